This design comes from an exercise in tuning for small area, a short achievable clock period and few clock cycles per item on the open sky130 flow, not from production work.
Where RTL was checked, it was by simulation tests only, not by an equivalence proof against the original.
The runs stand in the order in which they began. Some may have run side by side, so a run need not build on the results above it, and the first need not be the original design.
Not every run is shown, and edits may drop behaviour that the tests do not exercise.
Only the layout flow was run in runs 6 to 8 and 14; the RTL was not checked for function there.
In runs 6 to 16 the design's own scripts or RTL, not TritonCTS, make the clock network.
The clock port is modelled as an ideal driver, which makes a skipped or thinned clock tree look cheaper than it is; a real chip needs a root buffer or a tree.
Power is estimated from default activity; no workload was simulated.

### run.sh
#!/bin/bash
# synth_recipe.tcl (not shown) runs the flow's synth.tcl, then flattens the netlist and writes it again
# the make line also repeats each setting of config.mk as NAME=value (left out here)
make -C /OpenROAD-flow-scripts/flow DESIGN_CONFIG=/design/flow/config.mk WORK_HOME=/design/flow/orfs CLKGATE_MAP_FILE= SYNTH_SCRIPT=/design/flow/synth_recipe.tcl finish
### config.mk
export PLATFORM = sky130hd
export DESIGN_NAME = xt1_c1_enc
export DESIGN_NICKNAME = xt1_c1_enc
export VERILOG_FILES = /design/flow/design.v
export SDC_FILE = /design/flow/constraint.sdc
export NUM_CORES = 4
export LEC_CHECK = 0
export CAP_MARGIN = 20
export CORE_MARGIN = 2
export CORE_UTILIZATION = 55
export PLACE_DENSITY = 0.65
export SLEW_MARGIN = 20
### constraint.sdc
create_clock -name core_clock -period 10.0 [get_ports {clk}]
set_input_delay 2.0000 -clock core_clock [delete_from_list [all_inputs] [get_ports {clk}]]
set_output_delay 2.0000 -clock core_clock [all_outputs]
set_load 0.01 [all_outputs]
### design.v
module xt1_c1_enc (
  input  wire       clk,
  input  wire       rst,         
  input  wire       in_valid,
  output wire       in_ready,
  input  wire [7:0] in_data,     
  output reg        out_valid,
  output reg  [7:0] out_data     
);
  reg  [4:0] phase;              
  reg  [9:0] cnt;                
  reg        rdy;                
  reg        vq;                 
  reg  [7:0] dq;                 
  reg        clr_rev;            
  reg        sh_rev;             
  reg        oact;               
  reg  [6:0] ocnt;               
  assign in_ready = rdy;
  wire acc    = in_valid && rdy;
  wire last   = (phase == 5'd31) && (cnt[9:5] == 5'd31);
  wire ph_end = (phase == 5'd31);
  always @(posedge clk) begin
    if (rst) begin
      phase   <= 5'd0;
      cnt     <= 10'd0;
      rdy     <= 1'b1;
      vq      <= 1'b0;
      clr_rev <= 1'b1;
      sh_rev  <= 1'b0;
      oact    <= 1'b0;
      ocnt    <= 7'd0;
    end else begin
      phase <= phase + 5'd1;
      cnt   <= cnt + {9'd0, vq};
      vq    <= acc;
      if (acc)
        rdy <= !last;
      else
        rdy <= !vq && (phase + 5'd1 == cnt[4:0]) && (!oact || ocnt == 7'd126);
      if (ph_end) begin
        clr_rev <= oact && (ocnt == 7'd126);
        sh_rev  <= acc && (cnt[9:5] != 5'd31);
      end
      if (vq && cnt == 10'd1023) begin
        oact <= 1'b1;
        ocnt <= 7'd0;
      end else if (oact) begin
        ocnt <= ocnt + 7'd1;
        if (ocnt == 7'd127)
          oact <= 1'b0;
      end
    end
  end
  always @(posedge clk)
    dq <= in_data;
  wire [7:0] gd = vq ? dq : 8'd0;
  reg  [255:0] x0, x1, x2, x3;
  function [7:0] rot;
    input [7:0] s0, b1, b2;
    input integer d;
    reg [23:0] w;
    begin
      w   = {s0, b1, b2};
      rot = w[16 - d +: 8];
    end
  endfunction
  reg [7:0] p1_1, p1_2, p1_3, p2_3;
  always @(posedge clk) begin
    p1_1 <= x1[7:0];
    p1_2 <= x2[7:0];
    p1_3 <= x3[7:0];
    p2_3 <= p1_3;
  end
  wire ph0  = (phase == 5'd0);
  wire ph01 = (phase[4:1] == 4'd0);
  wire [7:0] b1_1 = ph0  ? (x1[255:248] ^ gd) : p1_1;
  wire [7:0] b1_2 = ph0  ? (x2[255:248] ^ gd) : p1_2;
  wire [7:0] b1_3 = ph0  ? (x3[255:248] ^ gd) : p1_3;
  wire [7:0] b2_3 = ph01 ? x3[247:240] : p2_3;
  wire [7:0] w0 = clr_rev ? 8'd0 : x0[7:0];
  wire [7:0] w1 = clr_rev ? 8'd0 : sh_rev ? rot(x1[7:0], b1_1, 8'd0, 2)  : x1[7:0];
  wire [7:0] w2 = clr_rev ? 8'd0 : sh_rev ? rot(x2[7:0], b1_2, 8'd0, 6)  : x2[7:0];
  wire [7:0] w3 = clr_rev ? 8'd0 : sh_rev ? rot(x3[7:0], b1_3, b2_3, 14) : x3[7:0];
  always @(posedge clk) begin
    x0 <= {w0, x0[255:248] ^ gd, x0[247:8]};
    x1 <= {w1, x1[255:248] ^ gd, x1[247:8]};
    x2 <= {w2, x2[255:248] ^ gd, x2[247:8]};
    x3 <= {w3, x3[255:248] ^ gd, x3[247:8]};
  end
  function xbit;
    input [255:0] x;
    input integer p;             
    begin
      xbit = x[(p + 248) % 256];
    end
  endfunction
  reg [8:0] pp;                  
  reg [7:0] l0, l1, l3;
  integer   b;
  always @* begin
    for (b = 0; b < 9; b = b + 1)
      pp[b] = xbit(x0, b) ^ xbit(x1, b + 63) ^ xbit(x2, b + 189) ^ xbit(x3, b + 185);
    for (b = 0; b < 8; b = b + 1) begin
      l0[b] = xbit(x0, b);
      l1[b] = xbit(x1, b + 63);
      l3[b] = xbit(x3, b + 185);
    end
  end
  always @(posedge clk) begin
    if (rst)
      out_valid <= 1'b0;
    else
      out_valid <= oact;
    case (ocnt[6:5])
      2'd0: out_data <= pp[7:0];
      2'd1: out_data <= l0 ^ pp[8:1];
      2'd2: out_data <= l0 ^ l1 ^ pp[8:1];
      default: out_data <= l3 ^ pp[8:1];
    endcase
  end
endmodule
==> metrics.yaml, run 1 <==
die:
  die_h_um: 212.8
  die_width_um: 212.8
  row_count: 76
  core_sq_um: 43080
  initial_core_util_pct: 55.67
  io_pins: 21
  die_area_sq_um: 45290
timing:
  hold_ws_ns: 0.3128
  drv_slew: 0
  slew_headroom_pct: 44.75
  worst_pin_slew_ns: 0.8288
  hold_viol: 0
  finalSetupViolCount: 0
  fin_skew_ns: 0.01630
  rsz0062_at_grt: "false"
  fin_tns_setup_ns: 0
  clock.fmax_mhz: 283.9
  period_needed_ns: 3.522
  period_share_pct: 35.22
global_route:
  grt_max_degree: 41
  grt_pass1_vias: 9333
  grt_first_pass_wirelength_um: 48320
  groute.usage.overall_pct: 14.02
  grt_overflow: 0
  antenna_found_initial: 1
clock_tree:
  cts_made_buffers: 94
  cts_resized: 0
  cts_tree: "done"
  root_buffer: "clkbuf_16"
  cts_setup_buffers: 0
  htreeDepth: 3
  cts.sink_count: 1090
  clock_latency_ns: 0.61
  ctsHoldBuffers: 0
  cts_buffer_depth: 3
  path_clk_slew_ns: 0.06
synthesis:
  synth.distinct_cells: 32
  synth.net_count: 1433
  synthCells: 1412
  netlist_area_sq_um: 23980
  yosysTopAreaCell: "dfxtp_1"
  yosysSeqAreaShare_pct: 90.99
  synth_top_cells_by_area: "dfxtp_1 91%, xnor2_1 2.4%, xor2_1 0.73%"
  yosysWarnings: 1
  syn_area_per_cell_sq_um: 16.98
  synth_top_area_share_pct: 90.99
  ys_ff_latch: 1090
final_layout:
  fin_nets: 1537
  area_growth_pct: 17.86
  final_cell_mix: "1089 x dfxtp_1, 97 x clkbuf_16, 67 x xnor2_1, 37 x nor2_1, 26 x nand2_1"
  stdcell_count: 2177
  fillerInstances: 2950
  layout_commonest_cell: "dfxtp_1"
  drive_gt1_share_pct: 10.69
drt:
  first_iter_violations: 362
  antenna_left: 0
  vias_per_cell: 4.274
  drtPass1Iterations: 4
  num_vias: 9304
  wl_um: 30190
  remaining_drc_errors: 0
  wire_per_inst_um: 13.87
power_and_ir_drop:
  power.density_nw_per_um2: 299.0
  ir_worst_vdd_mv: 0.1657
  leakage_nw: 11.31
worst_setup_path:
  worstSetupStartpointType: "flop"
  cp_top_family: "buffers and inverters"
  cp_cell_sequence: "clkdlybuf4s50_1"
  crit_path_top_delay_cell: "clkdlybuf4s50_1"
  r2r_slack_ns: 7.31
  path_buf_inv: 1
  crit_arrival_ns: 1.52
  worst_ep_required_time_ns: 8.00
  end_kind: "output pin"
  critPathMaxStageDelay_ns: 0.56
  crit_fanout: 2
  crit_type: "reg -> out"
placement:
  io_buffers: 20
  dp.cells: 2005
  place.gp.congestion: 0.7280
  place_hpwl_um: 17280
hold_path:
  worstHoldPathType: "reg -> reg"
outcome:
  status: "complete, no violations"
flow_run:
  maxCapViolations: 0
==> path summary, 6_finish.rpt <==
check / start / to / depth (start not counted)
max: rdy / in_ready / 1
min: x3[201] / x3[193] / 0
max reg2reg: ocnt[5] / out_data[6] / 6
min reg2reg: x3[201] / x3[193] / 0
==> synth_stat cells <==
cell and n:
dfxtp_1 1090, xnor2_1 67, nor2_1 37, nand2_1 26, xor2_1 20, nand2b_1 18, o211ai_1 17, mux2i_1 14
nor2b_1 14, a21oi_1 13, nand3_1 13, ha_1 10, or2_2 10, clkbuf_1 9, a211oi_1 8, inv_1 8
o21ai_0 8, nand4_1 7, and3_1 5, buf_1 4, nor3_1 3, a2111oi_0 1, a211o_1 1, a31oi_1 1
and4_1 1, buf_2 1, nor4_4 1, nor4b_2 1, o211a_1 1, o21a_1 1, o31ai_1 1, o32ai_1 1
==> final cells by class <==
type                       instances  area, sq um  area share (%)
timing repair buffer              22        215.2          0.7614
antenna                            1        2.502        0.008853
sequential                      1090        21820           77.20
inverter                           8        30.03          0.1062
clock inverter                    36        596.8           2.111
clock buffer                     135         2790           9.871
multi-input combinational        300         2077           7.348
tap                              585        732.0           2.590
==> routing by layer <==
layer	global-route usage, %	share of wire (%)	vias to the layer above
met1	19.91	52	4413
met5	0	0	-
li1	-	-	4689
met2	20.08	41	140
met4	6.004	2.7	0
met3	4.104	4.0	62
==> per-stage QoR <==
step	setup slack (ns)	area (sq um)	utilization [%]	power, mW
2_1_floorplan	7.259	23980	-	4.691
6_report	6.478	28270	65.62	8.451
3_3_place_gp	6.480	24880	57.75	4.737
3_5_place_dp	6.425	24880	57.75	4.744
4_1_cts	6.430	28260	65.61	8.546
5_1_grt	6.417	28260	65.61	8.738
==> state kept, by name, indices dropped and copies added, names as in the netlist, 2 cells and up <==
| name | count |
|---|---|
| p1_3 | 8 |
| p1_2 | 6 |
| ocnt | 7 |
| dq | 8 |
| x0 | 256 |
| x2 | 256 |
| p1_1 | 2 |
| cnt | 10 |
| x3 | 256 |
| phase | 5 |
| x1 | 256 |
| out_data | 8 |
| p2_3 | 6 |
==> power by group <==
part,switching [mW],total [mW],internal (mW)
combinational,0.0380,0.0759,0.0379
clock,1.47,3.80,2.33
sequential,0.0507,4.57,4.52
total,1.56,8.45,6.89
==> worst reg2reg max path, delay by kind of cell (launching register included) <==
kind	cells	cell delay, ns
flip-flops	1	0.50
adder cells (fa/ha/maj)	1	0.65
AO/OA/AOI/OAI	2	0.78
AND/OR/NAND/NOR	2	0.53
buffers and inverters	1	0.11
==> kinds of logic after synthesis <==
kind of cell,Yosys count,synth area share [%]
mux,14,0.5843
simple gates,136,2.916
xor+xnor,87,3.177
flops,1090,90.99
buf+inv,22,0.3495
fa+ha+maj,10,0.5217
compound gates,53,1.461
Testbench counts, summed over its fixed seeds: cycles 55,304, codewords 48.
==> inputs of run 2 (changes only) <==
==> flow/run.sh (new file) <==
#!/bin/bash
# Own layout flow: the standard flow with
#  - port buffers of a fast cell (buf_4) instead of the default pick,
#  - clock tree without dummy loads and with its own buffer list,
set -euo pipefail
W=$(pwd)
F=$W/flow
export BUFFER_PORTS_ARGS="-buffer_cell sky130_fd_sc_hd__buf_4"
export CTS_ARGS="-sink_clustering_enable -repair_clock_nets -dont_use_dummy_load ${CTS_BUFS:+-buf_list {$CTS_BUFS}}"
export POST_CTS_TCL=$F/post_cts.tcl
export SETUP_EXTRA_MARGIN=${SETUP_EXTRA_MARGIN:-7.5}
bash standard.sh > $W/standard_flow.log 2>&1
==> flow/post_cts.tcl (new file) <==
# Extra setup repair after CTS: aim for slack well beyond the 10 ns clock.
estimate_parasitics -placement
repair_timing -setup -setup_margin $::env(SETUP_EXTRA_MARGIN) -repair_tns 100 -verbose
detailed_placement
check_placement -verbose
report_worst_slack -max
==> standard.sh (new file) <==
#!/bin/bash
# synth_recipe.tcl (not shown) runs the flow's synth.tcl, then flattens the netlist and writes it again
# the make line also repeats each setting of config.mk as NAME=value (left out here)
make -C /OpenROAD-flow-scripts/flow DESIGN_CONFIG=/design/flow/config.mk WORK_HOME=/design/flow/orfs CLKGATE_MAP_FILE= SYNTH_SCRIPT=/design/flow/synth_recipe.tcl "${@:-finish}"
removed: run.sh
==> run 2 against run 1 <==
The flow now stops in clock tree synthesis (4_1_cts). Synthesized area is the same. Synthesized cell count is the same.
==> metrics.yaml, run 2 <==
outcome:
  status: "stopped before the end"
  stop_stage: "clock tree synthesis (4_1_cts)"
  error: "[ERROR STA-0564] clock_tree_synthesis positional arguments not supported."
synthesis:
  syn_area_per_cell_sq_um: 16.98  # unchanged
  synthCells: 1412  # unchanged
  synth-edff-count: 0  # unchanged
  yosysTopAreaCell: "dfxtp_1"
  synth_top_cells_by_area: "dfxtp_1 91%, xnor2_1 2.4%, xor2_1 0.73%"
  synth_top_area_share_pct: 90.99  # unchanged
  ys_ff_latch: 1090  # unchanged
  synth.most_common_cell: "dfxtp_1"
  synth.net_count: 1433  # unchanged
  synth_commonest_cells: "1090 x dfxtp_1, 67 x xnor2_1, 37 x nor2_1"
  netlist_area_sq_um: 23980  # unchanged
  async_flop_share_pct: 0  # unchanged
  synth_ff_type: "dfxtp_1"
  yosysSeqAreaShare_pct: 90.99  # unchanged
  synth.distinct_cells: 32  # unchanged
  yosysWarnings: 1  # unchanged
die:
  die_h_um: 212.8  # unchanged
  initial_core_util_pct: 55.67  # unchanged
  io_pins: 21  # unchanged
  row_count: 76  # unchanged
  die_width_um: 212.8  # unchanged
placement:
  place_ws_ns: 7.013  # +0.5889 ns
  place_hpwl_um: 16800  # -2.8%
  place.gp.congestion: 0.7456  # +2.4%
  placed_area_sq_um: 24830  # -0.20%
  io_buffers: 20  # unchanged
  dp.cells: 2005  # unchanged
## run 2: cell counts after synthesis
Identical to the previous run, type by type.
## run 2: cell families after synthesis
kind of cell	share of synthesized area (%)
AOI/OAI and AO/OA	1.461
xor gates and xnor gates	3.177
adders and majority gates	0.5217
buffers and inverters	0.3495
DFF	90.99
muxes	0.5843
and+or+nand+nor	2.916
## run 2: power groups by stage
stage               combinational (mW)  clock, mW  sequential (mW)
floorplan                       0.0461          0             4.64
global placement                0.0726          0             4.66
detailed placement              0.0734          0             4.67
## run 2: worst max path at each step
stage               startpoint  end  slack [ns]  depth (start not counted)
floorplan             in_valid  rdy        7.26                          4
global placement      in_valid  rdy        7.04                          5
detailed placement    in_valid  rdy        7.01                          5
==> inputs of run 3 (changes only) <==
--- a/flow/run.sh
+++ b/flow/run.sh
@@ -7,5 +7,7 @@
 F=$W/flow
 export BUFFER_PORTS_ARGS="-buffer_cell sky130_fd_sc_hd__buf_4"
-export CTS_ARGS="-sink_clustering_enable -repair_clock_nets -dont_use_dummy_load ${CTS_BUFS:+-buf_list {$CTS_BUFS}}"
+CTS_ARGS="-sink_clustering_enable -repair_clock_nets -dont_use_dummy_load"
+if [[ -n "${CTS_BUFS:-}" ]]; then CTS_ARGS="$CTS_ARGS -buf_list {$CTS_BUFS}"; fi
+export CTS_ARGS
 export POST_CTS_TCL=$F/post_cts.tcl
 export SETUP_EXTRA_MARGIN=${SETUP_EXTRA_MARGIN:-7.5}
==> run 3 against run 2 <==
The run now finishes clean. Synthesized area did not move. Synthesized cell count did not move.
==> metrics.yaml, run 3 <==
flow_run:
  maxCapViolations: 0
synthesis:
  synthCells: 1412  # unchanged
  synth_top_area_share_pct: 90.99  # unchanged
  synth.distinct_cells: 32  # unchanged
  ys_ff_latch: 1090  # unchanged
  syn_area_per_cell_sq_um: 16.98  # unchanged
  yosysWarnings: 1  # unchanged
  synth_commonest_cells: "1090 x dfxtp_1, 67 x xnor2_1, 37 x nor2_1"
  synth-edff-count: 0  # unchanged
  yosysTopAreaCell: "dfxtp_1"
  synth.most_common_cell: "dfxtp_1"
  yosysSeqAreaShare_pct: 90.99  # unchanged
  synth_top_cells_by_area: "dfxtp_1 91%, xnor2_1 2.4%, xor2_1 0.73%"
  synth.net_count: 1433  # unchanged
  async_flop_share_pct: 0  # unchanged
  synth_ff_type: "dfxtp_1"
  netlist_area_sq_um: 23980  # unchanged
drt:
  remaining_drc_errors: 0
  num_vias: 9191
  first_iter_violations: 546
  wire_per_inst_um: 14.00
  antenna_left: 0
  drtPass1Iterations: 4
  vias_per_cell: 4.377
  wl_um: 29410
worst_setup_path:
  critPathMaxStageDelay_ns: 0.33
  path_buf_inv: 1
  worst_ep_required_time_ns: 8.00
  r2r_slack_ns: 7.63
  cp_cell_sequence: "buf_6"
  end_kind: "output pin"
  crit_type: "reg -> out"
  crit_arrival_ns: 1.04
  crit_path_top_delay_cell: "dfxtp_2"
  crit_fanout: 2
  cp_top_family: "flip-flops"
  worstSetupStartpointType: "flop"
die:
  core_sq_um: 43080
  initial_core_util_pct: 55.67  # unchanged
  die_width_um: 212.8  # unchanged
  row_count: 76  # unchanged
  die_h_um: 212.8  # unchanged
  io_pins: 21  # unchanged
  die_area_sq_um: 45290
timing:
  fin_tns_setup_ns: 0
  hold_viol: 0
  drv_slew: 0
  worst_pin_slew_ns: 0.8175
  slew_headroom_pct: 45.50
  period_needed_ns: 3.036
  fin_skew_ns: 0.05084
  finalSetupViolCount: 0
  rsz0062_at_grt: "false"
  period_share_pct: 30.36
  hold_ws_ns: 0.2860
  clock.fmax_mhz: 329.4
final_layout:
  layout_commonest_cell: "dfxtp_1"
  final_cell_mix: "1081 x dfxtp_1, 93 x clkbuf_16, 67 x xnor2_1, 37 x nor2_1, 26 x nand2_1"
  fin_nets: 1536
  drive_gt1_share_pct: 9.055
  area_growth_pct: 13.46
  final_area_sq_um: 27210
global_route:
  grt_max_degree: 41
  antenna_found_initial: 1
  grt_overflow: 0
  groute.usage.overall_pct: 13.61
  grt_first_pass_wirelength_um: 46780
  grt_pass1_vias: 9093
placement:
  placed_area_sq_um: 24830  # unchanged
  place.gp.congestion: 0.7456  # unchanged
  place_hpwl_um: 16800  # unchanged
  io_buffers: 20  # unchanged
clock_tree:
  cts_tree: "done"
  cts.sink_count: 1090
  clock_latency_ns: 0.61
  path_clk_slew_ns: 0.06
power_and_ir_drop:
  power.density_nw_per_um2: 279.0
  p_total_mw: 7.590
  leakage_nw: 10.83
  ir_worst_vdd_mv: 0.1822
hold_path:
  worstHoldPathType: "reg -> reg"
outcome:
  status: "complete, no violations"
## run 3: worst paths after layout
check                      to  startpoint  cells after the start
hold reg to reg       x0[206]     x0[214]                      0
setup / recovery     in_ready         rdy                      1
setup reg to reg  out_data[7]     ocnt[5]                      6
hold / removal        x0[206]     x0[214]                      0
## run 3: cell families (layout without fill, tap and decap cells)
family                     after synthesis  in the layout  synth area share [%]
and+or+nand+nor                        136            136                 2.916
muxes                                   14             14                0.5843
other                                    0              2                     0
buffers and inverters                   22            123                0.3495
adders and majority gates               10             10                0.5217
xor gates and xnor gates                87             87                 3.177
AOI/OAI and AO/OA                       53             53                 1.461
DFF                                   1090           1090                 90.99
## run 3: final cells by class
class / count / area (sq um)
Sequential cell: 1090 / 21830
Fill cell: 3056 / 15870
Clock buffer: 93 / 2327
Multi-Input combinational cell: 300 / 2079
Tap cell: 585 / 732.0
Timing Repair Buffer: 22 / 202.7
Inverter: 8 / 30.03
Antenna cell: 2 / 5.005
## run 3: per-stage QoR
stage / setup WS [ns] / cells / utilization, %
3_5_place_dp: 7.013 / 2005 / 57.63
2_1_floorplan: 7.259 / 1412 / -
5_1_grt: 6.920 / 2098 / 63.15
6_report: 6.964 / 2100 / 63.16
3_3_place_gp: 7.045 / 2005 / 57.63
## run 3: routing by layer
layer,GRT usage (%),routed length [um],up-vias
li1,-,-,4599
met5,0,0,-
met1,19.70,15090,4368
met2,19.22,12010,148
met3,3.677,1452,76
met4,6.004,854,0
## run 3: report_power, final
part | leakage (nW) | internal [mW] | switching (mW)
clock network | 1.15 | 1.63 | 1.31
registers | 8.91 | 4.52 | 0.0510
logic | 0.780 | 0.0376 | 0.0379
total | 10.8 | 6.19 | 1.40
==> inputs of run 4 (changes only) <==
--- a/design.v
+++ b/design.v
@@ -16,5 +16,5 @@
   reg        sh_rev;             
   reg        oact;               
-  reg  [6:0] ocnt;               
+  reg  [1:0] orev;               
   assign in_ready = rdy;
   wire acc    = in_valid && rdy;
@@ -30,5 +30,5 @@
       sh_rev  <= 1'b0;
       oact    <= 1'b0;
-      ocnt    <= 7'd0;
+      orev    <= 2'd0;
     end else begin
       phase <= phase + 5'd1;
@@ -38,15 +38,15 @@
         rdy <= !last;
       else
-        rdy <= !vq && (phase + 5'd1 == cnt[4:0]) && (!oact || ocnt == 7'd126);
+        rdy <= !vq && (phase + 5'd1 == cnt[4:0]) && (!oact || (orev == 2'd3 && ph_end));
       if (ph_end) begin
-        clr_rev <= oact && (ocnt == 7'd126);
+        clr_rev <= oact && (orev == 2'd3);
         sh_rev  <= acc && (cnt[9:5] != 5'd31);
       end
       if (vq && cnt == 10'd1023) begin
         oact <= 1'b1;
-        ocnt <= 7'd0;
-      end else if (oact) begin
-        ocnt <= ocnt + 7'd1;
-        if (ocnt == 7'd127)
+        orev <= 2'd0;
+      end else if (oact && phase == 5'd0) begin
+        orev <= orev + 2'd1;
+        if (orev == 2'd3)
           oact <= 1'b0;
       end
@@ -113,5 +113,5 @@
     else
       out_valid <= oact;
-    case (ocnt[6:5])
+    case (orev)
       2'd0: out_data <= pp[7:0];
       2'd1: out_data <= l0 ^ pp[8:1];
==> flow/run.sh (replaced) <==
#!/bin/bash
# Own layout flow: the standard flow (standard.sh) with
#  - port buffers of a fast cell instead of the default pick,
#  - a clock tree without dummy loads, with its own clustering,
set -euo pipefail
W=$(pwd)
F=$W/flow
source $F/knobs.sh
export BUFFER_PORTS_ARGS="-buffer_cell $PORT_BUF"
CTS_ARGS="-sink_clustering_enable -repair_clock_nets -dont_use_dummy_load $CTS_EXTRA"
if [[ -n "${CTS_BUFS:-}" ]]; then CTS_ARGS="$CTS_ARGS -buf_list {$CTS_BUFS}"; fi
export CTS_ARGS
export POST_CTS_TCL=$F/post_cts.tcl
export SETUP_EXTRA_MARGIN
bash standard.sh > $W/standard_flow.log 2>&1
==> flow/knobs.sh (new file) <==
PORT_BUF=sky130_fd_sc_hd__buf_4
CTS_EXTRA="-sink_clustering_size 20 -sink_clustering_max_diameter 60"
CTS_BUFS=""
SETUP_EXTRA_MARGIN=7.6
--- a/config.mk
+++ b/config.mk
@@ -8,5 +8,5 @@
 export CAP_MARGIN = 20
 export CORE_MARGIN = 2
-export CORE_UTILIZATION = 55
-export PLACE_DENSITY = 0.65
+export CORE_UTILIZATION = 70
+export PLACE_DENSITY = 0.8
 export SLEW_MARGIN = 20
==> run 4 against run 3 <==
Wire length increased by 14%. Maximum frequency shrank 0.71%. Clock power down 22%. Synthesized area fell by 0.87%. Die area shrank 22%. Largest power group unchanged. Register-to-register slack about the same.
==> metrics.yaml, run 4 <==
synthesis:
  synth_top_cells_by_area: "dfxtp_1 91%, xnor2_1 2.3%, mux2i_1 0.63%"
  yosysWarnings: 1  # unchanged
  syn_area_per_cell_sq_um: 17.12  # +0.77%
  yosysSeqAreaShare_pct: 91.37  # +0.38 points
  async_flop_share_pct: 0  # unchanged
  synthCells: 1389  # -1.6%
  yosysTopAreaCell: "dfxtp_1"
  synth.net_count: 1409  # -1.7%
  synth.distinct_cells: 34  # +6.3%
  synth.most_common_cell: "dfxtp_1"
  netlist_area_sq_um: 23770  # -0.87%
  synth-edff-count: 0  # unchanged
  ys_ff_latch: 1085  # -0.46%
  synth_ff_type: "dfxtp_1"
  synth_top_area_share_pct: 91.37  # +0.38 points
  synth_commonest_cells: "1085 x dfxtp_1, 63 x xnor2_1, 25 x nand2_1"
placement:
  place_hpwl_um: 18720  # +11%
  place.gp.congestion: 0.7715  # +3.5%
  place_ws_ns: 7.313  # +0.2994 ns
  io_buffers: 20  # unchanged
global_route:
  grt_overflow: 0  # unchanged
  antenna_found_initial: 5  # +4
  grt_first_pass_wirelength_um: 53050  # +13%
  grt_max_degree: 42  # +2.4%
  groute.usage.overall_pct: 19.87  # +6.3 points
  grt_pass1_vias: 9621  # +5.8%
power_and_ir_drop:
  p_total_mw: 6.916  # -8.9%
  power.density_nw_per_um2: 266.1  # -4.6%
  ir_worst_vdd_mv: 0.2088  # +15%
  leakage_nw: 10.34  # -4.6%
drt:
  vias_per_cell: 4.761  # +8.8%
  wire_per_inst_um: 17.65  # +26%
  num_vias: 9065  # -1.4%
  antenna_left: 0  # unchanged
  first_iter_violations: 466  # -15%
  remaining_drc_errors: 0  # unchanged
  wl_um: 33610  # +14%
  drtPass1Iterations: 4  # unchanged
worst_setup_path:
  worst_ep_required_time_ns: 8.00  # about the same
  crit_arrival_ns: 1.06  # +0.02 ns
  cp_top_family: "flip-flops"
  cp_cell_sequence: "buf_6"
  crit_fanout: 1  # -1
  crit_path_top_delay_cell: "dfxtp_2"
  critPathMaxStageDelay_ns: 0.36  # +0.03 ns
  end_kind: "output pin"
  path_buf_inv: 1  # unchanged
  crit_type: "reg -> out"
  worstSetupStartpointType: "flop"
timing:
  drv_slew: 0  # unchanged
  hold_viol: 0  # unchanged
  fin_tns_setup_ns: 0  # unchanged
  finalWorstSetupSlack_ns: 6.943  # -0.02159 ns
  worst_pin_slew_ns: 1.178  # +0.3608 ns
  hold_ws_ns: 0.3106  # +0.02455 ns
  period_share_pct: 30.57  # +0.22 points
  slew_headroom_pct: 21.24  # -24 points
  fin_skew_ns: 0.03309  # -0.01775 ns
  period_needed_ns: 3.057  # +0.02159 ns
  rsz0062_at_grt: "false"
  clock.fmax_mhz: 327.1  # -0.71%
  finalSetupViolCount: 0  # unchanged
final_layout:
  fin_nets: 1478  # -3.8%
  final_cell_mix: "1078 x dfxtp_1, 63 x xnor2_1, 60 x clkbuf_16, 25 x nand2_1, 24 x nor2_1"
  num_antenna_cells: 0  # -2
  area_growth_pct: 9.326
  drive_gt1_share_pct: 7.074  # -2.0 points
  layout_commonest_cell: "dfxtp_1"
die:
  die_area_sq_um: 35450  # -22%
  die_h_um: 188.3  # -12%
  io_pins: 21  # unchanged
  core_sq_um: 33450  # -22%
  row_count: 67  # -12%
  die_width_um: 188.3  # -12%
  initial_core_util_pct: 71.07  # +15 points
hold_path:
  worstHoldPathType: "reg -> reg"
outcome:
  status: "complete, no violations"
clock_tree:
  clock_latency_ns: 0.59  # -0.02 ns
  path_clk_slew_ns: 0.08  # +0.02 ns
  cts.sink_count: 1085  # -0.46%
  cts_tree: "done"
flow_run:
  maxCapViolations: 0  # unchanged
-- run 4: cell types whose count changed after synthesis, sizes merged, moves of 2 or more --
cell    delta
nand4      -5
a21oi      +4
nor3       +3
inv        -3
clkbuf     +2
o21ai      +4
xnor2      -4
dfxtp      -5
or3        +4
xor2       -5
a311o      +2
and3       -4
nor2      -13
a211oi     -2
-- run 4: area by class of cell --
class | count | area, sq um
clock buffers | 60 | 1501
fillers | 1702 | 7458
inverters | 5 | 18.77
multi-input cells | 283 | 1973
flip-flops and latches | 1085 | 21730
well taps | 448 | 560.5
repair buffers | 23 | 206.4
-- run 4: stage by stage --
stage | instances | utilization (%) | area [sq um]
after global routing | 1904 | 77.70 | 25990
after detailed placement | 1843 | 73.06 | 24440
after floorplan | 1389 | - | 23770
final | 1904 | 77.70 | 25990
after global placement | 1843 | 73.06 | 24440
-- run 4: logic make-up (layout without fill, tap and decap cells) --
group           count (synthesis)  count (layout)  share of synthesized area [%]
flops                        1085            1085                          91.37
simple gates                  122             122                          2.711
xor+xnor                       78              78                          2.874
compound gates                 59              59                          1.600
buf+inv                        21              88                         0.3421
mux                            15              15                         0.6316
fa+ha+maj                       9               9                         0.4737
-- run 4: final timing paths --
path          startpoint           to  slack (ns)  cells after the start
max          out_data[5]  out_data[5]        6.94                      1
min               x2[33]       x2[25]        0.31                      0
max reg2reg      orev[0]  out_data[0]        7.64                      6
min reg2reg       x2[33]       x2[25]        0.31                      0
-- run 4: power breakdown --
group	switching [mW]	total (mW)	internal, mW
combinational	0.0396	0.0763	0.0367
sequential	0.0609	4.56	4.49
clock	1.22	2.28	1.06
total	1.32	6.92	5.59
-- run 4: per-layer routing --
| metal | up-vias | GRT usage (%) | wire (um) |
|---|---|---|---|
| met5 | - | 0 | 0 |
| met4 | 0 | 5.966 | 626 |
| met3 | 55 | 3.706 | 1380 |
| met2 | 155 | 34.29 | 16600 |
| met1 | 4388 | 25.78 | 15000 |
| li1 | 4467 | - | - |
Testbench counts for the RTL of run 4, summed over its fixed seeds: cycles 55,304, codewords 48.
==> inputs of run 5 (changes only) <==
==> flow/knobs.sh (replaced) <==
PORT_BUF=sky130_fd_sc_hd__buf_4
CTS_EXTRA="-sink_clustering_size 30 -sink_clustering_max_diameter 100"
CTS_BUFS=""
SETUP_EXTRA_MARGIN=7.6
--- a/config.mk
+++ b/config.mk
@@ -8,5 +8,5 @@
 export CAP_MARGIN = 20
 export CORE_MARGIN = 2
-export CORE_UTILIZATION = 70
-export PLACE_DENSITY = 0.8
+export CORE_UTILIZATION = 55
+export PLACE_DENSITY = 0.65
 export SLEW_MARGIN = 20
==> run 5 against run 4 <==
Still clean. Non-clock buffer count shrank 2. Core utilization shrank 18 points. Maximum frequency down 0.34%. Count of clock-buffer cells in the layout fell by 18. First-iteration DRC count decreased by 7.9%. Cell area shrank 1.1%. Critical path type unchanged. Critical endpoint is now in_ready. Highest routed layer unchanged.
==> metrics.yaml, run 5 <==
synthesis:
  netlist_area_sq_um: 23770  # unchanged
  synth.most_common_cell: "dfxtp_1"
  synth-edff-count: 0  # unchanged
  synth_ff_type: "dfxtp_1"
  ys_ff_latch: 1085  # unchanged
  synth_commonest_cells: "1085 x dfxtp_1, 63 x xnor2_1, 25 x nand2_1"
  synth_top_area_share_pct: 91.37  # unchanged
  yosysTopAreaCell: "dfxtp_1"
  syn_area_per_cell_sq_um: 17.12  # unchanged
  async_flop_share_pct: 0  # unchanged
  synthCells: 1389  # unchanged
  synth_top_cells_by_area: "dfxtp_1 91%, xnor2_1 2.3%, mux2i_1 0.63%"
  yosysWarnings: 1  # unchanged
  synth.net_count: 1409  # unchanged
  synth.distinct_cells: 34  # unchanged
  yosysSeqAreaShare_pct: 91.37  # unchanged
die:
  die_width_um: 211.9  # +13%
  initial_core_util_pct: 55.43  # -16 points
  io_pins: 21  # unchanged
  die_area_sq_um: 44900  # +27%
  die_h_um: 211.9  # +13%
  core_sq_um: 42890  # +28%
  row_count: 76  # +13%
hold_path:
  worstHoldPathType: "reg -> reg"
worst_setup_path:
  worstSetupStartpointType: "flop"
  worst_ep_required_time_ns: 8.00  # about the same
  crit_type: "reg -> out"
  cp_top_family: "flip-flops"
  end_kind: "output pin"
  crit_path_top_delay_cell: "dfxtp_2"
  cp_cell_sequence: "buf_6"
  path_buf_inv: 1  # unchanged
  crit_arrival_ns: 1.07  # about the same
  critPathMaxStageDelay_ns: 0.37  # about the same
  crit_fanout: 4  # +3
  r2r_slack_ns: 7.86  # +0.22 ns
final_layout:
  drive_gt1_share_pct: 5.710  # -1.4 points
  fillerInstances: 3204  # +88%
  multi_input_area_sq_um: 1982  # +0.44%
  fin_nets: 1458  # -1.4%
  layout_commonest_cell: "dfxtp_1"
  area_growth_pct: 8.158
  ff_latch_area_sq_um: 21730  # about the same
  final_cell_mix: "1079 x dfxtp_1, 63 x xnor2_1, 42 x clkbuf_16, 25 x nand2_1, 24 x nor2_1"
outcome:
  status: "complete, no violations"
drt:
  first_iter_violations: 429  # -7.9%
  wl_um: 28230  # -16%
  remaining_drc_errors: 0  # unchanged
  num_vias: 8628  # -4.8%
  drtPass1Iterations: 4  # unchanged
  vias_per_cell: 4.265  # -10%
  wire_per_inst_um: 13.96  # -21%
  antenna_left: 0  # unchanged
placement:
  place_hpwl_um: 17030  # -9.0%
  place_ws_ns: 7.318  # +0.005030 ns
  place.gp.congestion: 0.7282  # -5.6%
  io_buffers: 20  # unchanged
global_route:
  antenna_found_initial: 2  # -3
  use_met3_pct: 3.323  # -0.38 points
  grt_use_met2_pct: 18.49  # -16 points
  groute.usage.overall_pct: 12.95  # -6.9 points
  grt_max_degree: 42  # unchanged
  grt_first_pass_wirelength_um: 43970  # -17%
  grt_pass1_vias: 8310  # -14%
  busiest_layer: "met1"
  gr-usage-met1_pct: 19.14  # -6.6 points
  grt_overflow: 0  # unchanged
timing:
  period_share_pct: 30.68  # +0.10 points
  drv_slew: 0  # unchanged
  clock.fmax_mhz: 326.0  # -0.34%
  period_needed_ns: 3.068  # +0.01047 ns
  finalSetupViolCount: 0  # unchanged
  rsz0062_at_grt: "false"
  hold_viol: 0  # unchanged
  worst_pin_slew_ns: 0.8856  # -0.2928 ns
  fin_skew_ns: 0.05942  # +0.02633 ns
  fin_tns_setup_ns: 0  # unchanged
  slew_headroom_pct: 40.96  # +20 points
  finalWorstSetupSlack_ns: 6.932  # -0.01047 ns
  hold_ws_ns: 0.2605  # -0.05010 ns
clock_tree:
  clock_latency_ns: 0.59  # about the same
  cts_tree: "done"
  cts.sink_count: 1085  # unchanged
  path_clk_slew_ns: 0.10  # +0.02 ns
power_and_ir_drop:
  leakage_nw: 10.11  # -2.2%
  ir_worst_vdd_mv: 0.2002  # -4.1%
  power.density_nw_per_um2: 253.5  # -4.8%
flow_run:
  maxCapViolations: 0  # unchanged
==> run 5: cell counts after synthesis <==
Identical to the previous run, type by type.
==> run 5: logic make-up (layout without fill, tap and decap cells) <==
| group | count (synthesis) | count (layout) | share of synthesized area (%) |
|---|---|---|---|
| DFF | 1085 | 1085 | 91.37 |
| and+or+nand+nor | 122 | 122 | 2.711 |
| xor gates and xnor gates | 78 | 78 | 2.874 |
| AOI/OAI and AO/OA | 59 | 59 | 1.600 |
| buffers and inverters | 21 | 68 | 0.3421 |
| muxes | 15 | 15 | 0.6316 |
| adders and majority gates | 9 | 9 | 0.4737 |
| other | 0 | 2 | 0 |
==> run 5: final timing paths <==
check | cells after the start | from | to
min | 0 | x2[148] | x2[140]
min reg2reg | 0 | x2[148] | x2[140]
max | 1 | rdy | in_ready
max reg2reg | 6 | orev[1] | out_data[7]
==> run 5: cell type report <==
cell class                      instances  share of cell area [%]
Sequential cell                      1085                   84.51
Clock buffer                           42                   4.088
Antenna cell                            2                 0.01946
Tap cell                              585                   2.847
Inverter                                5                 0.07299
Multi-Input combinational cell        283                   7.708
Timing Repair Buffer                   21                  0.7591
==> run 5: power breakdown <==
part | leakage (nW) | total, mW | switching [mW] | internal [mW]
registers | 8.86 | 4.55 | 0.0525 | 4.50
clock network | 0.518 | 1.89 | 1.13 | 0.759
logic | 0.731 | 0.0749 | 0.0379 | 0.0369
==> run 5: through the flow <==
stage          util, %  area [sq um]  total power [mW]  instances
2_1_floorplan        -         23770             4.670       1389
3_3_place_gp     57.36         24600             4.715       1979
3_5_place_dp     57.38         24610             4.721       1979
5_1_grt          59.94         25710             6.758       2021
6_report         59.95         25710             6.517       2023
==> run 5: per-layer routing <==
metal | wire, um | up-vias | share of wire [%]
met5 | 0 | - | 0
met4 | 787 | 0 | 2.8
met3 | 1242 | 58 | 4.4
met2 | 11320 | 91 | 40
met1 | 14880 | 4051 | 53
li1 | - | 4428 | -
==> inputs of run 6 (changes only) <==
==> design.v (replaced) <==
module xt1_c1_enc (
  input  wire       clk,
  input  wire       rst,         
  input  wire       in_valid,
  output wire       in_ready,
  input  wire [7:0] in_data,     
  output reg        out_valid,
  output reg  [7:0] out_data     
);
  reg  [4:0] phase;              
  reg  [9:0] cnt;                
  reg        rdy;                
  reg        clr_rev;            
  reg        sh_rev;             
  reg        oact;               
  reg  [1:0] orev;               
  assign in_ready = rdy;
  wire acc    = in_valid && rdy;
  wire ph_end = (phase == 5'd31);
  wire last   = ph_end && (cnt[9:5] == 5'd31);
  always @(posedge clk) begin
    if (rst) begin
      phase   <= 5'd0;
      cnt     <= 10'd0;
      rdy     <= 1'b1;
      clr_rev <= 1'b1;
      sh_rev  <= 1'b0;
      oact    <= 1'b0;
      orev    <= 2'd0;
    end else begin
      phase <= phase + 5'd1;
      if (acc) begin
        cnt <= cnt + 10'd1;
        rdy <= !last;
      end else begin
        rdy <= (phase + 5'd1 == cnt[4:0]) && (!oact || (orev == 2'd3 && ph_end));
      end
      if (ph_end) begin
        clr_rev <= oact && (orev == 2'd3);
        sh_rev  <= acc && (cnt[9:5] != 5'd31);
      end
      if (acc && last) begin
        oact <= 1'b1;
        orev <= 2'd0;
      end else if (oact && ph_end) begin
        orev <= orev + 2'd1;
        if (orev == 2'd3)
          oact <= 1'b0;
      end
    end
  end
  wire [7:0] gd = acc ? in_data : 8'd0;
  reg  [255:0] x0, x1, x2, x3;
  function [7:0] rot;
    input [7:0] s0, b1, b2;
    input integer d;
    reg [23:0] w;
    begin
      w   = {s0, b1, b2};
      rot = w[16 - d +: 8];
    end
  endfunction
  reg [7:0] p1_1, p1_2, p1_3, p2_3;
  always @(posedge clk) begin
    p1_1 <= x1[7:0];
    p1_2 <= x2[7:0];
    p1_3 <= x3[7:0];
    p2_3 <= p1_3;
  end
  wire ph0  = (phase == 5'd0);
  wire ph01 = (phase[4:1] == 4'd0);
  wire [7:0] b1_1 = ph0  ? x1[255:248] : p1_1;
  wire [7:0] b1_2 = ph0  ? x2[255:248] : p1_2;
  wire [7:0] b1_3 = ph0  ? x3[255:248] : p1_3;
  wire [7:0] b2_3 = ph01 ? x3[247:240] : p2_3;
  wire [7:0] w0 = clr_rev ? 8'd0 : x0[7:0];
  wire [7:0] w1 = clr_rev ? 8'd0 : sh_rev ? rot(x1[7:0], b1_1, 8'd0, 2)  : x1[7:0];
  wire [7:0] w2 = clr_rev ? 8'd0 : sh_rev ? rot(x2[7:0], b1_2, 8'd0, 6)  : x2[7:0];
  wire [7:0] w3 = clr_rev ? 8'd0 : sh_rev ? rot(x3[7:0], b1_3, b2_3, 14) : x3[7:0];
  always @(posedge clk) begin
    x0 <= {w0 ^ gd, x0[255:8]};
    x1 <= {w1 ^ gd, x1[255:8]};
    x2 <= {w2 ^ gd, x2[255:8]};
    x3 <= {w3 ^ gd, x3[255:8]};
  end
  reg [8:0] pp;                  
  reg [7:0] l0, l1, l3;
  integer   b;
  always @* begin
    for (b = 0; b < 9; b = b + 1)
      pp[b] = x0[b] ^ x1[(b + 63) % 256] ^ x2[(b + 189) % 256] ^ x3[(b + 185) % 256];
    for (b = 0; b < 8; b = b + 1) begin
      l0[b] = x0[b];
      l1[b] = x1[(b + 63) % 256];
      l3[b] = x3[(b + 185) % 256];
    end
  end
  always @(posedge clk) begin
    if (rst)
      out_valid <= 1'b0;
    else
      out_valid <= oact;
    case (orev)
      2'd0: out_data <= pp[7:0];
      2'd1: out_data <= l0 ^ pp[8:1];
      2'd2: out_data <= l0 ^ l1 ^ pp[8:1];
      default: out_data <= l3 ^ pp[8:1];
    endcase
  end
endmodule
==> flow/run.sh (replaced) <==
#!/bin/bash
# Own layout flow: the standard flow (standard.sh) with
#  - port buffers of a fast cell instead of the default pick,
set -euo pipefail
W=$(pwd)
F=$W/flow
source $F/knobs.sh
export BUFFER_PORTS_ARGS="-buffer_cell $PORT_BUF"
export PRE_CTS_TCL=$F/pre_cts.tcl
export POST_CTS_TCL=$F/post_cts.tcl
export MYTREE_DIR=$F MYTREE_NLEAF MYTREE_NROOT MYTREE_LEAF MYTREE_ROOT
export SETUP_EXTRA_MARGIN
bash standard.sh > $W/standard_flow.log 2>&1
==> flow/knobs.sh (replaced) <==
PORT_BUF=sky130_fd_sc_hd__buf_4
MYTREE_NLEAF=40
MYTREE_NROOT=4
MYTREE_LEAF=sky130_fd_sc_hd__clkbuf_16
MYTREE_ROOT=sky130_fd_sc_hd__clkbuf_16
SETUP_EXTRA_MARGIN=7.8
==> flow/mytree.tcl (new file) <==
# Two-level clock tree built by hand: the clock port drives NROOT root
# buffers, each drives the leaf buffers of its part of the die, and each leaf
# buffer drives the flip-flops of one cluster (k-means on their positions).
proc mytree_build {nleaf nroot leafcell rootcell} {
  set db [ord::get_db]
  set block [ord::get_db_block]
  set clknet [$block findNet clk]
  set sinks {}
  set xs {}
  set ys {}
  foreach it [$clknet getITerms] {
    set inst [$it getInst]
    set b [$inst getBBox]
    lappend sinks $it
    lappend xs [expr {([$b xMin] + [$b xMax]) / 2.0}]
    lappend ys [expr {([$b yMin] + [$b yMax]) / 2.0}]
  }
  set n [llength $sinks]
  puts "mytree: $n sinks"
  # k-means, seeded by a grid over the sinks' bounding box
  set x0 [tcl::mathfunc::min {*}$xs]; set x1 [tcl::mathfunc::max {*}$xs]
  set y0 [tcl::mathfunc::min {*}$ys]; set y1 [tcl::mathfunc::max {*}$ys]
  set g [expr {int(ceil(sqrt($nleaf)))}]
  set cx {}; set cy {}
  for {set i 0} {$i < $nleaf} {incr i} {
    set gx [expr {$i % $g}]; set gy [expr {$i / $g}]
    lappend cx [expr {$x0 + ($gx + 0.5) * ($x1 - $x0) / $g}]
    lappend cy [expr {$y0 + ($gy + 0.5) * ($y1 - $y0) / ceil(double($nleaf) / $g)}]
  }
  set cap [expr {int(ceil(1.15 * $n / $nleaf))}]
  for {set iter 0} {$iter < 30} {incr iter} {
    # assign, with a cap on cluster size: sinks in order of distance
    set cand {}
    for {set s 0} {$s < $n} {incr s} {
      set sx [lindex $xs $s]; set sy [lindex $ys $s]
      for {set k 0} {$k < $nleaf} {incr k} {
        set d [expr {abs($sx - [lindex $cx $k]) + abs($sy - [lindex $cy $k])}]
        lappend cand [list $d $s $k]
      }
    }
    set cand [lsort -real -index 0 $cand]
    set asg [lrepeat $n -1]
    set cnt [lrepeat $nleaf 0]
    set left $n
    foreach c $cand {
      lassign $c d s k
      if {[lindex $asg $s] >= 0} continue
      if {[lindex $cnt $k] >= $cap} continue
      lset asg $s $k
      lset cnt $k [expr {[lindex $cnt $k] + 1}]
      incr left -1
      if {$left == 0} break
    }
    set sx [lrepeat $nleaf 0.0]; set sy [lrepeat $nleaf 0.0]
    for {set s 0} {$s < $n} {incr s} {
      set k [lindex $asg $s]
      lset sx $k [expr {[lindex $sx $k] + [lindex $xs $s]}]
      lset sy $k [expr {[lindex $sy $k] + [lindex $ys $s]}]
    }
    set moved 0
    for {set k 0} {$k < $nleaf} {incr k} {
      set c [lindex $cnt $k]
      if {$c == 0} continue
      set nx [expr {[lindex $sx $k] / $c}]; set ny [expr {[lindex $sy $k] / $c}]
      set moved [expr {$moved + abs($nx - [lindex $cx $k]) + abs($ny - [lindex $cy $k])}]
      lset cx $k $nx; lset cy $k $ny
    }
    if {$moved < 1000} break
  }
  puts "mytree: k-means done after $iter iterations, cluster sizes $cnt"
  # roots: split leaves into nroot groups by angle around the die center
  set die [$block getDieArea]
  set mx [expr {([$die xMin] + [$die xMax]) / 2.0}]
  set my [expr {([$die yMin] + [$die yMax]) / 2.0}]
  set lm [$db findMaster $leafcell]
  set rm [$db findMaster $rootcell]
  set lw [$lm getWidth]; set lh [$lm getHeight]
  set rw [$rm getWidth]; set rh [$rm getHeight]
  set order {}
  for {set k 0} {$k < $nleaf} {incr k} {
    if {[lindex $cnt $k] == 0} continue
    lappend order [list [expr {atan2([lindex $cy $k] - $my, [lindex $cx $k] - $mx)}] $k]
  }
  set order [lsort -real -index 0 $order]
  set nl [llength $order]
  set leafbuf {}
  for {set k 0} {$k < $nleaf} {incr k} {
    if {[lindex $cnt $k] == 0} { lappend leafbuf {}; continue }
    set inst [odb::dbInst_create $block $lm "mytree_leaf_$k"]
    $inst setLocation [expr {int([lindex $cx $k] - $lw / 2)}] [expr {int([lindex $cy $k] - $lh / 2)}]
    $inst setPlacementStatus PLACED
    set net [odb::dbNet_create $block "mytree_leafnet_$k"]
    $net setSigType CLOCK
    [$inst findITerm X] connect $net
    lappend leafbuf $inst
  }
  for {set s 0} {$s < $n} {incr s} {
    set it [lindex $sinks $s]
    set k [lindex $asg $s]
    $it disconnect
    $it connect [[[lindex $leafbuf $k] findITerm X] getNet]
  }
  for {set r 0} {$r < $nroot} {incr r} {
    set lo [expr {$r * $nl / $nroot}]; set hi [expr {($r + 1) * $nl / $nroot}]
    set ax 0.0; set ay 0.0
    for {set j $lo} {$j < $hi} {incr j} {
      set k [lindex $order $j 1]
      set ax [expr {$ax + [lindex $cx $k]}]; set ay [expr {$ay + [lindex $cy $k]}]
    }
    set ax [expr {$ax / ($hi - $lo)}]; set ay [expr {$ay / ($hi - $lo)}]
    set inst [odb::dbInst_create $block $rm "mytree_root_$r"]
    $inst setLocation [expr {int($ax - $rw / 2)}] [expr {int($ay - $rh / 2)}]
    $inst setPlacementStatus PLACED
    [$inst findITerm A] connect $clknet
    set net [odb::dbNet_create $block "mytree_rootnet_$r"]
    $net setSigType CLOCK
    [$inst findITerm X] connect $net
    for {set j $lo} {$j < $hi} {incr j} {
      set k [lindex $order $j 1]
      [[lindex $leafbuf $k] findITerm A] connect $net
    }
    puts "mytree: root $r drives [expr {$hi - $lo}] leaves"
  }
  $clknet setSigType CLOCK
}
==> flow/pre_cts.tcl (new file) <==
# Build the clock tree by hand (see mytree.tcl) and turn the ORFS call of
# clock_tree_synthesis into a no-op; the rest of the CTS step (legalisation,
# timing repair) runs as usual.
source $::env(MYTREE_DIR)/mytree.tcl
mytree_build $::env(MYTREE_NLEAF) $::env(MYTREE_NROOT) $::env(MYTREE_LEAF) $::env(MYTREE_ROOT)
rename clock_tree_synthesis orfs_clock_tree_synthesis
proc clock_tree_synthesis {args} { puts "clock tree built by mytree.tcl" }
==> run 6 against run 5 <==
Power is 3.5% higher. Via count about the same. Synthesized cell count about the same. Critical path depth is the same. Combinational power up 84%. Critical path type unchanged. Highest routed layer unchanged. Synthesized area decreased by 0.78%. Worst hold slack improved by 0.036 ns. Clock power about the same. Global-route usage shrank 0.57 points.
==> metrics.yaml, run 6 <==
worst_setup_path:
  crit_arrival_ns: 0.89  # -0.18 ns
  crit_fanout: 1  # -3
  end_kind: "output pin"
  worst_ep_required_time_ns: 8.00  # about the same
  path_buf_inv: 1  # unchanged
  worstSetupStartpointType: "flop"
  cp_cell_sequence: "buf_6"
  crit_type: "reg -> out"
  critPathMaxStageDelay_ns: 0.38  # about the same
  crit_path_top_delay_cell: "dfxtp_2"
  cp_top_family: "flip-flops"
drt:
  wl_um: 27610  # -2.2%
  antenna_left: 0  # unchanged
  first_iter_violations: 478  # +11%
  num_vias: 8636  # +0.093%
  wire_per_inst_um: 13.93  # -0.18%
  remaining_drc_errors: 0  # unchanged
  vias_per_cell: 4.357  # +2.2%
  drtPass1Iterations: 4  # unchanged
global_route:
  groute.usage.overall_pct: 12.38  # -0.57 points
  antenna_found_initial: 1  # -1
  grt_first_pass_wirelength_um: 43710  # -0.60%
  grt_pass1_vias: 8378  # +0.82%
  grt_overflow: 0  # unchanged
  grt_max_degree: 41  # -2.4%
synthesis:
  synthAdderAreaFrac_pct: 0.4244  # -0.049 points
  yosysWarnings: 1  # unchanged
  synthCells: 1390  # +0.072%
  synth_comb_area_leader: "XOR/XNOR gates"
  yosysTopAreaCell: "dfxtp_1"
  async_flop_share_pct: 0  # unchanged
  synth-simple-area-share_pct: 2.981  # +0.27 points
  syn_area_per_cell_sq_um: 16.97  # -0.86%
  synth_mux_area_share_pct: 0.4244  # -0.21 points
  synth_ff_type: "dfxtp_1"
  synth_top_cells_by_area: "dfxtp_1 91%, xnor2_1 2.6%, nand2_1 0.91%"
  ys_ff_latch: 1076  # -0.83%
  synth_top_area_share_pct: 91.33  # about the same
  synth_compound_area_share_pct: 1.273  # -0.33 points
  synth-edff-count: 0  # unchanged
  synth.distinct_cells: 37  # +8.8%
  synth.net_count: 1409  # unchanged
  synth_commonest_cells: "1076 x dfxtp_1, 69 x xnor2_1, 57 x nand2_1"
  synth.most_common_cell: "dfxtp_1"
  yosysSeqAreaShare_pct: 91.33  # about the same
  netlist_area_sq_um: 23590  # -0.78%
  synthXorXnorAreaFrac_pct: 3.119  # +0.25 points
placement:
  dp.cells: 1929  # -2.5%
  place.gp.congestion: 0.8477  # +16%
  io_buffers: 20  # unchanged
  place_ws_ns: 6.632  # -0.6853 ns
  place_hpwl_um: 17150  # +0.72%
power_and_ir_drop:
  ir_worst_vdd_mv: 0.2113  # +5.5%
  leakage_nw: 10.23  # +1.2%
  power.density_nw_per_um2: 262.5  # +3.6%
  p_total_mw: 6.742  # +3.5%
clock_tree:
  clock_latency_ns: 0.40  # -0.19 ns
  path_clk_slew_ns: 0.10  # about the same
hold_path:
  worstHoldPathType: "reg -> reg"
final_layout:
  final_cell_mix: "1068 x dfxtp_1, 68 x xnor2_1, 49 x nand2_1, 45 x clkbuf_16, 37 x nor2_1"
  layout_commonest_cell: "dfxtp_1"
  drive_gt1_share_pct: 6.999  # +1.3 points
  fin_nets: 1464  # +0.41%
  stdcell_count: 1982  # -2.0%
  ff_latch_area_sq_um: 21550  # -0.81%
  num_antenna_cells: 0  # -2
  multi_input_area_sq_um: 2018  # +1.8%
  area_growth_pct: 8.885
  fillerInstances: 3088  # -3.6%
die:
  die_area_sq_um: 44560  # -0.77%
  io_pins: 21  # unchanged
  die_width_um: 211.1  # -0.38%
  core_sq_um: 42130  # -1.8%
  die_h_um: 211.1  # -0.38%
  row_count: 75  # -1.3%
  initial_core_util_pct: 55.98  # +0.55 points
timing:
  period_needed_ns: 2.889  # -0.1785 ns
  rsz0062_at_grt: "false"
  period_share_pct: 28.89  # -1.8 points
  worst_pin_slew_ns: 0.6868  # -0.1988 ns
  hold_viol: 0  # unchanged
  slew_headroom_pct: 53.90  # +13 points
  finalWorstSetupSlack_ns: 7.111  # +0.1785 ns
  clock.fmax_mhz: 346.1  # +6.2%
  fin_skew_ns: 0.03022  # -0.02920 ns
  finalSetupViolCount: 0  # unchanged
  drv_slew: 0  # unchanged
  fin_tns_setup_ns: 0  # unchanged
flow_run:
  maxCapViolations: 0  # unchanged
outcome:
  status: "complete, no violations"
==> run 6: report_power, final <==
group / internal [mW] / switching (mW)
Sequential: 4.62 / 0.102
Clock: 0.792 / 1.09
Combinational: 0.0714 / 0.0662
==> run 6: layer usage <==
layer  share of wire (%)  track usage (%)  vias up
li1                    -                -     4431
met1                  52            19.06     4026
met2                  40            18.56      124
met3                 4.6            1.799       55
met4                 2.7            2.938        0
met5                   0                0        -
==> run 6: kinds of logic (layout without fill, tap and decap cells) <==
logic type,Yosys count,after routing
simple gates,147,148
flops,1076,1076
fa+ha+maj,8,8
xor+xnor,84,84
buf+inv,25,77
compound gates,40,40
mux,10,10
==> run 6: path summary, 6_finish.rpt <==
| check | startpoint | endpoint | slack (ns) | cells after the start |
|---|---|---|---|---|
| setup / recovery | out_data[4] | out_data[4] | 7.11 | 1 |
| hold / removal | x3[237] | x3[229] | 0.30 | 0 |
| setup reg to reg | phase[0] | x2[248] | 7.87 | 6 |
| hold reg to reg | x3[237] | x3[229] | 0.30 | 0 |
==> run 6: area by class of cell <==
type / count / share of cell area, %
buffer: 44 / 4.287
tap: 539 / 2.626
multi-input combinational: 290 / 7.858
sequential: 1076 / 83.92
timing repair buffer: 29 / 1.247
inverter: 4 / 0.05846
==> run 6: stage by stage <==
stage          hold WS (ns)  area (sq um)  utilization (%)
2_1_floorplan        0.3096         23590                -
5_1_grt              0.3041         25680            60.95
3_3_place_gp         0.3095         24330            57.74
3_5_place_dp         0.3121         24330            57.74
6_report             0.2970         25680            60.95
==> inputs of run 7 (changes only) <==
==> flow/knobs.sh (replaced) <==
PORT_BUF=sky130_fd_sc_hd__buf_4
MYTREE_NLEAF=40
MYTREE_NROOT=4
MYTREE_LEAF=sky130_fd_sc_hd__clkbuf_16
MYTREE_ROOT=sky130_fd_sc_hd__clkbuf_16
SETUP_EXTRA_MARGIN=7.3
==> flow/outflops.tcl (new file) <==
# Put the flip-flop that drives each output port's buffer right beside that
# buffer, so that the clock-to-output path has no long wire; detailed
# placement legalises them afterwards.
proc place_out_flops {} {
  set block [ord::get_db_block]
  foreach bt [$block getBTerms] {
    if {[$bt getIoType] ne "OUTPUT"} continue
    set buf ""
    foreach it [[$bt getNet] getITerms] {
      if {[[$it getMTerm] getIoType] eq "OUTPUT"} { set buf [$it getInst] }
    }
    if {$buf eq ""} continue
    set ff ""
    set n2 [[$buf findITerm A] getNet]
    if {$n2 eq "NULL" || $n2 eq ""} continue
    foreach it [$n2 getITerms] {
      if {[[$it getMTerm] getIoType] eq "OUTPUT"} { set ff [$it getInst] }
    }
    if {$ff eq ""} continue
    if {![string match "*df*" [[$ff getMaster] getName]]} continue
    set bb [$buf getBBox]
    set w [[$ff getMaster] getWidth]
    set die [$block getDieArea]
    set cx [expr {([$die xMin] + [$die xMax]) / 2}]
    if {[$bb xMin] > $cx} {
      set x [expr {[$bb xMin] - $w}]
    } else {
      set x [$bb xMax]
    }
    $ff setLocation $x [$bb yMin]
    puts "outflops: [$ff getName] beside [$buf getName] for [$bt getName]"
  }
}
--- a/flow/pre_cts.tcl
+++ b/flow/pre_cts.tcl
@@ -2,4 +2,6 @@
 # clock_tree_synthesis into a no-op; the rest of the CTS step (legalisation,
 # timing repair) runs as usual.
+source $::env(MYTREE_DIR)/outflops.tcl
+place_out_flops
 source $::env(MYTREE_DIR)/mytree.tcl
 mytree_build $::env(MYTREE_NLEAF) $::env(MYTREE_NROOT) $::env(MYTREE_LEAF) $::env(MYTREE_ROOT)
--- a/config.mk
+++ b/config.mk
@@ -8,5 +8,5 @@
 export CAP_MARGIN = 20
 export CORE_MARGIN = 2
-export CORE_UTILIZATION = 55
-export PLACE_DENSITY = 0.65
+export CORE_UTILIZATION = 65
+export PLACE_DENSITY = 0.75
 export SLEW_MARGIN = 20
==> run 7 against run 6 <==
Combinational power shrank 6%. Critical path depth unchanged. Synthesized area is the same. Power about the same. Global-route usage increased by 2.9 points. Core utilization up 10 points. Worst hold slack better by 0.015 ns. First-iteration DRC count increased by 5.0%. Clock skew decreased by 0.0070 ns. Register-to-register slack got worse by 0.51 ns. Sequential share of layout area up 0.71 points. Critical endpoint is now in_ready. Largest cell class unchanged. Largest power group unchanged.
==> metrics.yaml, run 7 <==
hold_path:
  worstHoldPathType: "reg -> reg"
die:
  io_pins: 21  # unchanged
  die_h_um: 194.5  # -7.9%
  initial_core_util_pct: 66.15  # +10 points
  row_count: 69  # -8.0%
  die_area_sq_um: 37830  # -15%
  die_width_um: 194.5  # -7.9%
  core_sq_um: 35660  # -15%
timing:
  hold_viol: 0  # unchanged
  rsz0062_at_grt: "false"
  hold_ws_ns: 0.3121  # +0.01515 ns
  clock.fmax_mhz: 335.4  # -3.1%
  fin_skew_ns: 0.02323  # -0.006998 ns
  finalSetupViolCount: 0  # unchanged
  period_needed_ns: 2.981  # +0.09192 ns
  period_share_pct: 29.81  # +0.92 points
  slew_headroom_pct: 51.76  # -2.1 points
  drv_slew: 0  # unchanged
  fin_tns_setup_ns: 0  # unchanged
  worst_pin_slew_ns: 0.7187  # +0.03187 ns
worst_setup_path:
  critPathMaxStageDelay_ns: 0.43  # +0.05 ns
  path_buf_inv: 1  # unchanged
  crit_path_top_delay_cell: "dfxtp_1"
  crit_fanout: 5  # +4
  worstSetupStartpointType: "flop"
  crit_type: "reg -> out"
  crit_arrival_ns: 0.98  # +0.09 ns
  r2r_slack_ns: 7.36  # -0.51 ns
  cp_cell_sequence: "buf_4"
  cp_top_family: "flip-flops"
  worst_ep_required_time_ns: 8.00  # about the same
  end_kind: "output pin"
final_layout:
  area_growth_pct: 7.909
  fin_nets: 1458  # -0.41%
  layout_commonest_cell: "dfxtp_1"
  fillerInstances: 2182  # -29%
  final_cell_mix: "1075 x dfxtp_1, 68 x xnor2_1, 50 x nand2_1, 44 x clkbuf_16, 37 x nor2_1"
  drive_gt1_share_pct: 6.054  # -0.95 points
placement:
  io_buffers: 20  # unchanged
  place_hpwl_um: 17820  # +3.9%
  place.gp.congestion: 0.8325  # -1.8%
flow_run:
  maxCapViolations: 0  # unchanged
synthesis:
  synth_top_cells_by_area: "dfxtp_1 91%, xnor2_1 2.6%, nand2_1 0.91%"
  yosysTopAreaCell: "dfxtp_1"
  synth.most_common_cell: "dfxtp_1"
  synth.net_count: 1409  # unchanged
  synth_commonest_cells: "1076 x dfxtp_1, 69 x xnor2_1, 57 x nand2_1"
  syn_area_per_cell_sq_um: 16.97  # unchanged
  async_flop_share_pct: 0  # unchanged
  yosysSeqAreaShare_pct: 91.33  # unchanged
  synth-edff-count: 0  # unchanged
  synth_top_area_share_pct: 91.33  # unchanged
  ys_ff_latch: 1076  # unchanged
  netlist_area_sq_um: 23590  # unchanged
  synth_ff_type: "dfxtp_1"
  synthCells: 1390  # unchanged
  synth.distinct_cells: 37  # unchanged
  yosysWarnings: 1  # unchanged
drt:
  num_vias: 8662  # +0.30%
  antenna_left: 0  # unchanged
  wl_um: 29470  # +6.7%
  remaining_drc_errors: 0  # unchanged
  drtPass1Iterations: 4  # unchanged
  wire_per_inst_um: 15.52  # +11%
  first_iter_violations: 502  # +5.0%
  vias_per_cell: 4.561  # +4.7%
power_and_ir_drop:
  ir_worst_vdd_mv: 0.2212  # +4.7%
  leakage_nw: 10.18  # -0.51%
  power.density_nw_per_um2: 265.0  # +0.96%
global_route:
  grt_pass1_vias: 8574  # +2.3%
  antenna_found_initial: 0  # -1
  grt_first_pass_wirelength_um: 45640  # +4.4%
  groute.usage.overall_pct: 15.33  # +2.9 points
  grt_overflow: 0  # unchanged
  grt_max_degree: 41  # unchanged
clock_tree:
  path_clk_slew_ns: 0.09  # about the same
  clock_latency_ns: 0.40  # about the same
outcome:
  status: "complete, no violations"
==> run 7: cell counts after synthesis <==
Identical to the previous run, type by type.
==> run 7: routing by layer <==
| layer | part of all wire [%] | wire length, um | global-route usage, % |
|---|---|---|---|
| met1 | 49 | 14540 | 22.38 |
| met2 | 44 | 13030 | 24.65 |
| met3 | 3.5 | 1018 | 1.666 |
| met4 | 3.0 | 873 | 4.330 |
| met5 | 0 | 0 | 0 |
==> run 7: cells by family (layout without fill, tap and decap cells) <==
logic type / after synthesis / in the layout / synth area share (%)
other cells: 0 / 1 / 0
xor+xnor: 84 / 84 / 3.119
mux: 10 / 10 / 0.4244
buf+inv: 25 / 71 / 0.4509
simple gates: 147 / 148 / 2.981
flops: 1076 / 1076 / 91.33
fa+ha+maj: 8 / 8 / 0.4244
compound gates: 40 / 40 / 1.273
==> run 7: path summary, 6_finish.rpt <==
check | from | to | cells past startpoint
worst max-delay path | rdy | in_ready | 1
worst min register to register | x1[126] | x1[118] | 0
worst min-delay path | x1[126] | x1[118] | 0
worst max register to register | orev[0] | out_data[4] | 6
==> run 7: cell type report <==
| type | instances | area, sq um | area share (%) |
|---|---|---|---|
| Antenna cell | 1 | 2.502 | 0.009832 |
| Inverter | 4 | 15.01 | 0.05899 |
| Buffer | 44 | 1101 | 4.326 |
| Timing Repair Buffer | 23 | 187.7 | 0.7374 |
| Multi-Input combinational cell | 290 | 2027 | 7.964 |
| Tap cell | 461 | 576.8 | 2.266 |
| Sequential cell | 1076 | 21540 | 84.64 |
==> run 7: report_power, final <==
group	internal, mW	switching (mW)	total [mW]	leakage, nW
registers	4.62	0.106	4.72	8.91
logic	0.0612	0.0692	0.130	0.727
clock network	0.792	1.10	1.89	0.542
total	5.47	1.28	6.75	10.2
==> run 7: stage by stage <==
step	instance area [sq um]	total power, mW	setup WS [ns]	cells	utilization (%)
final	25450	6.746	7.019	1899	71.38
after global routing	25450	6.972	6.949	1898	71.38
after detailed placement	24230	4.943	6.615	1851	67.95
after global placement	24230	4.927	6.700	1851	67.95
after floorplan	23590	4.849	7.056	1390	-
==> inputs of run 8 (changes only) <==
--- a/config.mk
+++ b/config.mk
@@ -8,5 +8,5 @@
 export CAP_MARGIN = 20
 export CORE_MARGIN = 2
-export CORE_UTILIZATION = 65
-export PLACE_DENSITY = 0.75
+export CORE_UTILIZATION = 55
+export PLACE_DENSITY = 0.65
 export SLEW_MARGIN = 20
==> run 8 against run 7 <==
Worst setup slack better by 0.024 ns. Core utilization down 11 points. Clock power about the same. Via count about the same. Register-to-register slack better by 0.07 ns. Maximum frequency up 0.82%. Clock skew up 0.013 ns. First-iteration DRC count down 4.2%. Cell area up 0.40%. Worst hold slack worse by 0.0029 ns. Sequential power about the same. Combinational power about the same. Highest routed layer unchanged.
==> metrics.yaml, run 8 <==
drt:
  routed-wl-met2_um: 11360  # -13%
  wl_met1_um: 14100  # -3.0%
  remaining_drc_errors: 0  # unchanged
  drtPass1Iterations: 4  # unchanged
  vias_per_cell: 4.378  # -4.0%
  first_iter_violations: 481  # -4.2%
  antenna_left: 0  # unchanged
  highest_layer: "met4"
  wl_um: 27660  # -6.1%
  num_vias: 8659  # -0.035%
  wire_per_inst_um: 13.98  # -9.9%
  wl_met3_um: 1517  # +49%
final_layout:
  final_cell_mix: "1075 x dfxtp_1, 68 x xnor2_1, 48 x nand2_1, 44 x clkbuf_16, 38 x nor2_1"
  fillerInstances: 3121  # +43%
  fin_nets: 1460  # +0.14%
  ff_latch_area_sq_um: 21540  # unchanged
  final_area_sq_um: 25550  # +0.40%
  layout_commonest_cell: "dfxtp_1"
  multi_input_area_sq_um: 2018  # -0.43%
  drive_gt1_share_pct: 6.115  # +0.061 points
  num_antenna_cells: 0  # -1
  area_growth_pct: 8.339
power_and_ir_drop:
  switching_share_pct: 18.73  # -0.20 points
  leakage_nw: 10.19  # about the same
  switchingPower_mw: 1.261  # -1.3%
  p_total_mw: 6.730  # -0.23%
  combPwrFrac_pct: 1.9  # about the same
  clkPwrFrac_pct: 28.0  # about the same
  p_int_mw: 5.469  # about the same
  power.density_nw_per_um2: 263.4  # -0.63%
  p_seq_share_pct: 70.1  # about the same
  ir_worst_vdd_mv: 0.2348  # +6.2%
worst_setup_path:
  crit_type: "reg -> out"
  worstSetupStartpointType: "flop"
  crit_fanout: 5  # unchanged
  reg2regPathDepth: 6  # unchanged
  r2r_slack_ns: 7.43  # +0.07 ns
  worst_ep_required_time_ns: 8.00  # about the same
  cp_top_family: "flip-flops"
  critPathMaxStageDelay_ns: 0.42  # about the same
  path_buf_inv: 1  # unchanged
  end_kind: "output pin"
  startpoint: "rdy"
  r2r_start: "orev[0]"
  crit_arrival_ns: 0.96  # -0.02 ns
  crit_path_top_delay_cell: "dfxtp_1"
  cp_cell_sequence: "buf_4"
  cp.depth: 1  # unchanged
  crit_end: "in_ready"
  reg2reg_to: "out_data[4]"
die:
  die_width_um: 211.1  # +8.5%
  initial_core_util_pct: 55.98  # -10 points
  core_sq_um: 42130  # +18%
  row_count: 75  # +8.7%
  io_pins: 21  # unchanged
  die_area_sq_um: 44560  # +18%
  die_h_um: 211.1  # +8.5%
global_route:
  grt_first_pass_wirelength_um: 43770  # -4.1%
  grt_overflow: 0  # unchanged
  grt_pass1_vias: 8381  # -2.3%
  groute.usage.overall_pct: 12.41  # -2.9 points
  grt_max_degree: 41  # unchanged
  antenna_found_initial: 1  # +1
synthesis:
  synth-edff-count: 0  # unchanged
  synth.net_count: 1409  # unchanged
  synth_ff_type: "dfxtp_1"
  synth_top_cells_by_area: "dfxtp_1 91%, xnor2_1 2.6%, nand2_1 0.91%"
  yosysTopAreaCell: "dfxtp_1"
  netlist_area_sq_um: 23590  # unchanged
  yosysSeqAreaShare_pct: 91.33  # unchanged
  synth_commonest_cells: "1076 x dfxtp_1, 69 x xnor2_1, 57 x nand2_1"
  syn_area_per_cell_sq_um: 16.97  # unchanged
  synthCells: 1390  # unchanged
  ys_ff_latch: 1076  # unchanged
  async_flop_share_pct: 0  # unchanged
  synth.distinct_cells: 37  # unchanged
  yosysWarnings: 1  # unchanged
  synth.most_common_cell: "dfxtp_1"
  synth_top_area_share_pct: 91.33  # unchanged
clock_tree:
  path_clk_slew_ns: 0.10  # about the same
  clock_latency_ns: 0.40  # about the same
flow_run:
  maxCapViolations: 0  # unchanged
timing:
  worst_pin_slew_ns: 0.7526  # +0.03387 ns
  clock.fmax_mhz: 338.2  # +0.82%
  finalSetupViolCount: 0  # unchanged
  fin_skew_ns: 0.03659  # +0.01337 ns
  finalWorstSetupSlack_ns: 7.043  # +0.02414 ns
  rsz0062_at_grt: "false"
  drv_slew: 0  # unchanged
  hold_viol: 0  # unchanged
  period_needed_ns: 2.957  # -0.02414 ns
  period_share_pct: 29.57  # -0.24 points
  fin_tns_setup_ns: 0  # unchanged
  hold_ws_ns: 0.3092  # -0.002924 ns
  slew_headroom_pct: 49.49  # -2.3 points
placement:
  io_buffers: 20  # unchanged
  place_hpwl_um: 17150  # -3.7%
  place.gp.congestion: 0.8477  # +1.8%
  place_ws_ns: 6.632  # +0.01767 ns
  placed_area_sq_um: 24330  # +0.40%
outcome:
  status: "complete, no violations"
hold_path:
  worstHoldPathType: "reg -> reg"
run 8: worst min-delay path by stage:
| stage | from | endpoint | cells after the start |
|---|---|---|---|
| 6_report | x3[237] | x3[229] | 0 |
| 5_1_grt | x3[237] | x3[229] | 0 |
| 3_5_place_dp | x1[240] | x1[232] | 0 |
| 3_3_place_gp | x1[228] | x1[220] | 0 |
| 2_1_floorplan | p1_3[2] | p2_3[2] | 0 |
run 8: cells by family after synthesis:
kind of cell	share of synthesized area, %
AND/OR/NAND/NOR	2.981
adder cells (fa/ha/maj)	0.4244
AO/OA/AOI/OAI	1.273
buffers and inverters	0.4509
multiplexers	0.4244
flip-flops	91.33
XOR/XNOR	3.119
run 8: cell type report:
type                       instances  share of cell area [%]
tap                              539                   2.639
sequential                      1076                   84.30
buffer                            44                   4.309
inverter                           4                 0.05876
multi-input combinational        290                   7.898
timing repair buffer              25                  0.7932
run 8: power by group through the flow:
stage,combinational [mW],clock [mW],sequential [mW]
finish,0.130,1.89,4.71
global route,0.144,2.10,4.75
detailed placement,0.121,0,4.82
global placement,0.118,0,4.81
floorplan,0.0776,0,4.77
run 8: stage by stage:
step,cells,util [%]
2_1_floorplan,1390,-
5_1_grt,1978,60.65
6_report,1978,60.65
3_5_place_dp,1929,57.74
3_3_place_gp,1929,57.74
run 8: per-layer routing:
metal / up-vias / track usage [%]
li1: 4417 / -
met1: 4066 / 18.77
met2: 130 / 18.82
met3: 46 / 2.067
met4: 0 / 2.841
met5: - / 0
==> inputs of run 9 (changes only) <==
--- a/design.v
+++ b/design.v
@@ -11,4 +11,5 @@
   reg  [9:0] cnt;                
   reg        rdy;                
+  reg        rdy_n;              
   reg        clr_rev;            
   reg        sh_rev;             
@@ -16,5 +17,5 @@
   reg  [1:0] orev;               
   assign in_ready = rdy;
-  wire acc    = in_valid && rdy;
+  wire acc    = in_valid && !rdy_n;
   wire ph_end = (phase == 5'd31);
   wire last   = ph_end && (cnt[9:5] == 5'd31);
@@ -24,4 +25,5 @@
       cnt     <= 10'd0;
       rdy     <= 1'b1;
+      rdy_n   <= 1'b0;
       clr_rev <= 1'b1;
       sh_rev  <= 1'b0;
@@ -31,8 +33,10 @@
       phase <= phase + 5'd1;
       if (acc) begin
-        cnt <= cnt + 10'd1;
-        rdy <= !last;
+        cnt   <= cnt + 10'd1;
+        rdy   <= !last;
+        rdy_n <= last;
       end else begin
-        rdy <= (phase + 5'd1 == cnt[4:0]) && (!oact || (orev == 2'd3 && ph_end));
+        rdy   <= (phase + 5'd1 == cnt[4:0]) && (!oact || (orev == 2'd3 && ph_end));
+        rdy_n <= !((phase + 5'd1 == cnt[4:0]) && (!oact || (orev == 2'd3 && ph_end)));
       end
       if (ph_end) begin
==> run 9 against run 8 <==
Still clean. Die area is 0.17% higher. First-iteration DRC count is 9.1% lower. Sequential power hardly changed. Clock skew is 0.010 ns lower. Global-route usage is 0.061 points higher. Maximum frequency is 4.2% higher. Clock power hardly changed. Via count is 1.1% higher. Sequential cell count is 1 higher. Worst setup slack better by 0.12 ns. Worst hold slack worse by 0.0030 ns. Largest cell class unchanged. Largest power group unchanged. Highest routed layer unchanged.
==> metrics.yaml, run 9 <==
final_layout:
  drive_gt1_share_pct: 6.233  # +0.12 points
  final_core_util_pct: 60.81  # +0.16 points
  layout_commonest_cell: "dfxtp_1"
  final_cell_mix: "1076 x dfxtp_1, 69 x xnor2_1, 50 x nand2_1, 44 x clkbuf_16, 38 x nor2_1"
  fillerInstances: 3077  # -1.4%
  area_growth_pct: 8.447  # about the same
  fin_nets: 1465  # +0.34%
  final_area_sq_um: 25620  # +0.27%
synthesis:
  yosysSeqAreaShare_pct: 91.26  # about the same
  synth_top_cells_by_area: "dfxtp_1 91%, xnor2_1 2.6%, nand2_1 0.92%"
  synth_top_area_share_pct: 91.26  # about the same
  synth.most_common_cell: "dfxtp_1"
  syn_area_per_cell_sq_um: 16.95  # -0.12%
  yosysWarnings: 1  # unchanged
  synth-edff-count: 0  # unchanged
  yosysTopAreaCell: "dfxtp_1"
  ys_ff_latch: 1077  # +0.093%
  synth_ff_type: "dfxtp_1"
  netlist_area_sq_um: 23630  # +0.17%
  synthCells: 1394  # +0.29%
  synth_commonest_cells: "1077 x dfxtp_1, 70 x xnor2_1, 58 x nand2_1"
  synth.distinct_cells: 39  # +5.4%
  async_flop_share_pct: 0  # unchanged
  synth.net_count: 1413  # +0.28%
worst_setup_path:
  worstSetupStartpointType: "flop"
  worst_ep_required_time_ns: 8.00  # about the same
  r2r_slack_ns: 7.55  # +0.12 ns
  cp.depth: 1  # unchanged
  critPathMaxStageDelay_ns: 0.31  # -0.11 ns
  cp_cell_sequence: "buf_4"
  crit_path_top_delay_cell: "dfxtp_1"
  crit_fanout: 1  # -4
  crit_end: "out_data[0]"
  reg2reg_to: "out_data[3]"
  end_kind: "output pin"
  r2r_start: "orev[0]"
  path_buf_inv: 1  # unchanged
  cp_top_family: "flip-flops"
  startpoint: "out_data[0]"
  crit_type: "reg -> out"
  crit_arrival_ns: 0.84  # -0.12 ns
  reg2regPathDepth: 6  # unchanged
timing:
  slew_headroom_pct: 49.14  # -0.35 points
  clock.fmax_mhz: 352.3  # +4.2%
  worst_pin_slew_ns: 0.7619  # +0.009358 ns
  period_needed_ns: 2.838  # -0.1185 ns
  hold_viol: 0  # unchanged
  finalSetupViolCount: 0  # unchanged
  rsz0062_at_grt: "false"
  fin_skew_ns: 0.02664  # -0.009951 ns
  drv_slew: 0  # unchanged
  period_share_pct: 28.38  # -1.2 points
  fin_tns_setup_ns: 0  # unchanged
placement:
  place.gp.congestion: 0.8006  # -5.6%
  placed_area_sq_um: 24380  # +0.21%
  place_hpwl_um: 17040  # -0.65%
  io_buffers: 20  # unchanged
drt:
  first_iter_violations: 437  # -9.1%
  wire_per_inst_um: 14.09  # +0.77%
  num_vias: 8750  # +1.1%
  wl_um: 27960  # +1.1%
  antenna_left: 0  # unchanged
  drtPass1Iterations: 4  # unchanged
  remaining_drc_errors: 0  # unchanged
  vias_per_cell: 4.410  # +0.75%
die:
  initial_core_util_pct: 56.07  # +0.095 points
  core_sq_um: 42130  # unchanged
  die_area_sq_um: 44630  # +0.17%
  io_pins: 21  # unchanged
  die_width_um: 211.3  # about the same
  row_count: 75  # unchanged
  die_h_um: 211.3  # about the same
global_route:
  grt_max_degree: 34  # -17%
  groute.usage.overall_pct: 12.47  # +0.061 points
  grt_pass1_vias: 8208  # -2.1%
  antenna_found_initial: 2  # +1
  grt_overflow: 0  # unchanged
  grt_first_pass_wirelength_um: 43930  # +0.36%
outcome:
  status: "complete, no violations"
power_and_ir_drop:
  ir_worst_vdd_mv: 0.2284  # -2.7%
  leakage_nw: 10.20  # +0.12%
  power.density_nw_per_um2: 262.8  # -0.23%
flow_run:
  maxCapViolations: 0  # unchanged
hold_path:
  worstHoldPathType: "reg -> reg"
clock_tree:
  clock_latency_ns: 0.40  # about the same
  path_clk_slew_ns: 0.10  # about the same
run 9: layout make-up:
cell class / count / area, sq um / share of cell area [%]
tap: 539 / 674.4 / 2.632
antenna: 1 / 2.502 / 0.009767
timing repair buffer: 26 / 222.7 / 0.8692
multi-input combinational: 291 / 2037 / 7.950
sequential: 1077 / 21560 / 84.15
buffer: 44 / 1101 / 4.297
inverter: 6 / 22.52 / 0.08790
run 9: worst min-delay path by stage:
stage,startpoint,cells after the start,endpoint
3_3_place_gp,x2[178],0,x2[170]
2_1_floorplan,p1_3[2],0,p2_3[2]
5_1_grt,x3[217],0,x3[209]
6_report,x1[31],0,x1[23]
3_5_place_dp,x0[104],0,x0[96]
run 9: cells by family (layout without fill, tap and decap cells):
group	Yosys count	count (layout)	share of synthesized area [%]
muxes	9	9	0.3813
DFF	1077	1077	91.26
and+or+nand+nor	151	151	3.093
other	0	1	0
adders and majority gates	8	8	0.4237
xor gates and xnor gates	84	84	3.114
buffers and inverters	26	76	0.4660
AOI/OAI and AO/OA	39	39	1.266
run 9: where the power goes:
part           internal [mW]  total [mW]  switching (mW)
registers               4.62        4.71          0.0977
clock network          0.792        1.88            1.09
logic                 0.0634       0.134          0.0702
total                   5.47        6.73            1.26
run 9: layer usage:
layer | global-route usage [%] | vias up | part of all wire, %
met3 | 1.740 | 45 | 5.2
met5 | 0 | - | 0
met1 | 19.10 | 4141 | 51
met4 | 3.035 | 0 | 2.7
li1 | - | 4441 | -
met2 | 18.83 | 123 | 41
run 9: metrics by stage:
step	hold slack, ns	power (mW)	worst slack [ns]	instances
after detailed placement	0.3121	4.942	6.991	1935
after global routing	0.3182	6.994	7.113	1983
after global placement	0.3098	4.934	7.052	1935
final	0.3062	6.732	7.162	1984
after floorplan	0.3096	4.852	7.070	1394
Testbench counts for the RTL of run 9, summed over its fixed seeds: cycles 55,296, codewords 48.
==> inputs of run 10 (changes only) <==
==> flow/knobs.sh (replaced) <==
PORT_BUF=sky130_fd_sc_hd__buf_4
MYTREE_NLEAF=40
MYTREE_NROOT=4
MYTREE_LEAF=sky130_fd_sc_hd__clkbuf_16
MYTREE_ROOT=sky130_fd_sc_hd__buf_16
SETUP_EXTRA_MARGIN=7.3
--- a/config.mk
+++ b/config.mk
@@ -8,5 +8,5 @@
 export CAP_MARGIN = 20
 export CORE_MARGIN = 2
-export CORE_UTILIZATION = 55
-export PLACE_DENSITY = 0.65
+export CORE_UTILIZATION = 65
+export PLACE_DENSITY = 0.75
 export SLEW_MARGIN = 20
==> run 10 against run 9 <==
Still clean on timing, DRC and antenna. Worst hold slack improved by 0.0052 ns. Critical path depth did not move. Sequential power barely moved. Largest cell class unchanged. Synthesized cell count did not move. Largest power group unchanged.
==> metrics.yaml, run 10 <==
drt:
  wl_um: 29340  # +5.0%
  remaining_drc_errors: 0  # unchanged
  num_vias: 8699  # -0.58%
  antenna_left: 0  # unchanged
  first_iter_violations: 391  # -11%
  wire_per_inst_um: 15.36  # +9.0%
  drtPass1Iterations: 4  # unchanged
  vias_per_cell: 4.554  # +3.3%
timing:
  hold_viol: 0  # unchanged
  period_share_pct: 28.21  # -0.18 points
  fin_skew_ns: 0.03521  # +0.008565 ns
  clock.fmax_mhz: 354.5  # +0.63%
  slew_headroom_pct: 56.22  # +7.1 points
  finalSetupViolCount: 0  # unchanged
  rsz0062_at_grt: "false"
  worst_pin_slew_ns: 0.6566  # -0.1053 ns
  period_needed_ns: 2.821  # -0.01777 ns
  drv_slew: 0  # unchanged
  fin_tns_setup_ns: 0  # unchanged
  hold_ws_ns: 0.3114  # +0.005161 ns
power_and_ir_drop:
  leakage_nw: 10.24  # +0.44%
  power.density_nw_per_um2: 264.5  # +0.67%
  p_total_mw: 6.763  # +0.46%
  ir_worst_vdd_mv: 0.2189  # -4.2%
final_layout:
  layout_commonest_cell: "dfxtp_1"
  final_area_sq_um: 25570  # -0.21%
  stdcell_count: 1910  # -3.7%
  final_cell_mix: "1076 x dfxtp_1, 69 x xnor2_1, 52 x nand2_1, 40 x clkbuf_16, 38 x nor2_1"
  ff_latch_area_sq_um: 21560  # unchanged
  drive_gt1_share_pct: 6.492  # +0.26 points
  multi_input_area_sq_um: 2058  # +1.0%
  area_growth_pct: 8.224
  fillerInstances: 2205  # -28%
  fin_nets: 1469  # +0.27%
synthesis:
  async_flop_share_pct: 0  # unchanged
  ys_ff_latch: 1077  # unchanged
  synth-edff-count: 0  # unchanged
  synth.distinct_cells: 39  # unchanged
  synth_top_area_share_pct: 91.26  # unchanged
  netlist_area_sq_um: 23630  # unchanged
  yosysSeqAreaShare_pct: 91.26  # unchanged
  synth_ff_type: "dfxtp_1"
  yosysTopAreaCell: "dfxtp_1"
  syn_area_per_cell_sq_um: 16.95  # unchanged
  synth.net_count: 1413  # unchanged
  synth.most_common_cell: "dfxtp_1"
  synthCells: 1394  # unchanged
  synth_top_cells_by_area: "dfxtp_1 91%, xnor2_1 2.6%, nand2_1 0.92%"
  yosysWarnings: 1  # unchanged
  synth_commonest_cells: "1077 x dfxtp_1, 70 x xnor2_1, 58 x nand2_1"
worst_setup_path:
  reg2reg_to: "out_data[3]"
  crit_end: "out_data[4]"
  reg2regPathDepth: 6  # unchanged
  crit_arrival_ns: 0.82  # -0.02 ns
  end_kind: "output pin"
  worst_ep_required_time_ns: 8.00  # about the same
  path_buf_inv: 1  # unchanged
  crit_fanout: 1  # unchanged
  crit_type: "reg -> out"
  worstSetupStartpointType: "flop"
  cp_top_family: "flip-flops"
  cp_cell_sequence: "buf_4"
  r2r_slack_ns: 7.51  # -0.04 ns
  r2r_start: "orev[1]"
  startpoint: "out_data[4]"
  crit_path_top_delay_cell: "dfxtp_1"
  cp.depth: 1  # unchanged
  critPathMaxStageDelay_ns: 0.34  # +0.03 ns
global_route:
  grt_first_pass_wirelength_um: 45950  # +4.6%
  grt_pass1_vias: 8487  # +3.4%
  groute.usage.overall_pct: 15.53  # +3.1 points
  antenna_found_initial: 0  # -2
  grt_max_degree: 41  # +21%
  grt_overflow: 0  # unchanged
clock_tree:
  clock_latency_ns: 0.37  # -0.03 ns
  path_clk_slew_ns: 0.10  # about the same
placement:
  placed_area_sq_um: 24280  # -0.40%
  io_buffers: 20  # unchanged
  dp.cells: 1857  # -4.0%
  place.gp.congestion: 0.7924  # -1.0%
  place_hpwl_um: 17760  # +4.2%
flow_run:
  maxCapViolations: 0  # unchanged
hold_path:
  worstHoldPathType: "reg -> reg"
  holdPathStages: 0  # unchanged
die:
  die_h_um: 194.7  # -7.9%
  die_width_um: 194.7  # -7.9%
  initial_core_util_pct: 66.26  # +10 points
  io_pins: 21  # unchanged
  row_count: 69  # -8.0%
  core_sq_um: 35660  # -15%
  die_area_sq_um: 37890  # -15%
outcome:
  status: "complete, no violations"
==> run 10: power breakdown <==
group / switching [mW] / internal [mW]
Clock: 1.10 / 0.809
Sequential: 0.105 / 4.62
Combinational: 0.0694 / 0.0640
==> run 10: worst min path at each step <==
stage | start | endpoint
2_1_floorplan | p1_3[2] | p2_3[2]
5_1_grt | x1[253] | x1[245]
6_report | x2[68] | x2[60]
3_5_place_dp | x0[15] | x0[7]
3_3_place_gp | x3[240] | x3[232]
==> run 10: layer usage <==
metal	share of wire (%)	vias to the layer above	track usage (%)
met5	0	-	0
met4	2.0	0	3.020
met3	4.0	43	2.065
met2	45	119	25.01
met1	49	4092	22.97
li1	-	4445	-
==> run 10: cell families after synthesis <==
logic type      synth area share (%)
flops                          91.26
simple gates                   3.093
xor+xnor                       3.114
compound gates                 1.266
buf+inv                       0.4660
mux                           0.3813
fa+ha+maj                     0.4237
==> run 10: area by class of cell <==
cell class	count	share of cell area [%]
antenna	1	0.009787
buffer	44	4.345
inverter	6	0.08808
multi-input combinational	291	8.050
sequential	1077	84.33
tap	461	2.256
timing repair buffer	30	0.9248
==> run 10: metrics by stage <==
step	setup WS [ns]	utilization, %
final	7.179	71.71
after floorplan	7.070	-
after detailed placement	7.021	68.10
after global routing	7.146	71.71
after global placement	7.072	68.10
==> inputs of run 11 (changes only) <==
--- a/config.mk
+++ b/config.mk
@@ -8,5 +8,5 @@
 export CAP_MARGIN = 20
 export CORE_MARGIN = 2
-export CORE_UTILIZATION = 65
-export PLACE_DENSITY = 0.75
+export CORE_UTILIZATION = 55
+export PLACE_DENSITY = 0.65
 export SLEW_MARGIN = 20
==> run 11 against run 10 <==
Sequential cell count did not move. Core utilization is 11 points lower. Wire length decreased by 4.6%. Cell area up 0.24%. Clock power about the same. Synthesized area did not move. Largest power group unchanged.
==> metrics.yaml, run 11 <==
worst_setup_path:
  r2r_start: "orev[0]"
  worstSetupStartpointType: "flop"
  crit_fanout: 1  # unchanged
  cp_cell_sequence: "buf_4"
  reg2regPathDepth: 6  # unchanged
  reg2reg_to: "out_data[3]"
  path_buf_inv: 1  # unchanged
  crit_path_top_delay_cell: "dfxtp_1"
  crit_type: "reg -> out"
  critPathMaxStageDelay_ns: 0.31  # -0.03 ns
  r2r_slack_ns: 7.58  # +0.07 ns
  end_kind: "output pin"
  cp_top_family: "flip-flops"
  worst_ep_required_time_ns: 8.00  # about the same
  crit_arrival_ns: 0.81  # about the same
die:
  io_pins: 21  # unchanged
  initial_core_util_pct: 56.07  # -10 points
  die_width_um: 211.3  # +8.5%
  core_sq_um: 42130  # +18%
  die_area_sq_um: 44630  # +18%
  row_count: 75  # +8.7%
  die_h_um: 211.3  # +8.5%
power_and_ir_drop:
  p_int_mw: 5.489  # about the same
  switchingPower_mw: 1.262  # -0.84%
  power.density_nw_per_um2: 263.4  # -0.41%
  ir_worst_vdd_mv: 0.2297  # +4.9%
  p_total_mw: 6.751  # -0.18%
  switching_share_pct: 18.69  # -0.12 points
  clkPwrFrac_pct: 28.2  # about the same
  combPwrFrac_pct: 2.0  # about the same
  leakage_nw: 10.20  # -0.43%
  p_seq_share_pct: 69.8  # about the same
global_route:
  groute.usage.overall_pct: 12.48  # -3.1 points
  grt_first_pass_wirelength_um: 43930  # -4.4%
  grt_max_degree: 34  # -17%
  antenna_found_initial: 2  # +2
  grt_pass1_vias: 8201  # -3.4%
  grt_overflow: 0  # unchanged
drt:
  wl_um: 27990  # -4.6%
  wire_per_inst_um: 14.12  # -8.1%
  drtPass1Iterations: 4  # unchanged
  antenna_left: 0  # unchanged
  remaining_drc_errors: 0  # unchanged
  vias_per_cell: 4.397  # -3.4%
  first_iter_violations: 459  # +17%
  num_vias: 8720  # +0.24%
synthesis:
  synth-edff-count: 0  # unchanged
  ys_ff_latch: 1077  # unchanged
  synth.distinct_cells: 39  # unchanged
  synthCells: 1394  # unchanged
  synth_top_area_share_pct: 91.26  # unchanged
  synthXorXnorAreaFrac_pct: 3.114  # unchanged
  yosysSeqAreaShare_pct: 91.26  # unchanged
  synth.net_count: 1413  # unchanged
  yosysTopAreaCell: "dfxtp_1"
  synth-simple-area-share_pct: 3.093  # unchanged
  synth_mux_area_share_pct: 0.3813  # unchanged
  synthAdderAreaFrac_pct: 0.4237  # unchanged
  synth_comb_area_leader: "XOR/XNOR gates"
  yosysWarnings: 1  # unchanged
  synth.most_common_cell: "dfxtp_1"
  synth_top_cells_by_area: "dfxtp_1 91%, xnor2_1 2.6%, nand2_1 0.92%"
  syn_area_per_cell_sq_um: 16.95  # unchanged
  synth_compound_area_share_pct: 1.266  # unchanged
  synth_commonest_cells: "1077 x dfxtp_1, 70 x xnor2_1, 58 x nand2_1"
  async_flop_share_pct: 0  # unchanged
  synth_ff_type: "dfxtp_1"
  netlist_area_sq_um: 23630  # unchanged
clock_tree:
  path_clk_slew_ns: 0.10  # about the same
  clock_latency_ns: 0.37  # about the same
timing:
  clock.fmax_mhz: 355.6  # +0.30%
  hold_ws_ns: 0.3103  # -0.001063 ns
  rsz0062_at_grt: "false"
  slew_headroom_pct: 49.42  # -6.8 points
  hold_viol: 0  # unchanged
  worst_pin_slew_ns: 0.7576  # +0.1010 ns
  finalSetupViolCount: 0  # unchanged
  fin_tns_setup_ns: 0  # unchanged
  drv_slew: 0  # unchanged
  fin_skew_ns: 0.02892  # -0.006291 ns
  finalWorstSetupSlack_ns: 7.188  # +0.008540 ns
  period_needed_ns: 2.812  # -0.008540 ns
  period_share_pct: 28.12  # -0.085 points
final_layout:
  fillerInstances: 3072  # +39%
  drive_gt1_share_pct: 6.233  # -0.26 points
  final_cell_mix: "1076 x dfxtp_1, 69 x xnor2_1, 50 x nand2_1, 40 x clkbuf_16, 38 x nor2_1"
  layout_commonest_cell: "dfxtp_1"
  area_growth_pct: 8.479
  fin_nets: 1465  # -0.27%
  num_antenna_cells: 0  # -1
outcome:
  status: "complete, no violations"
hold_path:
  holdPathStages: 0  # unchanged
  holdPathEnd: "x1[23]"
  min_from: "x1[31]"
  worstHoldPathType: "reg -> reg"
placement:
  place_ws_ns: 6.991  # -0.02992 ns
  io_buffers: 20  # unchanged
  place.gp.congestion: 0.8006  # +1.0%
  place_hpwl_um: 17040  # -4.1%
flow_run:
  maxCapViolations: 0  # unchanged
-- run 11: cell types whose count changed in the layout (fill, tap and decap cells not counted) --
| cell | delta |
|---|---|
| nand2b_1 | +1 |
| nand2_8 | +1 |
| nand3_2 | -1 |
| nor4_4 | -2 |
| buf_6 | +1 |
| nand2b_4 | -1 |
| diode_2 | -1 |
| nand2_4 | -2 |
| nor4_2 | +2 |
| nand2_2 | +3 |
| nand3_1 | +1 |
| nand2_1 | -2 |
| buf_12 | +1 |
| buf_4 | -6 |
-- run 11: routing by layer --
metal  up-vias  share of wire, %  GRT usage (%)
met4         0               2.6          2.963
met3        48               5.2          1.799
met2       119                41          18.83
met1      4116                51          19.10
met5         -                 0              0
li1       4437                 -              -
-- run 11: cell families after synthesis --
family                     after synthesis
AOI/OAI and AO/OA                       39
xor gates and xnor gates                84
adders and majority gates                8
buffers and inverters                   26
DFF                                   1077
muxes                                    9
and+or+nand+nor                        151
-- run 11: through the flow --
stage | instances | util, % | area (sq um)
floorplan | 1394 | - | 23630
global placement | 1935 | 57.86 | 24380
detailed placement | 1935 | 57.86 | 24380
global route | 1983 | 60.83 | 25630
finish | 1983 | 60.83 | 25630
-- run 11: layout make-up --
class	count	area [sq um]	share of cell area (%)
Sequential cell	1077	21560	84.13
Timing Repair Buffer	26	222.7	0.8690
Inverter	6	22.52	0.08787
Tap cell	539	674.4	2.631
Buffer	44	1111	4.335
Multi-Input combinational cell	291	2037	7.948
-- run 11: power groups by stage --
| stage | sequential (mW) | combinational (mW) | clock [mW] |
|---|---|---|---|
| 3_3_place_gp | 4.81 | 0.123 | 0 |
| 2_1_floorplan | 4.77 | 0.0784 | 0 |
| 5_1_grt | 4.75 | 0.147 | 2.12 |
| 3_5_place_dp | 4.82 | 0.125 | 0 |
| 6_report | 4.71 | 0.134 | 1.90 |
-- run 11: how the worst max path moves through the flow --
stage	depth (start not counted)	endpoint	slack [ns]	from
after floorplan	5	x2[250]	7.07	in_valid
after global placement	6	cnt[4]	7.05	in_valid
after detailed placement	5	x2[249]	6.99	in_valid
after global routing	1	out_data[0]	7.14	out_data[0]
final	1	out_data[0]	7.19	out_data[0]
==> inputs of run 12 (changes only) <==
--- a/flow/knobs.sh
+++ b/flow/knobs.sh
@@ -1,3 +1,3 @@
-PORT_BUF=sky130_fd_sc_hd__buf_4
+PORT_BUF=sky130_fd_sc_hd__buf_8
 MYTREE_NLEAF=40
 MYTREE_NROOT=4
==> run 12 against run 11 <==
Still clean on timing, DRC and antenna. Sequential share of layout area decreased by 0.35 points. Wire length up 0.60%. Sequential power barely moved. Worst setup slack got worse by 0.032 ns. Sequential cell count unchanged. Critical path depth unchanged. First-iteration DRC count increased by 6.5%. Synthesized cell count did not move. Power increased by 0.36%. Synthesized area unchanged. Largest power group unchanged.
==> metrics.yaml, run 12 <==
outcome:
  status: "complete, no violations"
placement:
  placed_area_sq_um: 24530  # +0.62%
  place_ws_ns: 7.057  # +0.06645 ns
  place_hpwl_um: 17370  # +1.9%
  place.gp.congestion: 0.8149  # +1.8%
  io_buffers: 20  # unchanged
  dp.cells: 1935  # unchanged
die:
  row_count: 75  # unchanged
  die_area_sq_um: 44630  # unchanged
  core_sq_um: 42130  # unchanged
  die_h_um: 211.3  # unchanged
  die_width_um: 211.3  # unchanged
  initial_core_util_pct: 56.07  # unchanged
  io_pins: 21  # unchanged
worst_setup_path:
  crit_arrival_ns: 0.84  # +0.03 ns
  crit_path_top_delay_cell: "dfxtp_1"
  cp_cell_sequence: "buf_8"
  worst_ep_required_time_ns: 8.00  # about the same
  crit_fanout: 1  # unchanged
  critPathMaxStageDelay_ns: 0.37  # +0.06 ns
  crit_type: "reg -> out"
  end_kind: "output pin"
  cp_top_family: "flip-flops"
  worstSetupStartpointType: "flop"
  path_buf_inv: 1  # unchanged
drt:
  first_iter_violations: 489  # +6.5%
  wl_um: 28160  # +0.60%
  num_vias: 8608  # -1.3%
  wire_per_inst_um: 14.20  # +0.60%
  antenna_left: 0  # unchanged
  vias_per_cell: 4.341  # -1.3%
  remaining_drc_errors: 0  # unchanged
  drtPass1Iterations: 4  # unchanged
final_layout:
  drive_gt1_share_pct: 6.237  # about the same
  final_area_sq_um: 25740  # +0.41%
  fin_nets: 1464  # -0.068%
  area_growth_pct: 8.929
  stdcell_count: 1983  # unchanged
  fillerInstances: 3074  # +0.065%
  multi_input_area_sq_um: 2022  # -0.74%
  layout_commonest_cell: "dfxtp_1"
  ff_latch_area_sq_um: 21560  # unchanged
  final_cell_mix: "1076 x dfxtp_1, 70 x xnor2_1, 50 x nand2_1, 40 x clkbuf_16, 38 x nor2_1"
timing:
  rsz0062_at_grt: "false"
  fin_tns_setup_ns: 0  # unchanged
  fin_skew_ns: 0.03122  # +0.002305 ns
  period_share_pct: 28.44  # +0.32 points
  finalSetupViolCount: 0  # unchanged
  period_needed_ns: 2.844  # +0.03197 ns
  finalWorstSetupSlack_ns: 7.156  # -0.03197 ns
  slew_headroom_pct: 55.72  # +6.3 points
  drv_slew: 0  # unchanged
  clock.fmax_mhz: 351.6  # -1.1%
  hold_viol: 0  # unchanged
  hold_ws_ns: 0.3132  # +0.002871 ns
  worst_pin_slew_ns: 0.6614  # -0.09623 ns
hold_path:
  worstHoldPathType: "reg -> reg"
synthesis:
  synth-edff-count: 0  # unchanged
  ys_ff_latch: 1077  # unchanged
  synth_ff_type: "dfxtp_1"
  yosysSeqAreaShare_pct: 91.26  # unchanged
  synth_top_cells_by_area: "dfxtp_1 91%, xnor2_1 2.6%, nand2_1 0.92%"
  synth.net_count: 1413  # unchanged
  synth_commonest_cells: "1077 x dfxtp_1, 70 x xnor2_1, 58 x nand2_1"
  synth.distinct_cells: 39  # unchanged
  syn_area_per_cell_sq_um: 16.95  # unchanged
  yosysWarnings: 1  # unchanged
  synth.most_common_cell: "dfxtp_1"
  synth_top_area_share_pct: 91.26  # unchanged
  async_flop_share_pct: 0  # unchanged
  yosysTopAreaCell: "dfxtp_1"
  netlist_area_sq_um: 23630  # unchanged
  synthCells: 1394  # unchanged
global_route:
  antenna_found_initial: 1  # -1
  groute.usage.overall_pct: 12.61  # +0.13 points
  grt_pass1_vias: 8333  # +1.6%
  grt_first_pass_wirelength_um: 44300  # +0.86%
  grt_overflow: 0  # unchanged
  grt_max_degree: 41  # +21%
clock_tree:
  clock_latency_ns: 0.38  # about the same
  path_clk_slew_ns: 0.10  # about the same
power_and_ir_drop:
  leakage_nw: 10.22  # +0.23%
  ir_worst_vdd_mv: 0.2194  # -4.5%
  power.density_nw_per_um2: 263.3  # about the same
flow_run:
  maxCapViolations: 0  # unchanged
-- run 12: metal layers --
layer / global-route usage [%] / vias up / wire length (um)
met1: 18.97 / 4007 / 14300
li1: - / 4435 / -
met2: 18.91 / 112 / 11450
met4: 3.934 / 0 / 948
met3: 1.858 / 54 / 1469
met5: 0 / - / 0
-- run 12: cell type report --
type / count / share of cell area, %
diodes: 1 / 0.009723
plain buffers: 44 / 4.317
multi-input cells: 291 / 7.856
repair buffers: 25 / 1.327
well taps: 539 / 2.620
inverters: 6 / 0.08751
flip-flops and latches: 1077 / 83.78
-- run 12: report_power, final --
part	switching [mW]	internal (mW)
sequential	0.103	4.62
combinational	0.0677	0.0762
clock	1.10	0.809
-- run 12: cells by family (layout without fill, tap and decap cells) --
group                    after synthesis  count (layout)  synth area share, %
AO/OA/AOI/OAI                         39              39                1.266
XOR/XNOR                              84              84                3.114
adder cells (fa/ha/maj)                8               8               0.4237
buffers and inverters                 26              75               0.4660
flip-flops                          1077            1077                91.26
multiplexers                           9               9               0.3813
other                                  0               1                    0
AND/OR/NAND/NOR                      151             151                3.093
-- run 12: final timing paths --
path                from           to  cells past startpoint  slack, ns
max          out_data[5]  out_data[5]                      1       7.16
min              x3[228]      x3[220]                      0       0.31
max reg2reg      orev[0]  out_data[4]                      6       7.57
min reg2reg      x3[228]      x3[220]                      0       0.31
-- run 12: through the flow --
step / utilization, % / power [mW]
after floorplan: - / 4.852
after detailed placement: 58.22 / 4.963
after global routing: 61.08 / 7.039
after global placement: 58.22 / 4.953
final: 61.08 / 6.775
==> inputs of run 13 (changes only) <==
--- a/flow/knobs.sh
+++ b/flow/knobs.sh
@@ -1,3 +1,3 @@
-PORT_BUF=sky130_fd_sc_hd__buf_8
+PORT_BUF=sky130_fd_sc_hd__buf_4
 MYTREE_NLEAF=40
 MYTREE_NROOT=4
--- a/config.mk
+++ b/config.mk
@@ -6,4 +6,5 @@
 export NUM_CORES = 4
 export LEC_CHECK = 0
+export ABC_AREA = 1
 export CAP_MARGIN = 20
 export CORE_MARGIN = 2
==> run 13 against run 12 <==
Register-to-register slack better by 0.23 ns. Maximum frequency up 0.79%. Global-route usage is 0.57 points higher. Sequential cell count unchanged. Sequential power down 1%. Critical path type unchanged. Synthesized cell count grew 10%. Largest cell class unchanged. Die area rose by 0.87%.
==> metrics.yaml, run 13 <==
hold_path:
  holdPathStages: 0  # unchanged
  worstHoldPathType: "reg -> reg"
drt:
  wl_um: 29650  # +5.3%
  antenna_left: 0  # unchanged
  drtPass1Iterations: 4  # unchanged
  num_vias: 9396  # +9.2%
  vias_per_cell: 4.322  # -0.44%
  wire_per_inst_um: 13.64  # -3.9%
  first_iter_violations: 493  # +0.82%
  remaining_drc_errors: 0  # unchanged
placement:
  io_buffers: 20  # unchanged
  place.gp.congestion: 0.8030  # -1.5%
  place_hpwl_um: 18740  # +7.9%
worst_setup_path:
  crit_arrival_ns: 0.82  # -0.02 ns
  cp_cell_sequence: "buf_4"
  cp_top_family: "flip-flops"
  cp.depth: 1  # unchanged
  path_buf_inv: 1  # unchanged
  end_kind: "output pin"
  worst_ep_required_time_ns: 8.00  # about the same
  reg2regPathDepth: 9  # +3
  crit_path_top_delay_cell: "dfxtp_1"
  crit_fanout: 1  # unchanged
  crit_type: "reg -> out"
  worstSetupStartpointType: "flop"
  critPathMaxStageDelay_ns: 0.31  # -0.06 ns
power_and_ir_drop:
  leakage_nw: 10.49  # +2.6%
  ir_worst_vdd_mv: 0.2029  # -7.5%
  power.density_nw_per_um2: 258.6  # -1.8%
final_layout:
  drive_gt1_share_pct: 5.793  # -0.44 points
  fin_nets: 1609  # +9.9%
  fillerInstances: 3247  # +5.6%
  final_cell_mix: "1077 x dfxtp_1, 153 x nand2_1, 52 x nand3_1, 51 x nor2_1, 45 x inv_1"
  area_growth_pct: 8.356
  layout_commonest_cell: "dfxtp_1"
timing:
  rsz0062_at_grt: "false"
  hold_viol: 0  # unchanged
  worst_pin_slew_ns: 0.9757  # +0.3143 ns
  clock.fmax_mhz: 354.4  # +0.79%
  drv_slew: 0  # unchanged
  fin_skew_ns: 0.03333  # +0.002105 ns
  period_share_pct: 28.22  # -0.22 points
  finalSetupViolCount: 0  # unchanged
  period_needed_ns: 2.822  # -0.02229 ns
  hold_ws_ns: 0.3113  # -0.001904 ns
  slew_headroom_pct: 34.87  # -21 points
  fin_tns_setup_ns: 0  # unchanged
synthesis:
  netlist_area_sq_um: 23840  # +0.89%
  yosysWarnings: 1  # unchanged
  yosysTopAreaCell: "dfxtp_1"
  syn_area_per_cell_sq_um: 15.54  # -8.3%
  synth_ff_type: "dfxtp_1"
  yosysSeqAreaShare_pct: 90.45  # -0.80 points
  synth_commonest_cells: "1077 x dfxtp_1, 157 x nand2_1, 53 x nand3_1"
  synth.most_common_cell: "dfxtp_1"
  synth_top_area_share_pct: 90.45  # -0.80 points
  async_flop_share_pct: 0  # unchanged
  synthCells: 1534  # +10%
  ys_ff_latch: 1077  # unchanged
  synth-edff-count: 0  # unchanged
  synth.distinct_cells: 29  # -26%
  synth_top_cells_by_area: "dfxtp_1 90%, nand2_1 2.5%, xor2_1 1.6%"
  synth.net_count: 1553  # +9.9%
clock_tree:
  clock_latency_ns: 0.38  # about the same
  path_clk_slew_ns: 0.10  # about the same
global_route:
  grt_overflow: 0  # unchanged
  grt_max_degree: 42  # +2.4%
  groute.usage.overall_pct: 13.18  # +0.57 points
  antenna_found_initial: 0  # -1
  grt_pass1_vias: 8957  # +7.5%
  grt_first_pass_wirelength_um: 46680  # +5.4%
outcome:
  status: "complete, no violations"
die:
  io_pins: 21  # unchanged
  initial_core_util_pct: 55.58  # -0.49 points
  die_width_um: 212.2  # +0.44%
  row_count: 76  # +1.3%
  die_h_um: 212.2  # +0.44%
  core_sq_um: 42890  # +1.8%
  die_area_sq_um: 45020  # +0.87%
flow_run:
  maxCapViolations: 0  # unchanged
## run 13: cell count changes after synthesis, moves of 15 or more
cell      delta
nand3_1     +43
xnor2_1     -61
nand2_1     +99
a311oi_1    -15
nor2b_1     -15
inv_1       +41
xor2_1      +30
a21oi_1     +26
## run 13: area by class of cell
| class | count | area (sq um) | area share [%] |
|---|---|---|---|
| flip-flops and latches | 1077 | 21560 | 83.48 |
| multi-input cells | 389 | 2021 | 7.823 |
| plain buffers | 44 | 1111 | 4.302 |
| well taps | 585 | 732.0 | 2.834 |
| inverters | 52 | 198.9 | 0.7702 |
| repair buffers | 25 | 195.2 | 0.7557 |
| repair inverters | 1 | 7.507 | 0.02907 |
| diodes | 1 | 2.502 | 0.009689 |
## run 13: through the flow
stage          setup slack, ns  util, %  instance area [sq um]  std cells  power [mW]
2_1_floorplan            7.161        -                  23840       1534       4.795
6_report                 7.178    60.23                  25830       2174       6.679
3_5_place_dp             6.631    57.47                  24640       2124       4.871
5_1_grt                  7.135    60.22                  25830       2173       6.933
3_3_place_gp             6.653    57.47                  24640       2124       4.862
## run 13: kinds of logic after synthesis
| kind of cell | count (synthesis) | share of synthesized area [%] |
|---|---|---|
| flops | 1077 | 90.45 |
| simple gates | 283 | 5.050 |
| buf+inv | 68 | 1.160 |
| xor+xnor | 53 | 1.947 |
| compound gates | 45 | 0.9711 |
| fa+ha+maj | 8 | 0.4199 |
## run 13: power by group
part,switching [mW],internal (mW),total [mW]
combinational,0.0633,0.0406,0.104
sequential,0.0865,4.58,4.67
clock,1.10,0.809,1.91
total,1.25,5.43,6.68
## run 13: final timing paths
path                 endpoint        start  slack [ns]
setup / recovery  out_data[5]  out_data[5]        7.18
hold / removal         x1[91]       x1[99]        0.31
setup reg to reg  out_data[4]      orev[0]        7.80
hold reg to reg        x1[91]       x1[99]        0.31
## run 13: layer usage
layer | track usage, % | up-vias | share of wire, %
met3 | 1.640 | 81 | 4.5
met2 | 20.86 | 127 | 42
met4 | 4.225 | 0 | 3.6
li1 | - | 4804 | -
met1 | 19.02 | 4384 | 50
met5 | 0 | - | 0
==> inputs of run 14 (changes only) <==
==> design.v (replaced) <==
module xt1_c1_enc (
  input  wire       clk,
  input  wire       rst,         
  input  wire       in_valid,
  output wire       in_ready,
  input  wire [7:0] in_data,     
  output reg        out_valid,
  output reg  [7:0] out_data     
);
  reg  [4:0] phase;              
  reg  [9:0] cnt;                
  reg        rdy;                
  reg        rdy_n;              
  reg        clr_rev;            
  reg        sh_rev;             
  reg        bc_rev;             
  reg        bcd;                
  reg        oact;               
  reg  [1:0] orev;               
  assign in_ready = rdy;
  wire acc    = in_valid && !rdy_n;
  wire ph_end = (phase == 5'd31);
  wire last   = ph_end && (cnt[9:5] == 5'd31);
  wire [9:0] cn1 = cnt + 10'd1;
  wire [9:0] cn0 = cnt;
  wire       oa1 = last || (oact && !(orev == 2'd3 && ph_end));
  wire       oa0 = oact && !(orev == 2'd3 && ph_end);
  wire [1:0] orp = (oact && ph_end) ? orev + 2'd1 : orev;
  wire [1:0] or1 = last ? 2'd0 : orp;
  wire [1:0] or0 = orp;
  wire       bs1 = ph_end && !bcd && (cn1 == 10'd32) && !oa1;
  wire       bs0 = ph_end && !bcd && (cn0 == 10'd32) && !oa0;
  wire       bd1 = last ? 1'b0 : (bcd || bs1);
  wire       bd0 = bcd || bs0;
  wire       r1  = ((cn1[9:5] == 5'd0) ? !(oa1 && or1 == 2'd0) : bd1);
  wire       r0  = (phase + 5'd1 == cnt[4:0])
                && ((cn0[9:5] == 5'd0) ? !(oa0 && or0 == 2'd0) : bd0);
  always @(posedge clk) begin
    if (rst) begin
      phase   <= 5'd0;
      cnt     <= 10'd0;
      rdy     <= 1'b1;
      rdy_n   <= 1'b0;
      clr_rev <= 1'b1;
      sh_rev  <= 1'b0;
      bc_rev  <= 1'b0;
      bcd     <= 1'b0;
      oact    <= 1'b0;
      orev    <= 2'd0;
    end else begin
      phase <= phase + 5'd1;
      if (acc)
        cnt <= cnt + 10'd1;
      rdy   <= acc ? r1 : r0;
      rdy_n <= acc ? !r1 : !r0;
      oact  <= acc ? oa1 : oa0;
      orev  <= acc ? or1 : or0;
      bcd   <= acc ? bd1 : bd0;
      if (ph_end) begin
        clr_rev <= oact && (orev == 2'd0);
        sh_rev  <= acc && (cnt[9:5] != 5'd31) && (cnt[9:5] != 5'd0);
        bc_rev  <= acc ? bs1 : bs0;
      end
    end
  end
  wire [7:0] gd3 = acc ? in_data : 8'd0;                        
  wire [7:0] gd  = (acc && cnt[9:5] != 5'd0) ? in_data : 8'd0;  
  reg  [255:0] x0, x1, x2, x3;
  function [7:0] rot;
    input [7:0] s0, b1, b2;
    input integer d;
    reg [23:0] w;
    begin
      w   = {s0, b1, b2};
      rot = w[16 - d +: 8];
    end
  endfunction
  reg [7:0] p1_1, p1_2, p1_3, p2_3;
  always @(posedge clk) begin
    p1_1 <= x1[7:0];
    p1_2 <= x2[7:0];
    p1_3 <= x3[7:0];
    p2_3 <= p1_3;
  end
  wire ph0  = (phase == 5'd0);
  wire ph01 = (phase[4:1] == 4'd0);
  wire [7:0] b1_1 = ph0  ? x1[255:248] : p1_1;
  wire [7:0] b1_2 = ph0  ? x2[255:248] : p1_2;
  wire [7:0] b1_3 = ph0  ? x3[255:248] : p1_3;
  wire [7:0] b2_3 = ph01 ? x3[247:240] : p2_3;
  reg  [8:0] pp;                 
  reg        sp0;                
  integer    b;
  always @* begin
    for (b = 0; b < 9; b = b + 1)
      pp[b] = x0[b] ^ x1[(b + 63) % 256] ^ x2[(b + 189) % 256] ^ x3[(b + 185) % 256];
  end
  always @(posedge clk)
    if (ph0)
      sp0 <= pp[0];
  wire [7:0] pq  = {ph_end ? sp0 : pp[8], pp[7:1]};    
  wire [7:0] l0  = x0[7:0];
  wire [7:0] l1  = x1[70:63];
  wire [7:0] l2  = x2[196:189];
  wire [7:0] l3  = x3[192:185];
  wire [7:0] p33 = l0 ^ pq;
  wire [7:0] p34 = p33 ^ l1;
  wire [7:0] p35 = l3 ^ pq;
  wire       ip  = oact && (orev == 2'd0);              
  wire [7:0] w3 = clr_rev ? 8'd0
                : (sh_rev || bc_rev) ? rot(x3[7:0], b1_3, b2_3, 14) : x3[7:0];
  wire [7:0] w0 = bc_rev ? x3[7:0] : ip ? p33 : x0[7:0];
  wire [7:0] w1 = bc_rev ? rot(x3[7:0], b1_3, 8'd0, 2)
                : sh_rev ? rot(x1[7:0], b1_1, 8'd0, 2) : x1[7:0];
  wire [7:0] w2 = bc_rev ? rot(x3[7:0], b1_3, 8'd0, 6)
                : sh_rev ? rot(x2[7:0], b1_2, 8'd0, 6) : x2[7:0];
  always @(posedge clk) begin
    x0 <= {w0 ^ gd, x0[255:8]};
    x1 <= {w1 ^ gd, x1[255:71], ip ? p34 : l1, x1[62:8]};
    x2 <= {w2 ^ gd, x2[255:197], ip ? p35 : l2, x2[188:8]};
    x3 <= {w3 ^ gd3, x3[255:8]};
  end
  always @(posedge clk) begin
    if (rst)
      out_valid <= 1'b0;
    else
      out_valid <= oact;
    case (orev)
      2'd0: out_data <= pp[7:0];
      2'd1: out_data <= l0;
      2'd2: out_data <= l1;
      default: out_data <= l2;
    endcase
  end
endmodule
--- a/config.mk
+++ b/config.mk
@@ -6,5 +6,4 @@
 export NUM_CORES = 4
 export LEC_CHECK = 0
-export ABC_AREA = 1
 export CAP_MARGIN = 20
 export CORE_MARGIN = 2
==> run 14 against run 13 <==
Highest routed layer unchanged. Synthesized area is 3.5% higher. Cell count is 0.28% lower. Combinational power decreased by 16%. Largest power group unchanged. Critical path type is now in -> reg. Still clean on timing, DRC and antenna.
==> metrics.yaml, run 14 <==
synthesis:
  synth.distinct_cells: 48  # +66%
  ys_ff_latch: 1080  # +0.28%
  yosysTopAreaCell: "dfxtp_1"
  synth_commonest_cells: "1079 x dfxtp_1, 59 x xnor2_1, 51 x xor2_1"
  async_flop_share_pct: 0  # unchanged
  syn_area_per_cell_sq_um: 16.06  # +3.3%
  synthCells: 1537  # +0.20%
  synth_top_area_share_pct: 87.53  # -2.9 points
  yosysWarnings: 1  # unchanged
  yosysSeqAreaShare_pct: 87.65  # -2.8 points
  netlist_area_sq_um: 24680  # +3.5%
  synth-edff-count: 1  # +1
  synth_ff_type: "dfxtp_1"
  synth.most_common_cell: "dfxtp_1"
  synth_top_cells_by_area: "dfxtp_1 88%, xnor2_1 2.1%, xor2_1 1.8%"
  synth.net_count: 1559  # +0.39%
final_layout:
  stdcell_count: 2168  # -0.28%
  fillerInstances: 3310  # +1.9%
  final_cell_mix: "1079 x dfxtp_1, 59 x xnor2_1, 51 x xor2_1, 46 x nor2_1, 46 x nand2_1"
  multi_input_area_sq_um: 2939  # +45%
  fin_nets: 1600  # -0.56%
  drive_gt1_share_pct: 6.916  # +1.1 points
  area_growth_pct: 8.335  # about the same
  final_area_sq_um: 26740  # +3.5%
  num_antenna_cells: 0  # -1
  final_core_util_pct: 60.46  # +0.23 points
  ff_latch_area_sq_um: 21630  # +0.32%
  layout_commonest_cell: "dfxtp_1"
timing:
  period_needed_ns: 3.040  # +0.2179 ns
  rsz0062_at_grt: "false"
  clock.fmax_mhz: 329.0  # -7.2%
  fin_tns_setup_ns: 0  # unchanged
  fin_skew_ns: 0.05953  # +0.02620 ns
  slew_headroom_pct: 35.56  # +0.69 points
  hold_viol: 0  # unchanged
  worst_pin_slew_ns: 0.9643  # -0.01133 ns
  finalSetupViolCount: 0  # unchanged
  hold_ws_ns: 0.3096  # -0.001656 ns
  period_share_pct: 30.40  # +2.2 points
  drv_slew: 0  # unchanged
  finalWorstSetupSlack_ns: 6.960  # -0.2179 ns
worst_setup_path:
  end_kind: "flop"
  crit_fanout: 2  # +1
  crit_type: "in -> reg"
  worstSetupStartpointType: "input pin"
  crit_arrival_ns: 3.25  # +2.43 ns
  worst_ep_required_time_ns: 10.21  # +2.21 ns
  r2r_start: "phase[0]"
  startpoint: "in_valid"
global_route:
  antenna_found_initial: 1  # +1
  grt_use_met2_pct: 21.19  # +0.33 points
  grt_pass1_vias: 9422  # +5.2%
  busiest_layer: "met2"
  grt_overflow: 0  # unchanged
  groute.usage.overall_pct: 13.72  # +0.54 points
  gr-usage-met1_pct: 20.53  # +1.5 points
  use_met3_pct: 1.466  # -0.17 points
  grt_first_pass_wirelength_um: 50980  # +9.2%
  grt_max_degree: 41  # -2.4%
drt:
  wl_um: 32100  # +8.2%
  antenna_left: 0  # unchanged
  first_iter_violations: 511  # +3.7%
  vias_per_cell: 4.470  # +3.4%
  num_vias: 9691  # +3.1%
  wire_per_inst_um: 14.81  # +8.5%
  remaining_drc_errors: 0  # unchanged
  drtPass1Iterations: 4  # unchanged
power_and_ir_drop:
  leakage_nw: 10.54  # +0.49%
  ir_worst_vdd_mv: 0.1849  # -8.9%
  power.density_nw_per_um2: 241.8  # -6.5%
  p_total_mw: 6.464  # -3.2%
flow_run:
  maxCapViolations: 0  # unchanged
die:
  die_width_um: 215.8  # +1.7%
  core_sq_um: 44220  # +3.1%
  initial_core_util_pct: 55.81  # +0.23 points
  io_pins: 21  # unchanged
  die_area_sq_um: 46580  # +3.5%
  die_h_um: 215.8  # +1.7%
  row_count: 77  # +1.3%
hold_path:
  worstHoldPathType: "reg -> reg"
  min_from: "x1[151]"
outcome:
  status: "complete, no violations"
placement:
  placed_area_sq_um: 25440  # +3.2%
  place.gp.congestion: 0.7808  # -2.8%
  place_hpwl_um: 19440  # +3.7%
  io_buffers: 20  # unchanged
  place_ws_ns: 6.357  # -0.2746 ns
  dp.cells: 2117  # -0.33%
clock_tree:
  clock_latency_ns: 0.38  # about the same
  path_clk_slew_ns: 0.10  # about the same
[run 14: changes by cell type in the layout (fill, tap and decap cells not counted), sizes merged, moves of 15 or more]
cell / delta
nand2: -110
xnor2: +50
nand3: -41
inv: -34
mux2i: +24
o21ai: +15
[run 14: final timing paths]
path	endpoint	slack, ns	cells past startpoint
hold reg to reg	x1[143]	0.31	0
setup reg to reg	rdy_n	7.10	9
hold / removal	x1[143]	0.31	0
setup / recovery	rdy_n	6.96	9
[run 14: power breakdown]
part	switching [mW]	internal [mW]
clock	1.11	0.809
combinational	0.0450	0.0426
sequential	0.0393	4.42
total	1.19	5.27
[run 14: logic make-up (layout without fill, tap and decap cells)]
logic type,count (synthesis),in the layout,share of synthesized area (%)
flip-flops,1080,1080,87.65
buffers and inverters,49,88,0.8669
AND/OR/NAND/NOR,160,160,3.230
multiplexers,32,32,1.338
XOR/XNOR,110,110,3.904
adder cells (fa/ha/maj),11,11,0.5577
AO/OA/AOI/OAI,95,95,2.454
[run 14: critical path: stages]
cell     delay, ns
buf_6         0.09
nor2b_4       0.12
buf_6         0.12
nor4_2        0.12
nand3_1       0.15
buf_6         0.15
o32ai_4       0.21
o22ai_2       0.14
o31a_1        0.13
[run 14: layer usage]
metal,vias to the layer above,part of all wire (%)
met3,61,4.1
met1,4571,51
met4,0,3.3
li1,4926,-
met5,-,0
met2,133,42
[run 14: final cells by class]
| cell class | count | share of cell area (%) |
|---|---|---|
| timing repair buffer | 30 | 0.9781 |
| inverter | 14 | 0.1966 |
| multi-input combinational | 408 | 10.99 |
| buffer | 44 | 4.156 |
| sequential | 1080 | 80.91 |
| tap | 592 | 2.771 |
==> inputs of run 15 (changes only) <==
==> design.v: back to that of run 9 <==
==> flow/knobs.sh (replaced) <==
PORT_BUF=sky130_fd_sc_hd__buf_4
MYTREE_NLEAF=60
MYTREE_NROOT=4
MYTREE_LEAF=sky130_fd_sc_hd__clkbuf_8
MYTREE_ROOT=sky130_fd_sc_hd__buf_16
SETUP_EXTRA_MARGIN=7.3
--- a/config.mk
+++ b/config.mk
@@ -8,5 +8,5 @@
 export CAP_MARGIN = 20
 export CORE_MARGIN = 2
-export CORE_UTILIZATION = 55
-export PLACE_DENSITY = 0.65
+export CORE_UTILIZATION = 65
+export PLACE_DENSITY = 0.75
 export SLEW_MARGIN = 20
==> run 15 against run 14 <==
Clock skew down 0.030 ns. Core utilization up 11 points. Sequential share of layout area up 4.0 points. Combinational power up 51%. Register-to-register slack better by 0.43 ns. Maximum frequency up 8.4%. First-iteration DRC count down 35%. Wire length down 11%. Die area down 19%. Clock power down 9.9%. Power up 1.6%. Synthesized cell count down 9.3%. Largest cell class unchanged. Largest power group unchanged. Critical path type is now reg -> out. Still clean.
==> metrics.yaml, run 15 <==
worst_setup_path:
  worst_ep_required_time_ns: 8.00  # -2.21 ns
  cp_cell_sequence: "buf_4"
  reg2regPathDepth: 6  # -3
  crit_fanout: 1  # -1
  worstSetupStartpointType: "flop"
  critPathMaxStageDelay_ns: 0.31  # +0.10 ns
  crit_path_top_delay_cell: "dfxtp_1"
  cp.depth: 1  # -8
  startpoint: "out_data[7]"
  path_buf_inv: 1  # -2
  cp_top_family: "flip-flops"
  crit_arrival_ns: 0.80  # -2.45 ns
  end_kind: "output pin"
  r2r_start: "orev[1]"
  crit_type: "reg -> out"
synthesis:
  synth_top_area_share_pct: 91.26  # +3.7 points
  synth_ff_type: "dfxtp_1"
  synth_top_cells_by_area: "dfxtp_1 91%, xnor2_1 2.6%, nand2_1 0.92%"
  yosysSeqAreaShare_pct: 91.26  # +3.6 points
  ys_ff_latch: 1077  # -0.28%
  yosysTopAreaCell: "dfxtp_1"
  synthXorXnorAreaFrac_pct: 3.114  # -0.79 points
  async_flop_share_pct: 0  # unchanged
  synth_compound_area_share_pct: 1.266  # -1.2 points
  synth.net_count: 1413  # -9.4%
  synth_comb_area_leader: "XOR/XNOR gates"
  syn_area_per_cell_sq_um: 16.95  # +5.6%
  synth.most_common_cell: "dfxtp_1"
  synth-edff-count: 0  # -1
  synth.distinct_cells: 39  # -19%
  synth_mux_area_share_pct: 0.3813  # -0.96 points
  synthAdderAreaFrac_pct: 0.4237  # -0.13 points
  yosysWarnings: 1  # unchanged
  synth-simple-area-share_pct: 3.093  # -0.14 points
  netlist_area_sq_um: 23630  # -4.3%
  synth_commonest_cells: "1077 x dfxtp_1, 70 x xnor2_1, 58 x nand2_1"
  synthCells: 1394  # -9.3%
placement:
  place.gp.congestion: 0.7924  # +1.5%
  place_ws_ns: 7.021  # +0.6641 ns
  placed_area_sq_um: 24280  # -4.5%
  dp.cells: 1857  # -12%
  io_buffers: 20  # unchanged
  place_hpwl_um: 17760  # -8.6%
timing:
  period_share_pct: 28.04  # -2.4 points
  finalSetupViolCount: 0  # unchanged
  fin_skew_ns: 0.02989  # -0.02964 ns
  finalWorstSetupSlack_ns: 7.196  # +0.2357 ns
  drv_slew: 0  # unchanged
  period_needed_ns: 2.804  # -0.2357 ns
  hold_ws_ns: 0.3050  # -0.004650 ns
  fin_tns_setup_ns: 0  # unchanged
  rsz0062_at_grt: "false"
  hold_viol: 0  # unchanged
  clock.fmax_mhz: 356.6  # +8.4%
  slew_headroom_pct: 56.33  # +21 points
  worst_pin_slew_ns: 0.6551  # -0.3093 ns
power_and_ir_drop:
  ir_worst_vdd_mv: 0.1863  # +0.79%
  power.density_nw_per_um2: 258.8  # +7.0%
  switchingPower_mw: 1.256  # +5.5%
  combPwrFrac_pct: 2.0  # +0.6 points
  p_int_mw: 5.314  # +0.76%
  clkPwrFrac_pct: 26.2  # -3.4 points
  p_total_mw: 6.571  # +1.6%
  leakage_nw: 10.17  # -3.5%
  p_seq_share_pct: 71.8  # +2.8 points
  switching_share_pct: 19.12  # +0.71 points
global_route:
  grt_overflow: 0  # unchanged
  groute.usage.overall_pct: 15.01  # +1.3 points
  grt_first_pass_wirelength_um: 44820  # -12%
  busiest_layer: "met2"
  use_met3_pct: 2.290  # +0.82 points
  gr-usage-met1_pct: 22.37  # +1.8 points
  grt_pass1_vias: 8600  # -8.7%
  antenna_found_initial: 0  # -1
  grt_max_degree: 41  # unchanged
  grt_use_met2_pct: 23.22  # +2.0 points
final_layout:
  final_cell_mix: "1076 x dfxtp_1, 69 x xnor2_1, 60 x clkbuf_8, 53 x nand2_1, 38 x nor2_1"
  drive_gt1_share_pct: 7.698  # +0.78 points
  area_growth_pct: 7.467
  final_core_util_pct: 71.21  # +11 points
  fin_nets: 1489  # -6.9%
  fillerInstances: 2240  # -32%
  stdcell_count: 1930  # -11%
  layout_commonest_cell: "dfxtp_1"
  final_area_sq_um: 25390  # -5.0%
drt:
  wl_um: 28430  # -11%
  remaining_drc_errors: 0  # unchanged
  vias_per_cell: 4.551  # +1.8%
  drtPass1Iterations: 4  # unchanged
  wire_per_inst_um: 14.73  # -0.52%
  first_iter_violations: 330  # -35%
  num_vias: 8783  # -9.4%
  antenna_left: 0  # unchanged
die:
  die_area_sq_um: 37890  # -19%
  io_pins: 21  # unchanged
  initial_core_util_pct: 66.26  # +10 points
  die_h_um: 194.7  # -9.8%
  die_width_um: 194.7  # -9.8%
  row_count: 69  # -10%
  core_sq_um: 35660  # -19%
hold_path:
  holdPathStages: 0  # unchanged
  worstHoldPathType: "reg -> reg"
  min_from: "x2[219]"
clock_tree:
  path_clk_slew_ns: 0.10  # about the same
  clock_latency_ns: 0.36  # -0.02 ns
flow_run:
  maxCapViolations: 0  # unchanged
outcome:
  status: "complete, no violations"
[run 15: changes by cell type after synthesis, moves of 11 or more]
cell	change
xor2_1	-37
a21oi_1	-27
a211oi_1	-12
xnor2_1	+11
a311oi_1	+15
mux2i_1	-15
o21ai_0	-23
nand2_1	+11
[run 15: worst reg2reg max path, delay by kind of cell, from the launching register on]
family | cells | cell delay [ns]
adders and majority gates | 1 | 0.69
AOI/OAI and AO/OA | 2 | 0.66
xor gates and xnor gates | 1 | 0.09
DFF | 1 | 0.40
buffers and inverters | 1 | 0.08
and+or+nand+nor | 1 | 0.42
[run 15: worst paths after layout]
check,end,slack [ns]
setup reg to reg,out_data[3],7.53
hold / removal,x2[211],0.30
hold reg to reg,x2[211],0.30
setup / recovery,out_data[7],7.20
[run 15: final cells by class]
type | instances | area [sq um] | area share [%]
Antenna cell | 1 | 2.502 | 0.009856
Buffer | 64 | 935.9 | 3.686
Inverter | 6 | 22.52 | 0.08870
Multi-Input combinational cell | 291 | 2054 | 8.091
Sequential cell | 1077 | 21560 | 84.92
Tap cell | 461 | 576.8 | 2.272
Timing Repair Buffer | 30 | 236.5 | 0.9314
[run 15: cells by family (layout without fill, tap and decap cells)]
| logic type | after synthesis | after routing |
|---|---|---|
| xor gates and xnor gates | 84 | 84 |
| DFF | 1077 | 1077 |
| buffers and inverters | 26 | 100 |
| other | 0 | 1 |
| adders and majority gates | 8 | 8 |
| AOI/OAI and AO/OA | 39 | 39 |
| and+or+nand+nor | 151 | 151 |
| muxes | 9 | 9 |
[run 15: per-layer routing]
| metal | part of all wire [%] | wire (um) | up-vias |
|---|---|---|---|
| met1 | 50 | 14340 | 4122 |
| met4 | 2.6 | 747 | 0 |
| li1 | - | - | 4465 |
| met2 | 43 | 12160 | 133 |
| met5 | 0 | 0 | - |
| met3 | 4.2 | 1183 | 63 |
[run 15: power groups by stage]
| stage | clock network [mW] | logic (mW) | registers, mW |
|---|---|---|---|
| detailed placement | 0 | 0.124 | 4.82 |
| global placement | 0 | 0.120 | 4.81 |
| finish | 1.72 | 0.132 | 4.72 |
| floorplan | 0 | 0.0784 | 4.77 |
| global route | 1.91 | 0.145 | 4.75 |
Testbench counts for the RTL of run 15, summed over its fixed seeds: cycles 55,296, codewords 48.
==> inputs of run 16 (changes only) <==
==> flow/knobs.sh (replaced) <==
PORT_BUF=sky130_fd_sc_hd__buf_4
MYTREE_NLEAF=64
MYTREE_NROOT=4
MYTREE_LEAF=sky130_fd_sc_hd__clkbuf_8
MYTREE_ROOT=sky130_fd_sc_hd__buf_16
SETUP_EXTRA_MARGIN=7.3
--- a/config.mk
+++ b/config.mk
@@ -8,5 +8,5 @@
 export CAP_MARGIN = 20
 export CORE_MARGIN = 2
-export CORE_UTILIZATION = 65
-export PLACE_DENSITY = 0.75
+export CORE_UTILIZATION = 55
+export PLACE_DENSITY = 0.65
 export SLEW_MARGIN = 20
==> run 16 against run 15 <==
Power is 0.18% higher. Sequential cell count did not move. First-iteration DRC count rose by 49%. Via count up 0.16%. Worst setup slack worse by 0.0036 ns. Synthesized cell count stayed put. Clock power barely moved. Critical endpoint unchanged. Largest cell class unchanged. Highest routed layer unchanged.
==> metrics.yaml, run 16 <==
die:
  die_h_um: 211.3  # +8.5%
  row_count: 75  # +8.7%
  die_width_um: 211.3  # +8.5%
  io_pins: 21  # unchanged
  initial_core_util_pct: 56.07  # -10 points
  die_area_sq_um: 44630  # +18%
  core_sq_um: 42130  # +18%
synthesis:
  yosysSeqAreaShare_pct: 91.26  # unchanged
  synth_top_area_share_pct: 91.26  # unchanged
  synth-edff-count: 0  # unchanged
  yosysWarnings: 1  # unchanged
  synth_commonest_cells: "1077 x dfxtp_1, 70 x xnor2_1, 58 x nand2_1"
  yosysTopAreaCell: "dfxtp_1"
  synth_ff_type: "dfxtp_1"
  synthCells: 1394  # unchanged
  async_flop_share_pct: 0  # unchanged
  synth.most_common_cell: "dfxtp_1"
  synth_top_cells_by_area: "dfxtp_1 91%, xnor2_1 2.6%, nand2_1 0.92%"
  synth.net_count: 1413  # unchanged
  syn_area_per_cell_sq_um: 16.95  # unchanged
  synth.distinct_cells: 39  # unchanged
  netlist_area_sq_um: 23630  # unchanged
  ys_ff_latch: 1077  # unchanged
placement:
  place_ws_ns: 6.991  # -0.02992 ns
  io_buffers: 20  # unchanged
  place.gp.congestion: 0.8006  # +1.0%
  place_hpwl_um: 17040  # -4.1%
  placed_area_sq_um: 24380  # +0.40%
  dp.cells: 1935  # +4.2%
timing:
  hold_ws_ns: 0.2939  # -0.01110 ns
  fin_skew_ns: 0.03839  # +0.008499 ns
  slew_headroom_pct: 49.75  # -6.6 points
  rsz0062_at_grt: "false"
  worst_pin_slew_ns: 0.7528  # +0.09772 ns
  fin_tns_setup_ns: 0  # unchanged
  drv_slew: 0  # unchanged
  period_share_pct: 28.08  # +0.036 points
  clock.fmax_mhz: 356.2  # -0.13%
  period_needed_ns: 2.808  # +0.003620 ns
  hold_viol: 0  # unchanged
  finalWorstSetupSlack_ns: 7.192  # -0.003620 ns
  finalSetupViolCount: 0  # unchanged
drt:
  wire_per_inst_um: 13.96  # -5.2%
  first_iter_violations: 491  # +49%
  wl_um: 28010  # -1.5%
  antenna_left: 0  # unchanged
  num_vias: 8797  # +0.16%
  remaining_drc_errors: 0  # unchanged
  drtPass1Iterations: 4  # unchanged
  vias_per_cell: 4.385  # -3.6%
worst_setup_path:
  crit_type: "reg -> out"
  path_buf_inv: 1  # unchanged
  cp_cell_sequence: "buf_4"
  worst_ep_required_time_ns: 8.00  # about the same
  end_kind: "output pin"
  critPathMaxStageDelay_ns: 0.32  # about the same
  cp_top_family: "flip-flops"
  crit_path_top_delay_cell: "dfxtp_1"
  worstSetupStartpointType: "flop"
  crit_fanout: 1  # unchanged
  crit_arrival_ns: 0.81  # about the same
power_and_ir_drop:
  ir_worst_vdd_mv: 0.1818  # -2.4%
  leakage_nw: 10.15  # -0.19%
  p_total_mw: 6.582  # +0.18%
  power.density_nw_per_um2: 258.3  # -0.19%
global_route:
  groute.usage.overall_pct: 12.57  # -2.4 points
  antenna_found_initial: 2  # +2
  grt_overflow: 0  # unchanged
  grt_pass1_vias: 8406  # -2.3%
  grt_max_degree: 34  # -17%
  grt_first_pass_wirelength_um: 44340  # -1.1%
final_layout:
  drive_gt1_share_pct: 7.640  # -0.058 points
  area_growth_pct: 7.864
  stdcell_count: 2006  # +3.9%
  ff_latch_area_sq_um: 21560  # unchanged
  final_core_util_pct: 60.48  # -11 points
  multi_input_area_sq_um: 2037  # -0.85%
  final_cell_mix: "1076 x dfxtp_1, 69 x xnor2_1, 62 x clkbuf_8, 50 x nand2_1, 38 x nor2_1"
  final_area_sq_um: 25480  # +0.37%
  layout_commonest_cell: "dfxtp_1"
  fillerInstances: 3104  # +39%
  fin_nets: 1487  # -0.13%
flow_run:
  maxCapViolations: 0  # unchanged
clock_tree:
  path_clk_slew_ns: 0.10  # about the same
  clock_latency_ns: 0.37  # about the same
hold_path:
  worstHoldPathType: "reg -> reg"
outcome:
  status: "complete, no violations"
## run 16: report_power, final
group          switching, mW  internal (mW)  total (mW)
sequential            0.0964           4.62        4.71
clock                   1.09          0.650        1.73
combinational         0.0704         0.0634       0.134
## run 16: worst paths after layout
path	from	endpoint	slack [ns]	cells after the start
hold / removal	x0[92]	x0[84]	0.29	0
hold reg to reg	x0[92]	x0[84]	0.29	0
setup reg to reg	orev[0]	out_data[3]	7.53	6
setup / recovery	out_data[7]	out_data[7]	7.19	1
## run 16: area by class of cell
class / count / area share, %
Sequential cell: 1077 / 84.61
Multi-Input combinational cell: 291 / 7.993
Buffer: 66 / 3.780
Tap cell: 539 / 2.646
Timing Repair Buffer: 26 / 0.8739
Inverter: 6 / 0.08837
Antenna cell: 1 / 0.009819
## run 16: logic make-up after synthesis
logic type,Yosys count,synth area share [%]
AOI/OAI and AO/OA,39,1.266
xor gates and xnor gates,84,3.114
adders and majority gates,8,0.4237
buffers and inverters,26,0.4660
DFF,1077,91.26
muxes,9,0.3813
and+or+nand+nor,151,3.093
## run 16: metal layers
layer  track usage (%)  up-vias  share of wire, %
met5                 0        -                 0
met4             3.837        0               3.2
met3             2.007       67               5.9
met2             18.74      151                41
met1             18.98     4108                50
li1                  -     4471                 -

==> what the ideal ports hide <==
No port has a modelled driver above. Below, the same layouts with a new extraction and two added sets of constraints.
Step 1 sets driving cells, clkbuf_16 on the clock port and buf_2 on the other inputs (assumed; they add their load-dependent delay and slew).
Step 2 times the ports against the registers' clock, not the clock port: input delays grow and output delays shrink by t, the midpoint of the rising clock arrivals with the driver on.
Slacks: no drivers / after step 1 / after step 2; pairs: no drivers / after step 1.
| run | t (ns) | setup slack, ns | hold slack, ns |
|---|---|---|---|
| run 1 | 0.656 | 6.478 / 6.424 / 6.389 | 0.313 / 0.313 / 0.313 |
| run 3 | 0.637 | 6.964 / 6.910 / 6.915 | 0.286 / 0.286 / 0.286 |
| run 4 | 0.633 | 6.943 / 6.891 / 7.313 | 0.311 / 0.311 / 0.311 |
| run 5 | 0.617 | 6.932 / 6.881 / 7.332 | 0.260 / 0.260 / 0.260 |
| run 6 | 0.491 | 7.111 / 7.008 / 7.107 | 0.297 / 0.297 / 0.297 |
| run 7 | 0.489 | 7.019 / 6.916 / 7.118 | 0.312 / 0.312 / 0.312 |
| run 8 | 0.485 | 7.043 / 6.940 / 7.125 | 0.309 / 0.309 / 0.309 |
| run 9 | 0.495 | 7.162 / 7.055 / 7.081 | 0.306 / 0.306 / 0.306 |
| run 10 | 0.487 | 7.179 / 7.049 / 7.062 | 0.311 / 0.311 / 0.311 |
| run 11 | 0.487 | 7.188 / 7.062 / 7.084 | 0.310 / 0.310 / 0.310 |
| run 12 | 0.483 | 7.156 / 7.032 / 7.088 | 0.313 / 0.313 / 0.313 |
| run 13 | 0.483 | 7.178 / 7.053 / 6.958 | 0.311 / 0.311 / 0.311 |
| run 14 | 0.477 | 6.960 / 7.040 / 6.582 | 0.310 / 0.310 / 0.310 |
| run 15 | 0.480 | 7.196 / 7.067 / 7.073 | 0.305 / 0.305 / 0.305 |
| run 16 | 0.483 | 7.192 / 7.063 / 7.089 | 0.294 / 0.294 / 0.294 |
After both steps every run listed still meets setup and hold. The setup slack of run 14, which loses most, moves by +0.080 ns with the drivers and by -0.378 ns with both steps.
